What follows belongs to an exercise in optimizing a design on an open flow for small area, a short achievable clock period and few clock cycles per item; a production flow would make more cautious choices.
In this exercise RTL edits were held to simulation tests only and were not proved equivalent to the original.
Order is by start time. A run may have started before the one above it ended, and the first run may already hold edits.
Not every run is shown, and edits may drop behaviour that the tests do not exercise.

==> design/flow/config.mk <==
export PLATFORM = sky130hd
export DESIGN_NAME = drover_pid
export DESIGN_NICKNAME = drover_pid
export VERILOG_FILES = /design/flow/design.v
export SDC_FILE = /design/flow/constraint.sdc
export NUM_CORES = 8
export LEC_CHECK = 0
export CAP_MARGIN = 20
export CORE_MARGIN = 2
export CORE_UTILIZATION = 45
export CTS_CLUSTER_DIAMETER = 60
export CTS_CLUSTER_SIZE = 10
export SLEW_MARGIN = 20
==> design/flow/constraint.sdc <==
create_clock -name core_clock -period 90.0 [get_ports {clk}]
set_input_delay 18.0000 -clock core_clock [delete_from_list [all_inputs] [get_ports {clk}]]
set_output_delay 18.0000 -clock core_clock [all_outputs]
set_load 0.01 [all_outputs]
==> design/flow/design.v <==
module drover_pid_rsh (
    input  wire signed [63:0] x,
    input  wire        [4:0]  s,
    output wire signed [63:0] y
);
    wire        neg  = x[63];
    wire [63:0] mag  = neg ? (~x + 64'd1) : x;
    wire [63:0] half = (s == 5'd0) ? 64'd0 : (64'd1 << (s - 5'd1));
    wire [63:0] shr  = (mag + half) >> s;
    assign y = neg ? -$signed(shr) : $signed(shr);
endmodule
module drover_pid (
    input  wire        clk,
    input  wire        rst,           
    input  wire        in_valid,
    output wire        in_ready,
    input  wire        first,         
    input  wire        loser,         
    input  wire        bank_changed,  
    input  wire        preset_en,     
    input  wire [2:0]  mode,          
    input  wire [31:0] a,             
    input  wire [31:0] b,             
    input  wire [31:0] sel,           
    input  wire [31:0] preset,        
    input  wire [31:0] kp,
    input  wire [4:0]  kp_sh,
    input  wire [31:0] ki,
    input  wire [4:0]  ki_sh,
    input  wire [31:0] kd,
    input  wire [4:0]  kd_sh,
    input  wire [31:0] kf,
    input  wire [4:0]  kf_sh,
    input  wire [31:0] out_lo,
    input  wire [31:0] out_hi,
    output reg         out_valid,
    output reg  [31:0] y,
    output reg         sat
);
    localparam signed [66:0] MAX32 = 67'sd2147483647;
    localparam signed [66:0] MIN32 = -67'sd2147483648;
    localparam signed [63:0] MAX64 = 64'sd2147483647;
    localparam signed [63:0] MIN64 = -64'sd2147483648;
    reg signed [31:0] st_i;    
    reg signed [31:0] st_m;    
    reg signed [31:0] st_f;    
    reg signed [31:0] st_u;    
    assign in_ready = 1'b1;
    wire go = in_valid & in_ready;
    wire signed [31:0] sa   = a;
    wire signed [31:0] sb   = b;
    wire signed [31:0] lo   = out_lo;
    wire signed [31:0] hi   = out_hi;
    wire               rev  = mode[0];
    wire               trk  = mode[1] & loser;
    wire               bump = mode[2] & bank_changed;
    wire signed [31:0] m_pre = first ? sb    : st_m;
    wire signed [31:0] f_pre = first ? 32'sd0 : st_f;
    wire signed [31:0] u_pre = first ? 32'sd0 : st_u;
    wire signed [31:0] i_old = first ? 32'sd0 : st_i;
    wire signed [31:0] i_pre = !preset_en           ? i_old :
                               ($signed(preset) < lo) ? lo :
                               ($signed(preset) > hi) ? hi : $signed(preset);
    wire signed [32:0] e  = rev ? ({sb[31], sb} - {sa[31], sa})
                                : ({sa[31], sa} - {sb[31], sb});
    wire signed [32:0] dm = rev ? ({sb[31], sb} - {m_pre[31], m_pre})
                                : ({m_pre[31], m_pre} - {sb[31], sb});
    wire signed [63:0] e64  = {{31{e[32]}}, e};
    wire signed [63:0] dm64 = {{31{dm[32]}}, dm};
    wire signed [63:0] kp64 = {{32{kp[31]}}, kp};
    wire signed [63:0] ki64 = {{32{ki[31]}}, ki};
    wire signed [63:0] kd64 = {{32{kd[31]}}, kd};
    wire signed [63:0] kf64 = {{32{kf[31]}}, kf};
    wire signed [63:0] prod_p = e64 * kp64;
    wire signed [63:0] prod_i = e64 * ki64;
    wire signed [63:0] prod_d = dm64 * kd64;
    wire signed [63:0] p, inc, d_raw;
    drover_pid_rsh u_rsh_p (.x(prod_p), .s(kp_sh), .y(p));
    drover_pid_rsh u_rsh_i (.x(prod_i), .s(ki_sh), .y(inc));
    drover_pid_rsh u_rsh_d (.x(prod_d), .s(kd_sh), .y(d_raw));
    wire signed [31:0] d_sat = (d_raw > MAX64) ? 32'h7FFFFFFF :
                               (d_raw < MIN64) ? 32'h80000000 : d_raw[31:0];
    wire signed [32:0] fdiff  = {d_sat[31], d_sat} - {f_pre[31], f_pre};
    wire signed [63:0] fdiff64 = {{31{fdiff[32]}}, fdiff};
    wire signed [63:0] prod_f = fdiff64 * kf64;
    wire signed [63:0] fstep;
    drover_pid_rsh u_rsh_f (.x(prod_f), .s(kf_sh), .y(fstep));
    wire signed [66:0] f_sum = {{35{f_pre[31]}}, f_pre} + {{3{fstep[63]}}, fstep};
    wire signed [31:0] f_new = (f_sum > MAX32) ? 32'h7FFFFFFF :
                               (f_sum < MIN32) ? 32'h80000000 : f_sum[31:0];
    wire signed [66:0] p67   = {{3{p[63]}}, p};
    wire signed [66:0] inc67 = {{3{inc[63]}}, inc};
    wire signed [66:0] i67   = {{35{i_pre[31]}}, i_pre};
    wire signed [66:0] f67   = {{35{f_new[31]}}, f_new};
    wire signed [66:0] u67   = {{35{u_pre[31]}}, u_pre};
    wire signed [66:0] lo67  = {{35{lo[31]}}, lo};
    wire signed [66:0] hi67  = {{35{hi[31]}}, hi};
    wire signed [66:0] s_pre  = p67 + i67 + f67;
    wire               hold   = ((s_pre >= hi67) && (inc67 > 0)) ||
                                ((s_pre <= lo67) && (inc67 < 0));
    wire signed [66:0] i_next = trk  ? {{35{sel[31]}}, sel} :
                                bump ? (u67 - p67 - f67) :
                                hold ? i67 : (i67 + inc67);
    wire signed [66:0] i_clmp = (i_next < lo67) ? lo67 :
                                (i_next > hi67) ? hi67 : i_next;
    wire signed [66:0] raw    = p67 + i_clmp + f67;
    wire signed [66:0] u_clmp = (raw < lo67) ? lo67 :
                                (raw > hi67) ? hi67 : raw;
    wire               u_sat  = (u_clmp != raw);
    always @(posedge clk) begin
        if (rst) begin
            out_valid <= 1'b0;
        end else begin
            out_valid <= go;
        end
        if (go) begin
            st_i <= i_clmp[31:0];
            st_m <= sb;
            st_f <= f_new;
            st_u <= u_clmp[31:0];
            y    <= u_clmp[31:0];
            sat  <= u_sat;
        end
    end
endmodule
==> design/flow/run.sh <==
#!/bin/bash
# synth_recipe.tcl (not shown) runs the flow's synth.tcl, then flattens the netlist and writes it again
# the make line also repeats each setting of config.mk as NAME=value (left out here)
make -C /OpenROAD-flow-scripts/flow DESIGN_CONFIG=/design/flow/config.mk WORK_HOME=/design/flow/orfs CLKGATE_MAP_FILE= SYNTH_SCRIPT=/design/flow/synth_recipe.tcl finish
==> summary.md, run 1 <==
| Metric | Value |
|---|---|
| Status | `timing/DRC/antenna clean` |
| Initial DRC Count | `16974` |
| Compound-Gate Fraction of Synth Area | `14.0%` |
| Die H | `740 µm` |
| Headroom to the max-slew limit | `15.5%` |
| Mean Syn Cell Area | `8.17 µm²` |
| Xor-xnor portion of the synthesized cell area | `4.55%` |
| Synth Cell Area | `244000 µm²` |
| Largest family of logic cells by synthesized area | `adder cells` |
| Antenna-violating nets left | `0` |
| Startpoint types | `primary input` |
| Row Count | `270` |
| Final Cell Area | `260000 µm²` |
| Reg clk slew, reported paths | `100 ps` |
| Pre-CTS setup slack | `-377 ps` |
| Maxcap violations | `0` |
| Clk_skew | `52.8 ps` |
| Critical R2R Launch | `st_m[1]$_DFFE_PP_` |
| Post-synth EDFFs | `129` |
| Area growth syn-to-layout | `6.76%` |
| #FFs+latches synth | `130` |
| Hold Path End | `st_i[19]$_DFFE_PP_` |
| Achievable frequency | `11.7 MHz` |
| First-pass GRT wire length | `1310 mm` |
| Total GRT Usage | `30.3%` |
| Setup TNS | `0 ps` |
| Fin. Hold Viols | `0` |
| DR vias/cell | `5.77` |
| H-tree depth | `4` |
| Synth cell types | `124` |
| Register area share after synthesis | `1.60%` |
| Largest net degree at the start of global routing | `84` |
| Simple-gate portion of the synthesized area | `19.2%` |
| Period utilization | `95.1%` |
| Non-Filler Instances | `36846` |
| R2R depth | `314` |
| CP Capture Type | `register` |
| Top FF cell, synth | `edfxtp_1` |
| Setup CP Type | `primary input to register` |
| Final Setup Violations | `0` |
| CP bufs+invs | `34` |
| Synthesized instance count | `29831` |
| CTS Buffer Depth | `3` |
| Hold WC Path Type | `register to register` |
| Syn. warnings | `1` |
| DR DRC count | `0` |
| Most used cell along the critical path | `a21oi_1` |
| Tightest Pin Transition | `1270 ps` |
| Post-detail-place hpwl | `686 mm` |
| Vias in the first global route | `220181` |
| Hold path start | `st_i[19]$_DFFE_PP_` |
| Post-Route WL | `831 mm` |
| Slowest CP cell | `fa_2` |
| Antenna violations before repair | `30` |
| Final Max Tran Viols | `0` |
| Drt wl/cell | `22.6 µm` |
| Adder-Cell Fraction of Synth Area | `47.3%` |
| Dpl cells | `36750` |
| Starting Density | `45.1%` |
| Placed inst area | `258000 µm²` |
| CTS root buf | `clkbuf_16` |
| Post-CTS Hold Buffers | `0` |
| Largest stage delay, worst path | `720 ps` |
| Clk sinks | `130` |
| Worst r2r dst | `sat$_DFFE_PP_` |
| Top delay family on crit path | `compound AO/OA/AOI/OAI gates` |
| Num CTS Buffers | `25` |
| Worst-Skew Late Latency | `610 ps` |
| Number of buffers added on ports | `383` |
| I/O pins | `385` |
| R2r setup slk | `21740 ps` |
| Final Wtd Congestion | `0.995` |
| Crit-path max FO | `27` |
| Core Region | `540000 µm²` |
| CP Data Arrival Time | `85980 ps` |
| CTS tree | `built` |
| Total die area | `547000 µm²` |
| Post-synthesis mux area share | `3.01%` |
| Final Worst Setup Slack | `4390 ps` |
| Final min period | `85610 ps` |
| Final nets | `36402` |
| Hold path depth | `5` |
| Grt total ovfl | `0` |
| Pre-Repair DR Iteration Count | `9` |
| Vias after detailed routing | `212492` |
| Critical path required time | `90370 ps` |
| Async SR Flop Fraction | `0%` |
| Die width | `740 µm` |
| Layout cell share with drive strength beyond 1 | `5.52%` |
[repair_timing]
item	4_1_cts	5_1_grt
resized for setup	4	236
setup endpoints to repair	1	33
gates cloned	0	0
pin swaps	1	45
setup buffers	2	36
[worst max-delay path by stage]
stage | start | to | depth (start not counted)
4_1_cts | b[1] | sat$_DFFE_PP_ | 326
3_3_place_gp | b[1] | sat$_DFFE_PP_ | 323
3_5_place_dp | b[1] | sat$_DFFE_PP_ | 326
2_1_floorplan | first | sat$_DFFE_PP_ | 342
6_report | b[5] | sat$_DFFE_PP_ | 308
5_1_grt | first | sat$_DFFE_PP_ | 331
[per-layer routing]
layer	part of all wire (%)	track usage, %
met4	4.1	10.9
met5	0.015	0.0699
met3	6.1	3.35
met1	42	39.9
met2	48	51.6
[logic make-up after synthesis]
kind of cell               after synthesis
adders and majority gates             6442
and+or+nand+nor                       9540
other                                    2
buffers and inverters                 6678
muxes                                  638
DFF                                    130
xor gates and xnor gates              1266
AOI/OAI and AO/OA                     5135
[sequential cells by signal (all words and copies together), names as in the netlist]
name and cells:
st_f 32, y 32, sat 1, st_m 32, st_i 32, out_valid 1
[synth_stat cells, drive strengths merged, types with 99 or more instances]
| cell | number | area share (%) |
|---|---|---|
| or2 | 99 | 0.25 |
| mux2 | 137 | 0.63 |
| mux2i | 438 | 1.8 |
| nor2 | 1518 | 2.3 |
| a211oi | 250 | 0.78 |
| nor2b | 398 | 1.0 |
| clkbuf | 1323 | 2.0 |
| ha | 1823 | 9.4 |
| nor4 | 170 | 0.46 |
| xnor2 | 852 | 3.1 |
| a21o | 544 | 1.7 |
| o21a | 187 | 0.58 |
| o21bai | 126 | 0.39 |
| nand2b | 384 | 0.99 |
| and2 | 1639 | 4.2 |
| a31oi | 241 | 0.62 |
| buf | 156 | 0.32 |
| o21ai | 946 | 2.0 |
| fa | 4619 | 38 |
| xor2 | 414 | 1.5 |
| a21oi | 1392 | 2.9 |
| nand3 | 405 | 0.83 |
| o31ai | 142 | 0.44 |
| nand4 | 313 | 0.81 |
| inv | 5191 | 8.0 |
| edfxtp | 129 | 1.6 |
| nand2 | 3504 | 5.4 |
| or3 | 157 | 0.40 |
| nor3 | 456 | 0.94 |
| and3 | 218 | 0.56 |
| o211ai | 170 | 0.52 |
[tightest hold or removal path: stages (launching register included)]
cell	delay (ps)
edfxtp_1	330
a22o_1	270
mux2_2	200
a211o_1	120
a31oi_1	110
mux2i_1	130
[cell usage in the layout, fill, tap and decap left out, types with 234 or more instances in the layout]
cell / n
xor2_1: 381
clkdlybuf4s50_1: 338
buf_4: 820
xnor2_1: 790
nand2b_1: 382
fa_1: 4618
nor3_1: 443
and2_1: 1631
a31oi_1: 234
inv_1: 5174
nand2_1: 3495
nand4_1: 312
mux2i_1: 432
nand3_1: 401
o21ai_0: 879
ha_1: 1822
nor2b_1: 398
a21oi_1: 1371
a21o_1: 543
nor2_1: 1494
[cell type report]
cell class / count / area [µm²]
antenna: 22 / 55.1
clock buffer: 26 / 629
clock inverter: 7 / 82.6
fill: 53286 / 280000
inverter: 5197 / 19500
multi-input combinational: 23023 / 217000
sequential: 130 / 3890
tap: 7208 / 9020
timing repair buffer: 1233 / 10400
[through the flow]
step | util, % | hold WS (ps)
6_report | 48.2 | 1280
5_1_grt | 48.1 | 1330
4_1_cts | 47.9 | 1280
3_5_place_dp | 47.8 | 1260
3_3_place_gp | 47.8 | 1240
2_1_floorplan | - | 860
Testbench counts, summed over its fixed seeds: cycles 12,000, items 12,000.
Power of run 1 is not shown: default switching activity piles up to over one toggle a cycle in this logic, so the estimate is an artifact.
## Run 2: large edit since run 1, in outline
design/flow/design.v: 125 -> 3382 lines; modules unchanged: 0
  drover_pid_rsh: edited, 11 -> 53 lines
  drover_pid_benc: new, 19 lines
  drover_pid_mule: new, 1560 lines, shown in part
  drover_pid_mulb: new, 1608 lines, not shown
  drover_pid: edited, 114 -> 142 lines
==> module drover_pid_rsh as of run 2 <==
module drover_pid_rsh #(
    parameter N     = 34,
    parameter EXACT = 0
) (
    input  wire [63:0]  x,
    input  wire [4:0]   s,
    output wire [N-1:0] y,
    output wire         rb,
    output wire         pos,    
    output wire         neg     
);
    wire        sgn = x[63];
    wire [64:0] z   = $signed({x, 1'b0}) >>> s;
    wire [29:0] lm;             
    wire [30:0] hm;             
    wire [63:0] t   = x ^ {64{sgn}};
    genvar j;
    generate
        for (j = 0; j < 30; j = j + 1) begin : g_lm
            assign lm[j] = (s > j + 1);
        end
        for (j = 0; j < 31; j = j + 1) begin : g_hm
            if (N - 1 + j < 64) begin : g_in
                assign hm[j] = t[N - 1 + j] & (s <= j);
            end else begin : g_out
                assign hm[j] = 1'b0;
            end
        end
    endgenerate
    wire        sticky = |(x[29:0] & lm);
    assign      rb     = z[0] & (~sgn | sticky);
    wire        hi_bad;
    generate
        if (N + 30 <= 63) begin : g_top
            assign hi_bad = (|hm) | (|t[63:N+30]);
        end else begin : g_notop
            assign hi_bad = |hm;
        end
    endgenerate
    wire [N-1:0] satv = {sgn, {(N-1){~sgn}}};
    wire [N-1:0] sh   = hi_bad ? satv : z[N:1];
    assign pos = ~sgn & ((|sh) | rb);
    assign neg = sgn & ~((&sh) & rb);
    generate
        if (EXACT) begin : g_exact
            wire [N-1:0] w   = z[N:1];
            wire [N-1:0] sum = w + {{(N-1){1'b0}}, rb};
            assign y = hi_bad ? satv : (~w[N-1] & sum[N-1]) ? w : sum;
        end else begin : g_plain
            assign y = sh;
        end
    endgenerate
endmodule
==> module drover_pid_benc as of run 2 <==
module drover_pid_benc (
    input  wire [31:0] k,
    input  wire        inv,
    input  wire        zero,
    output wire [15:0] one,
    output wire [15:0] two,
    output wire [15:0] neg
);
    wire [32:0] kk = {k, 1'b0};
    genvar j;
    generate
        for (j = 0; j < 16; j = j + 1) begin : g_d
            wire b2 = kk[2*j+2], b1 = kk[2*j+1], b0 = kk[2*j];
            assign one[j] = ~zero & (b1 ^ b0);
            assign two[j] = ~zero & ((b2 & ~b1 & ~b0) | (~b2 & b1 & b0));
            assign neg[j] = ~zero & ((b2 & ~(b1 & b0)) ^ inv) & (b1 ^ b0 | b2 ^ b1);
        end
    endgenerate
endmodule
==> module drover_pid_mule as of run 2, first 5 of 1560 lines <==
module drover_pid_mule (
    input  wire [32:0] a,
    input  wire [15:0] one, two, neg,
    output wire [63:0] p
);
==> module drover_pid as of run 2 <==
module drover_pid (
    input  wire        clk,
    input  wire        rst,           
    input  wire        in_valid,
    output wire        in_ready,
    input  wire        first,         
    input  wire        loser,         
    input  wire        bank_changed,  
    input  wire        preset_en,     
    input  wire [2:0]  mode,          
    input  wire [31:0] a,             
    input  wire [31:0] b,             
    input  wire [31:0] sel,           
    input  wire [31:0] preset,        
    input  wire [31:0] kp,
    input  wire [4:0]  kp_sh,
    input  wire [31:0] ki,
    input  wire [4:0]  ki_sh,
    input  wire [31:0] kd,
    input  wire [4:0]  kd_sh,
    input  wire [31:0] kf,
    input  wire [4:0]  kf_sh,
    input  wire [31:0] out_lo,
    input  wire [31:0] out_hi,
    output reg         out_valid,
    output wire [31:0] y,
    output reg         sat
);
    assign in_ready = 1'b1;
    reg [31:0] st_i;    
    reg [31:0] st_m;    
    reg [31:0] st_f;    
    reg [31:0] st_u;    
    assign y = st_u;
    wire        trk_in = mode[1] & loser;
    wire [15:0] kp_one, kp_two, kp_neg, ki_one, ki_two, ki_neg, kd_one, kd_two, kd_neg;
    drover_pid_benc u_enc_p (.k(kp), .inv(mode[0]), .zero(1'b0), .one(kp_one), .two(kp_two), .neg(kp_neg));
    drover_pid_benc u_enc_i (.k(ki), .inv(mode[0]), .zero(1'b0), .one(ki_one), .two(ki_two), .neg(ki_neg));
    drover_pid_benc u_enc_d (.k(kd), .inv(mode[0]), .zero(first), .one(kd_one), .two(kd_two), .neg(kd_neg));
    reg        v0, first0, trk0, bump0, pe0;
    reg [31:0] a0, b0, x0, kf0, lo0, hi0;
    reg [15:0] p1_0, p2_0, pn_0, i1_0, i2_0, in_0, d1_0, d2_0, dn_0;
    reg [4:0]  kp_sh0, ki_sh0, kd_sh0, kf_sh0;
    always @(posedge clk) begin
        v0     <= in_valid & ~rst;
        first0 <= first;
        trk0   <= trk_in;
        bump0  <= mode[2] & bank_changed;
        pe0    <= preset_en;
        a0     <= a;
        b0     <= b;
        x0     <= trk_in ? sel : preset;
        kf0    <= kf;
        lo0    <= out_lo;
        hi0    <= out_hi;
        p1_0   <= kp_one;  p2_0 <= kp_two;  pn_0 <= kp_neg;
        i1_0   <= ki_one;  i2_0 <= ki_two;  in_0 <= ki_neg;
        d1_0   <= kd_one;  d2_0 <= kd_two;  dn_0 <= kd_neg;
        kp_sh0 <= kp_sh;   ki_sh0 <= ki_sh; kd_sh0 <= kd_sh;  kf_sh0 <= kf_sh;
    end
    wire [32:0] d_ab = {a0[31], a0} - {b0[31], b0};
    wire [32:0] d_mb = {st_m[31], st_m} - {b0[31], b0};
    wire [63:0] x_p, x_i, x_d;
    drover_pid_mule u_mul_p (.a(d_ab), .one(p1_0), .two(p2_0), .neg(pn_0), .p(x_p));
    drover_pid_mule u_mul_i (.a(d_ab), .one(i1_0), .two(i2_0), .neg(in_0), .p(x_i));
    drover_pid_mule u_mul_d (.a(d_mb), .one(d1_0), .two(d2_0), .neg(dn_0), .p(x_d));
    wire [33:0] p_s;
    wire [32:0] inc_s;
    wire [31:0] d_s;
    wire        p_rb, i_rb, i_pos, i_neg;
    drover_pid_rsh #(.N(34), .EXACT(0)) u_rsh_p (.x(x_p), .s(kp_sh0), .y(p_s), .rb(p_rb), .pos(), .neg());
    drover_pid_rsh #(.N(33), .EXACT(0)) u_rsh_i (.x(x_i), .s(ki_sh0), .y(inc_s), .rb(i_rb), .pos(i_pos), .neg(i_neg));
    drover_pid_rsh #(.N(32), .EXACT(1)) u_rsh_d (.x(x_d), .s(kd_sh0), .y(d_s), .rb(), .pos(), .neg());
    wire [31:0] x_cl = ($signed(x0) < $signed(lo0)) ? lo0 :
                       ($signed(x0) > $signed(hi0)) ? hi0 : x0;
    reg        v1, first1, trk1, bump1, pe1, p_rb1, i_rb1, i_pos1, i_neg1;
    reg [33:0] p1;
    reg [32:0] inc1;
    reg [31:0] d1, kf1, lo1, hi1, x1;
    reg [4:0]  kf_sh1;
    always @(posedge clk) begin
        v1     <= v0 & ~rst;
        first1 <= first0 & v0;          
        kf1    <= kf0 & {32{v0}};       
        kf_sh1 <= kf_sh0;
        trk1   <= trk0;  bump1 <= bump0;  pe1  <= pe0;
        p1     <= p_s;   p_rb1 <= p_rb;
        inc1   <= inc_s; i_rb1 <= i_rb;   i_pos1 <= i_pos;  i_neg1 <= i_neg;
        d1     <= d_s;
        lo1    <= lo0;   hi1   <= hi0;    x1   <= x_cl;
        if (v0) st_m <= b0;
    end
    wire [31:0] f0 = first1 ? 32'd0 : st_f;
    wire [32:0] fd = {d1[31], d1} - {f0[31], f0};
    wire [63:0] x_f;
    drover_pid_mulb u_mul_f (.a(fd), .b(kf1), .p(x_f));
    wire [32:0] fstep;
    wire        f_rb;
    drover_pid_rsh #(.N(33), .EXACT(0)) u_rsh_f (.x(x_f), .s(kf_sh1), .y(fstep), .rb(f_rb), .pos(), .neg());
    wire [33:0] fsum  = {{2{f0[31]}}, f0} + {fstep[32], fstep} + {33'd0, f_rb};
    wire [31:0] f_new = (fsum[33:31] == 3'b000 || fsum[33:31] == 3'b111) ? fsum[31:0] :
                        fsum[33] ? 32'h80000000 : 32'h7FFFFFFF;
    reg        v2, first2, trk2, bump2, pe2, p_rb2, i_rb2, i_pos2, i_neg2;
    reg [33:0] p2;
    reg [32:0] inc2;
    reg [31:0] lo2, hi2, x2;
    always @(posedge clk) begin
        v2     <= v1 & ~rst;
        first2 <= first1; trk2 <= trk1; bump2 <= bump1; pe2 <= pe1;
        p2     <= p1;     p_rb2 <= p_rb1;
        inc2   <= inc1;   i_rb2 <= i_rb1; i_pos2 <= i_pos1; i_neg2 <= i_neg1;
        lo2    <= lo1;    hi2  <= hi1;    x2 <= x1;
        st_f   <= f_new;
    end
    wire signed [35:0] lo36 = {{4{lo2[31]}}, lo2};
    wire signed [35:0] hi36 = {{4{hi2[31]}}, hi2};
    wire signed [35:0] pf   = {{2{p2[33]}}, p2} + {{4{st_f[31]}}, st_f} + {35'd0, p_rb2};
    wire [31:0]        i0   = pe2 ? x2 : (first2 ? 32'd0 : st_i);
    wire [31:0]        u0   = first2 ? 32'd0 : st_u;
    wire signed [35:0] i036 = {{4{i0[31]}}, i0};
    wire signed [35:0] bnd  = i_pos2 ? hi36 : lo36;
    wire signed [35:0] tb   = pf + i036 - bnd;
    wire hold = i_pos2 ? ~tb[35] : (i_neg2 & (tb[35] | (tb == 36'd0)));
    wire signed [35:0] opa  = bump2 ? {{4{u0[31]}}, u0} : i036;
    wire signed [35:0] opb  = bump2 ? ~pf : {{3{inc2[32]}}, inc2};
    wire signed [35:0] sum  = opa + opb + {35'd0, bump2 | i_rb2};
    wire signed [35:0] cand = trk2 ? {{4{x2[31]}}, x2} :
                              (hold & ~bump2) ? i036 : sum;
    wire signed [35:0] i_cl = (cand < lo36) ? lo36 : (cand > hi36) ? hi36 : cand;
    wire signed [35:0] raw  = pf + i_cl;
    wire        raw_lo = raw < lo36;
    wire        raw_hi = raw > hi36;
    wire [31:0] u_new  = raw_lo ? lo2 : raw_hi ? hi2 : raw[31:0];
    always @(posedge clk) begin
        out_valid <= v2 & ~rst;
        sat       <= raw_lo | raw_hi;
        if (v2) begin
            st_i <= i_cl[31:0];
            st_u <= u_new;
        end
    end
endmodule
--- a/design/flow/config.mk
+++ b/design/flow/config.mk
@@ -7,2 +7,3 @@
 export LEC_CHECK = 0
+export ABC_AREA = 1
 export CAP_MARGIN = 20
==> run 2 against run 1 <==
  * Final area decreased by 31%
  * Clock-buffer cell count increased by 131
  * Via count decreased by 23%
  * Synthesized cell count decreased by 23%
  * Die area decreased by 31%
  * Setup slack improved by 66000 ps
  * Critical path type is now register to output pin
  * Highest routed layer unchanged
==> summary.md, run 2 <==
| Metric | Value |
|---|---|
| Top FF cell, synth | `dfxtp_1` |
| Headroom to the max-slew limit | `14.8% (-0.67 points)` |
| Placed inst area | `175000 µm² (-32%)` |
| Die H | `612 µm (-17%)` |
| Layout cell share with drive strength beyond 1 | `4.32% (-1.2 points)` |
| R2r setup slk | `71480 ps (+49740 ps)` |
| CTS resizes | `0 (-4)` |
| Post-Route WL | `673 mm (-19%)` |
| Final nets | `25690 (-29%)` |
| Total GRT Usage | `35.0% (+4.7 points)` |
| RSZ-0062 raised after global routing | `no` |
| Vias after detailed routing | `162913 (-23%)` |
| Final Max Tran Viols | `0 (unchanged)` |
| Final Wtd Congestion | `0.992 (-0.28%)` |
| Post-CTS Setup Inserts | `0 (-2)` |
| Post-CTS Hold Buffers | `0 (unchanged)` |
| Area leader, netlist | `fa_1` |
| Largest stage delay, worst path | `670 ps (-50 ps)` |
| Hold WC Path Type | `register to register` |
| Period utilization | `22.1% (-73 points)` |
| CP Data Arrival Time | `1860 ps (-84120 ps)` |
| Fin util | `48.6% (+0.42 points)` |
| Status | `timing/DRC/antenna clean` |
| CTS tree | `built` |
| Num CTS Buffers | `134 (+440%)` |
| Achievable frequency | `50.4 MHz (+330%)` |
| Synth cell types | `82 (-34%)` |
| Row Count | `223 (-17%)` |
| I/O pins | `385 (unchanged)` |
| Largest net degree at the start of global routing | `67 (-20%)` |
| Filler Cell Count | `37399 (-30%)` |
| Post-detail-place hpwl | `496 mm (-28%)` |
| Async SR Flop Fraction | `0% (unchanged)` |
| Worst r2r dst | `st_u[6]$_DFFE_PP_` |
| Commonest non-fill, non-tap cell in the layout | `inv_1` |
| Critical R2R Launch | `st_f[0]$_DFF_P_` |
| Synth Cell Area | `167000 µm² (-32%)` |
| Hold path depth | `0 (-5)` |
| Crit-path max FO | `2 (-93%)` |
| Vias in the first global route | `160986 (-27%)` |
| Clk_skew | `121 ps (+68.5 ps)` |
| Starting Density | `45.2% (+0.078 points)` |
| Top delay family on crit path | `buffers and inverters` |
| Startpoint types | `register` |
| Total die area | `375000 µm² (-31%)` |
| Register area share after synthesis | `11.4% (+9.8 points)` |
| Worst-Skew Late Latency | `880 ps (+270 ps)` |
| Most frequent cell after synthesis | `inv_1` |
| Mean Syn Cell Area | `7.26 µm² (-11%)` |
| Grt total ovfl | `0 (unchanged)` |
| Hold path start | `x1[11]$_DFF_P_` |
| Antenna-violating nets left | `0 (unchanged)` |
| Final min period | `19860 ps (-65750 ps)` |
| H-tree depth | `4 (unchanged)` |
| Synthesized instance count | `22950 (-23%)` |
| Biggest registers after layout | `p1: 34 flops, p2: 34 flops` |
| Hold Path End | `x2[11]$_DFF_P_` |
| Critical path required time | `72000 ps (-18370 ps)` |
| Setup TNS | `0 ps (unchanged)` |
| Clk sinks | `904 (+600%)` |
| Maxcap violations | `0 (unchanged)` |
| #FFs+latches synth | `904 (+600%)` |
| Final Cell Area | `179000 µm² (-31%)` |
| Top post-synthesis cells by area | `fa_1 (21%), xor2_1 (13%), dfxtp_1 (9.7%)` |
| Antenna violations before repair | `13 (-57%)` |
| Number of buffers added on ports | `383 (unchanged)` |
| Setup CP Type | `register to output pin` |
| DR DRC count | `0 (unchanged)` |
| Post-synth EDFFs | `96 (-26%)` |
| Final Setup Violations | `0 (unchanged)` |
| Crit path cell chain | `clkdlybuf4s50_1` |
| Initial DRC Count | `19155 (+13%)` |
| Drt wl/cell | `24.5 µm (+8.5%)` |
| CTS Buffer Depth | `4 (+1)` |
| Post-synth top area share | `21.2% (-17 points)` |
| Area growth syn-to-layout | `7.49%` |
| Core Region | `369000 µm² (-32%)` |
| Synth cell count leaders | `inv_1 (3737), nand2_1 (3605), xor2_1 (2379)` |
| R2R depth | `86 (-73%)` |
| Die width | `612 µm (-17%)` |
| Pre-Repair DR Iteration Count | `9 (unchanged)` |
| CTS root buf | `clkbuf_16` |
| Syn. warnings | `1 (unchanged)` |
| CP bufs+invs | `1 (-97%)` |
| CP Capture Type | `output pin` |
| Tightest Pin Transition | `1260 ps (-3.30 ps)` |
| Reg clk slew, reported paths | `50 ps (-50 ps)` |
| DR vias/cell | `5.92 (+2.7%)` |
| Fin. Hold Viols | `0 (unchanged)` |
| First-pass GRT wire length | `1010 mm (-23%)` |
| Slowest CP cell | `clkdlybuf4s50_1` |
| Most frequent cells in the layout | `inv_1 (3703), nand2_1 (3603), xor2_1 (2344), o22ai_1 (1896), fa_1 (1761)` |
-- run 2: routing by layer --
layer  track usage (%)  vias up  part of all wire (%)
met5            0.0517        -                0.0068
met4              16.8        6                   5.7
met3              8.97     2023                    12
met2              53.4     9797                    43
met1              46.0    77450                    40
li1                  -    73637                     -
-- run 2: worst max path at each step --
stage	start	end	slack, ps	cells past startpoint
global placement	mode[1]	x0[4]$_DFF_P_	70040	6
finish	st_u[0]$_DFFE_PP_	y[0]	70140	1
CTS	st_u[0]$_DFFE_PP_	y[0]	70090	1
global route	st_f[0]$_DFF_P_	st_u[17]$_DFFE_PP_	69900	91
floorplan	first	d1_0[10]$_DFF_P_	71040	4
detailed placement	mode[1]	x0[15]$_DFF_P_	70030	6
-- run 2: kinds of logic after synthesis --
| group | synth area share (%) |
|---|---|
| xor+xnor | 13.5 |
| mux | 0.0601 |
| compound gates | 16.4 |
| simple gates | 17.1 |
| fa+ha+maj | 29.4 |
| other cells | 0.00225 |
| buf+inv | 12.0 |
| flops | 11.4 |
-- run 2: cell type report --
class | count | area (µm²) | share of cell area (%)
Antenna cell | 6 | 15.0 | 0.00839
Clock buffer | 157 | 3490 | 1.95
Clock inverter | 47 | 564 | 0.315
Inverter | 3861 | 14500 | 8.10
Multi-Input combinational cell | 16798 | 128000 | 71.7
Sequential cell | 904 | 19100 | 10.7
Tap cell | 4950 | 6190 | 3.46
Timing Repair Buffer | 781 | 6850 | 3.83
-- run 2: worst register-to-register path, delay by kind of cell, from the launching register on --
| family | cells | cell delay (ps) |
|---|---|---|
| DFF | 1 | 310 |
| xor gates and xnor gates | 3 | 540 |
| adders and majority gates | 7 | 2970 |
| buffers and inverters | 10 | 1910 |
| AOI/OAI and AO/OA | 24 | 6110 |
| and+or+nand+nor | 42 | 6280 |
-- run 2: metrics by stage --
step	setup slack [ps]	hold slack [ps]	cells
floorplan	71040	310	22950
global placement	70040	311	27291
detailed placement	70030	312	27291
CTS	70090	261	27495
global route	69900	285	27499
finish	70140	271	27504
Testbench counts for the RTL of run 2, summed over its fixed seeds: cycles 12,024, items 12,000.
Power of run 2 is left out for the same reason.
## Run 3: large edit since run 2, in outline
design/flow/design.v: 3382 -> 2764 lines; modules unchanged: 0
  drover_pid_rsh: edited, 53 -> 69 lines
  drover_pid_bdig: new, 10 lines
  drover_pid_bdigz: new, 10 lines
  drover_pid_fa: new, 7 lines
  drover_pid_ha: new, 7 lines
  drover_pid_ao2: new, 7 lines
  drover_pid_ao4: new, 7 lines
  drover_pid_mule: edited, 1560 -> 1146 lines, shown in part
  drover_pid_add33: new, 170 lines
  drover_pid_add34: new, 175 lines
  drover_pid_add36: new, 186 lines, not shown
  drover_pid_add64: new, 335 lines, not shown
  drover_pid_lt32: new, 140 lines
  drover_pid_lt36: new, 157 lines
  drover_pid_msb36: new, 163 lines, not shown
  drover_pid: edited, 142 -> 175 lines, not shown
  removed: drover_pid_benc, drover_pid_mulb
==> module drover_pid_rsh as of run 3 <==
module drover_pid_rsh #(
    parameter N     = 34,
    parameter EXACT = 0
) (
    input  wire [63:0]  x,
    input  wire [4:0]   s,
    output wire [N-1:0] y,
    output wire         rb,
    output wire         pos,    
    output wire         neg     
);
    wire        sgn = x[63];
    wire [95:0]   xe = {{31{sgn}}, x, 1'b0};
    wire [3:0]    h  = {s[3] & s[2], s[3] & ~s[2], ~s[3] & s[2], ~s[3] & ~s[2]};
    wire [3:0]    l  = {s[1] & s[0], s[1] & ~s[0], ~s[1] & s[0], ~s[1] & ~s[0]};
    wire [N+15:0] z1;
    wire [N+3:0]  z2;
    wire [N:0]    z;
    genvar i;
    generate
        for (i = 0; i < N + 16; i = i + 1) begin : g_z1
            drover_pid_ao2 u_m (.s({s[4], ~s[4]}), .d({xe[i + 16], xe[i]}), .y(z1[i]));
        end
        for (i = 0; i < N + 4; i = i + 1) begin : g_z2
            drover_pid_ao4 u_m (.s(h), .d({z1[i + 12], z1[i + 8], z1[i + 4], z1[i]}), .y(z2[i]));
        end
        for (i = 0; i < N + 1; i = i + 1) begin : g_z3
            drover_pid_ao4 u_m (.s(l), .d({z2[i + 3], z2[i + 2], z2[i + 1], z2[i]}), .y(z[i]));
        end
    endgenerate
    wire [29:0] lm;             
    wire [30:0] hm;             
    wire [63:0] t   = x ^ {64{sgn}};
    generate
        for (i = 0; i < 30; i = i + 1) begin : g_lm
            assign lm[i] = (s > i + 1);
        end
        for (i = 0; i < 31; i = i + 1) begin : g_hm
            if (N - 1 + i < 64) begin : g_in
                assign hm[i] = t[N - 1 + i] & (s <= i);
            end else begin : g_out
                assign hm[i] = 1'b0;
            end
        end
    endgenerate
    wire        sticky = |(x[29:0] & lm);
    assign      rb     = z[0] & (~sgn | sticky);
    wire        hi_bad;
    generate
        if (N + 30 <= 63) begin : g_top
            assign hi_bad = (|hm) | (|t[63:N+30]);
        end else begin : g_notop
            assign hi_bad = |hm;
        end
    endgenerate
    wire [N-1:0] satv = {sgn, {(N-1){~sgn}}};
    wire [N-1:0] sh   = hi_bad ? satv : z[N:1];
    assign pos = ~sgn & ((|sh) | rb);
    assign neg = sgn & ~((&sh) & rb);
    generate
        if (EXACT) begin : g_exact
            wire [N-1:0] w   = z[N:1];
            wire [N-1:0] sum = w + {{(N-1){1'b0}}, rb};
            assign y = hi_bad ? satv : (~w[N-1] & sum[N-1]) ? w : sum;
        end else begin : g_plain
            assign y = sh;
        end
    endgenerate
endmodule
==> module drover_pid_bdig as of run 3 <==
module drover_pid_bdig (
    input  wire b2, b1, b0, inv,
    output wire one, two, neg
);
    wire x10 = b1 ^ b0;
    wire x21 = b2 ^ b1;
    assign one = x10;
    assign two = x21 & ~x10;
    assign neg = (b2 ^ inv) & (x10 | x21);
endmodule
==> module drover_pid_bdigz as of run 3 <==
module drover_pid_bdigz (
    input  wire b2, b1, b0, inv, zero,
    output wire one, two, neg
);
    wire x10 = b1 ^ b0;
    wire x21 = b2 ^ b1;
    assign one = ~zero & x10;
    assign two = ~zero & x21 & ~x10;
    assign neg = ~zero & (b2 ^ inv) & (x10 | x21);
endmodule
==> module drover_pid_fa as of run 3 <==
module drover_pid_fa (
    input  wire a, b, c,
    output wire s, co
);
    assign s  = a ^ b ^ c;
    assign co = (a & b) | (a & c) | (b & c);
endmodule
==> module drover_pid_ha as of run 3 <==
module drover_pid_ha (
    input  wire a, b,
    output wire s, co
);
    assign s  = a ^ b;
    assign co = a & b;
endmodule
==> module drover_pid_ao2 as of run 3 <==
module drover_pid_ao2 (
    input  wire [1:0] s,    
    input  wire [1:0] d,
    output wire       y
);
    assign y = (s[0] & d[0]) | (s[1] & d[1]);
endmodule
==> module drover_pid_ao4 as of run 3 <==
module drover_pid_ao4 (
    input  wire [3:0] s,    
    input  wire [3:0] d,
    output wire       y
);
    assign y = (s[0] & d[0]) | (s[1] & d[1]) | (s[2] & d[2]) | (s[3] & d[3]);
endmodule
==> module drover_pid_mule as of run 3, first 23 of 1146 lines <==
module drover_pid_mule (
    input  wire [32:0] a,
    input  wire [15:0] one,
    input  wire [15:0] two,
    input  wire [15:0] neg,
    output wire [63:0] p
);
  wire w1, w2, w3, w4, w5, w6, w7, w8, w9, w10, w11, w12, w13, w14, w15, w16;
  wire w17, w18, w19, w20, w21, w22, w23, w24, w25, w26, w27, w28, w29, w30, w31, w32;
  wire w33, w34, w35, w36, w37, w38, w39, w40, w41, w42, w43, w44, w45, w46, w47, w48;
  wire w49, w50, w51, w52, w53, w54, w55, w56, w57, w58, w59, w60, w61, w62, w63, w64;
  wire w65, w66, w67, w68, w69, w70, w71, w72, w73, w74, w75, w76, w77, w78, w79, w80;
  wire w81, w82, w83, w84, w85, w86, w87, w88, w89, w90, w91, w92, w93, w94, w95, w96;
  wire w97, w98, w99, w100, w101, w102, w103, w104, w105, w106, w107, w108, w109, w110, w111, w112;
  wire w113, w114, w115, w116, w117, w118, w119, w120, w121, w122, w123, w124, w125, w126, w127, w128;
  wire w129, w130, w131, w132, w133, w134, w135, w136, w137, w138, w139, w140, w141, w142, w143, w144;
  wire w145, w146, w147, w148, w149, w150, w151, w152, w153, w154, w155, w156, w157, w158, w159, w160;
  wire w161, w162, w163, w164, w165, w166, w167, w168, w169, w170, w171, w172, w173, w174, w175, w176;
  wire w177, w178, w179, w180, w181, w182, w183, w184, w185, w186, w187, w188, w189, w190, w191, w192;
  wire w193, w194, w195, w196, w197, w198, w199, w200, w201, w202, w203, w204, w205, w206, w207, w208;
  wire w209, w210, w211, w212, w213, w214, w215, w216, w217, w218, w219, w220, w221, w222, w223, w224;
  wire w225, w226, w227, w228, w229, w230, w231, w232, w233, w234, w235, w236, w237, w238, w239, w240;
  wire w241, w242, w243, w244, w245, w246, w247, w248, w249, w250, w251, w252, w253, w254, w255, w256;
==> module drover_pid_add33 as of run 3 <==
module drover_pid_add33 (
    input  wire [32:0] a,
    input  wire [32:0] b,
    input  wire ci,
    output wire [32:0] s,
    output wire co
);
  wire n1, n2, n3, n4, n5, n6, n7, n8, n9, n10, n11, n12, n13, n14, n15, n16;
  wire n17, n18, n19, n20, n21, n22, n23, n24, n25, n26, n27, n28, n29, n30, n31, n32;
  wire n33, n34, n35, n36, n37, n38, n39, n40, n41, n42, n43, n44, n45, n46, n47, n48;
  wire n49, n50, n51, n52, n53, n54, n55, n56, n57, n58, n59, n60, n61, n62, n63, n64;
  wire n65, n66, n67, n68, n69, n70, n71, n72, n73, n74, n75, n76, n77, n78, n79, n80;
  wire n81, n82, n83, n84, n85, n86, n87, n88, n89, n90, n91, n92, n93, n94, n95, n96;
  wire n97, n98, n99, n100, n101, n102, n103, n104, n105, n106, n107, n108, n109, n110, n111, n112;
  wire n113, n114, n115, n116, n117, n118, n119, n120, n121, n122, n123, n124, n125, n126, n127, n128;
  wire n129, n130, n131, n132, n133, n134, n135, n136, n137, n138, n139, n140, n141, n142, n143, n144;
  wire n145, n146, n147, n148, n149, n150, n151;
  drover_pid_ha u_n1 (.a(a[0]), .b(b[0]), .s(n1), .co(n2));
  drover_pid_ha u_n3 (.a(a[1]), .b(b[1]), .s(n3), .co(n4));
  drover_pid_ha u_n5 (.a(a[2]), .b(b[2]), .s(n5), .co(n6));
  drover_pid_ha u_n7 (.a(a[3]), .b(b[3]), .s(n7), .co(n8));
  drover_pid_ha u_n9 (.a(a[4]), .b(b[4]), .s(n9), .co(n10));
  drover_pid_ha u_n11 (.a(a[5]), .b(b[5]), .s(n11), .co(n12));
  drover_pid_ha u_n13 (.a(a[6]), .b(b[6]), .s(n13), .co(n14));
  drover_pid_ha u_n15 (.a(a[7]), .b(b[7]), .s(n15), .co(n16));
  drover_pid_ha u_n17 (.a(a[8]), .b(b[8]), .s(n17), .co(n18));
  drover_pid_ha u_n19 (.a(a[9]), .b(b[9]), .s(n19), .co(n20));
  drover_pid_ha u_n21 (.a(a[10]), .b(b[10]), .s(n21), .co(n22));
  drover_pid_ha u_n23 (.a(a[11]), .b(b[11]), .s(n23), .co(n24));
  drover_pid_ha u_n25 (.a(a[12]), .b(b[12]), .s(n25), .co(n26));
  drover_pid_ha u_n27 (.a(a[13]), .b(b[13]), .s(n27), .co(n28));
  drover_pid_ha u_n29 (.a(a[14]), .b(b[14]), .s(n29), .co(n30));
  drover_pid_ha u_n31 (.a(a[15]), .b(b[15]), .s(n31), .co(n32));
  drover_pid_ha u_n33 (.a(a[16]), .b(b[16]), .s(n33), .co(n34));
  drover_pid_ha u_n35 (.a(a[17]), .b(b[17]), .s(n35), .co(n36));
  drover_pid_ha u_n37 (.a(a[18]), .b(b[18]), .s(n37), .co(n38));
  drover_pid_ha u_n39 (.a(a[19]), .b(b[19]), .s(n39), .co(n40));
  drover_pid_ha u_n41 (.a(a[20]), .b(b[20]), .s(n41), .co(n42));
  drover_pid_ha u_n43 (.a(a[21]), .b(b[21]), .s(n43), .co(n44));
  drover_pid_ha u_n45 (.a(a[22]), .b(b[22]), .s(n45), .co(n46));
  drover_pid_ha u_n47 (.a(a[23]), .b(b[23]), .s(n47), .co(n48));
  drover_pid_ha u_n49 (.a(a[24]), .b(b[24]), .s(n49), .co(n50));
  drover_pid_ha u_n51 (.a(a[25]), .b(b[25]), .s(n51), .co(n52));
  drover_pid_ha u_n53 (.a(a[26]), .b(b[26]), .s(n53), .co(n54));
  drover_pid_ha u_n55 (.a(a[27]), .b(b[27]), .s(n55), .co(n56));
  drover_pid_ha u_n57 (.a(a[28]), .b(b[28]), .s(n57), .co(n58));
  drover_pid_ha u_n59 (.a(a[29]), .b(b[29]), .s(n59), .co(n60));
  drover_pid_ha u_n61 (.a(a[30]), .b(b[30]), .s(n61), .co(n62));
  drover_pid_ha u_n63 (.a(a[31]), .b(b[31]), .s(n63), .co(n64));
  drover_pid_ha u_n65 (.a(a[32]), .b(b[32]), .s(n65), .co(n66));
  assign n67 = n2 | (n1 & ci);
  assign n68 = n4 | (n3 & n67);
  assign n69 = n8 | (n7 & n6);
  assign n70 = n7 & n5;
  assign n71 = n12 | (n11 & n10);
  assign n72 = n11 & n9;
  assign n73 = n16 | (n15 & n14);
  assign n74 = n15 & n13;
  assign n75 = n20 | (n19 & n18);
  assign n76 = n19 & n17;
  assign n77 = n24 | (n23 & n22);
  assign n78 = n23 & n21;
  assign n79 = n28 | (n27 & n26);
  assign n80 = n27 & n25;
  assign n81 = n32 | (n31 & n30);
  assign n82 = n31 & n29;
  assign n83 = n36 | (n35 & n34);
  assign n84 = n35 & n33;
  assign n85 = n40 | (n39 & n38);
  assign n86 = n39 & n37;
  assign n87 = n44 | (n43 & n42);
  assign n88 = n43 & n41;
  assign n89 = n48 | (n47 & n46);
  assign n90 = n47 & n45;
  assign n91 = n52 | (n51 & n50);
  assign n92 = n51 & n49;
  assign n93 = n56 | (n55 & n54);
  assign n94 = n55 & n53;
  assign n95 = n60 | (n59 & n58);
  assign n96 = n59 & n57;
  assign n97 = n64 | (n63 & n62);
  assign n98 = n63 & n61;
  assign n99 = n69 | (n70 & n68);
  assign n100 = n73 | (n74 & n71);
  assign n101 = n74 & n72;
  assign n102 = n77 | (n78 & n75);
  assign n103 = n78 & n76;
  assign n104 = n81 | (n82 & n79);
  assign n105 = n82 & n80;
  assign n106 = n85 | (n86 & n83);
  assign n107 = n86 & n84;
  assign n108 = n89 | (n90 & n87);
  assign n109 = n90 & n88;
  assign n110 = n93 | (n94 & n91);
  assign n111 = n94 & n92;
  assign n112 = n97 | (n98 & n95);
  assign n113 = n98 & n96;
  assign n114 = n100 | (n101 & n99);
  assign n115 = n104 | (n105 & n102);
  assign n116 = n105 & n103;
  assign n117 = n108 | (n109 & n106);
  assign n118 = n109 & n107;
  assign n119 = n112 | (n113 & n110);
  assign n120 = n113 & n111;
  assign n121 = n115 | (n116 & n114);
  assign n122 = n119 | (n120 & n117);
  assign n123 = n120 & n118;
  assign n124 = n122 | (n123 & n121);
  assign n125 = n117 | (n118 & n121);
  assign n126 = n102 | (n103 & n114);
  assign n127 = n106 | (n107 & n121);
  assign n128 = n110 | (n111 & n125);
  assign n129 = n71 | (n72 & n99);
  assign n130 = n75 | (n76 & n114);
  assign n131 = n79 | (n80 & n126);
  assign n132 = n83 | (n84 & n121);
  assign n133 = n87 | (n88 & n127);
  assign n134 = n91 | (n92 & n125);
  assign n135 = n95 | (n96 & n128);
  assign n136 = n6 | (n5 & n68);
  assign n137 = n10 | (n9 & n99);
  assign n138 = n14 | (n13 & n129);
  assign n139 = n18 | (n17 & n114);
  assign n140 = n22 | (n21 & n130);
  assign n141 = n26 | (n25 & n126);
  assign n142 = n30 | (n29 & n131);
  assign n143 = n34 | (n33 & n121);
  assign n144 = n38 | (n37 & n132);
  assign n145 = n42 | (n41 & n127);
  assign n146 = n46 | (n45 & n133);
  assign n147 = n50 | (n49 & n125);
  assign n148 = n54 | (n53 & n134);
  assign n149 = n58 | (n57 & n128);
  assign n150 = n62 | (n61 & n135);
  assign n151 = n66 | (n65 & n124);
  assign s[0] = n1 ^ ci;
  assign s[1] = n3 ^ n67;
  assign s[2] = n5 ^ n68;
  assign s[3] = n7 ^ n136;
  assign s[4] = n9 ^ n99;
  assign s[5] = n11 ^ n137;
  assign s[6] = n13 ^ n129;
  assign s[7] = n15 ^ n138;
  assign s[8] = n17 ^ n114;
  assign s[9] = n19 ^ n139;
  assign s[10] = n21 ^ n130;
  assign s[11] = n23 ^ n140;
  assign s[12] = n25 ^ n126;
  assign s[13] = n27 ^ n141;
  assign s[14] = n29 ^ n131;
  assign s[15] = n31 ^ n142;
  assign s[16] = n33 ^ n121;
  assign s[17] = n35 ^ n143;
  assign s[18] = n37 ^ n132;
  assign s[19] = n39 ^ n144;
  assign s[20] = n41 ^ n127;
  assign s[21] = n43 ^ n145;
  assign s[22] = n45 ^ n133;
  assign s[23] = n47 ^ n146;
  assign s[24] = n49 ^ n125;
  assign s[25] = n51 ^ n147;
  assign s[26] = n53 ^ n134;
  assign s[27] = n55 ^ n148;
  assign s[28] = n57 ^ n128;
  assign s[29] = n59 ^ n149;
  assign s[30] = n61 ^ n135;
  assign s[31] = n63 ^ n150;
  assign s[32] = n65 ^ n124;
  assign co = n151;
endmodule
==> module drover_pid_add34 as of run 3 <==
module drover_pid_add34 (
    input  wire [33:0] a,
    input  wire [33:0] b,
    input  wire ci,
    output wire [33:0] s,
    output wire co
);
  wire n1, n2, n3, n4, n5, n6, n7, n8, n9, n10, n11, n12, n13, n14, n15, n16;
  wire n17, n18, n19, n20, n21, n22, n23, n24, n25, n26, n27, n28, n29, n30, n31, n32;
  wire n33, n34, n35, n36, n37, n38, n39, n40, n41, n42, n43, n44, n45, n46, n47, n48;
  wire n49, n50, n51, n52, n53, n54, n55, n56, n57, n58, n59, n60, n61, n62, n63, n64;
  wire n65, n66, n67, n68, n69, n70, n71, n72, n73, n74, n75, n76, n77, n78, n79, n80;
  wire n81, n82, n83, n84, n85, n86, n87, n88, n89, n90, n91, n92, n93, n94, n95, n96;
  wire n97, n98, n99, n100, n101, n102, n103, n104, n105, n106, n107, n108, n109, n110, n111, n112;
  wire n113, n114, n115, n116, n117, n118, n119, n120, n121, n122, n123, n124, n125, n126, n127, n128;
  wire n129, n130, n131, n132, n133, n134, n135, n136, n137, n138, n139, n140, n141, n142, n143, n144;
  wire n145, n146, n147, n148, n149, n150, n151, n152, n153, n154, n155, n156;
  drover_pid_ha u_n1 (.a(a[0]), .b(b[0]), .s(n1), .co(n2));
  drover_pid_ha u_n3 (.a(a[1]), .b(b[1]), .s(n3), .co(n4));
  drover_pid_ha u_n5 (.a(a[2]), .b(b[2]), .s(n5), .co(n6));
  drover_pid_ha u_n7 (.a(a[3]), .b(b[3]), .s(n7), .co(n8));
  drover_pid_ha u_n9 (.a(a[4]), .b(b[4]), .s(n9), .co(n10));
  drover_pid_ha u_n11 (.a(a[5]), .b(b[5]), .s(n11), .co(n12));
  drover_pid_ha u_n13 (.a(a[6]), .b(b[6]), .s(n13), .co(n14));
  drover_pid_ha u_n15 (.a(a[7]), .b(b[7]), .s(n15), .co(n16));
  drover_pid_ha u_n17 (.a(a[8]), .b(b[8]), .s(n17), .co(n18));
  drover_pid_ha u_n19 (.a(a[9]), .b(b[9]), .s(n19), .co(n20));
  drover_pid_ha u_n21 (.a(a[10]), .b(b[10]), .s(n21), .co(n22));
  drover_pid_ha u_n23 (.a(a[11]), .b(b[11]), .s(n23), .co(n24));
  drover_pid_ha u_n25 (.a(a[12]), .b(b[12]), .s(n25), .co(n26));
  drover_pid_ha u_n27 (.a(a[13]), .b(b[13]), .s(n27), .co(n28));
  drover_pid_ha u_n29 (.a(a[14]), .b(b[14]), .s(n29), .co(n30));
  drover_pid_ha u_n31 (.a(a[15]), .b(b[15]), .s(n31), .co(n32));
  drover_pid_ha u_n33 (.a(a[16]), .b(b[16]), .s(n33), .co(n34));
  drover_pid_ha u_n35 (.a(a[17]), .b(b[17]), .s(n35), .co(n36));
  drover_pid_ha u_n37 (.a(a[18]), .b(b[18]), .s(n37), .co(n38));
  drover_pid_ha u_n39 (.a(a[19]), .b(b[19]), .s(n39), .co(n40));
  drover_pid_ha u_n41 (.a(a[20]), .b(b[20]), .s(n41), .co(n42));
  drover_pid_ha u_n43 (.a(a[21]), .b(b[21]), .s(n43), .co(n44));
  drover_pid_ha u_n45 (.a(a[22]), .b(b[22]), .s(n45), .co(n46));
  drover_pid_ha u_n47 (.a(a[23]), .b(b[23]), .s(n47), .co(n48));
  drover_pid_ha u_n49 (.a(a[24]), .b(b[24]), .s(n49), .co(n50));
  drover_pid_ha u_n51 (.a(a[25]), .b(b[25]), .s(n51), .co(n52));
  drover_pid_ha u_n53 (.a(a[26]), .b(b[26]), .s(n53), .co(n54));
  drover_pid_ha u_n55 (.a(a[27]), .b(b[27]), .s(n55), .co(n56));
  drover_pid_ha u_n57 (.a(a[28]), .b(b[28]), .s(n57), .co(n58));
  drover_pid_ha u_n59 (.a(a[29]), .b(b[29]), .s(n59), .co(n60));
  drover_pid_ha u_n61 (.a(a[30]), .b(b[30]), .s(n61), .co(n62));
  drover_pid_ha u_n63 (.a(a[31]), .b(b[31]), .s(n63), .co(n64));
  drover_pid_ha u_n65 (.a(a[32]), .b(b[32]), .s(n65), .co(n66));
  drover_pid_ha u_n67 (.a(a[33]), .b(b[33]), .s(n67), .co(n68));
  assign n69 = n2 | (n1 & ci);
  assign n70 = n4 | (n3 & n69);
  assign n71 = n8 | (n7 & n6);
  assign n72 = n7 & n5;
  assign n73 = n12 | (n11 & n10);
  assign n74 = n11 & n9;
  assign n75 = n16 | (n15 & n14);
  assign n76 = n15 & n13;
  assign n77 = n20 | (n19 & n18);
  assign n78 = n19 & n17;
  assign n79 = n24 | (n23 & n22);
  assign n80 = n23 & n21;
  assign n81 = n28 | (n27 & n26);
  assign n82 = n27 & n25;
  assign n83 = n32 | (n31 & n30);
  assign n84 = n31 & n29;
  assign n85 = n36 | (n35 & n34);
  assign n86 = n35 & n33;
  assign n87 = n40 | (n39 & n38);
  assign n88 = n39 & n37;
  assign n89 = n44 | (n43 & n42);
  assign n90 = n43 & n41;
  assign n91 = n48 | (n47 & n46);
  assign n92 = n47 & n45;
  assign n93 = n52 | (n51 & n50);
  assign n94 = n51 & n49;
  assign n95 = n56 | (n55 & n54);
  assign n96 = n55 & n53;
  assign n97 = n60 | (n59 & n58);
  assign n98 = n59 & n57;
  assign n99 = n64 | (n63 & n62);
  assign n100 = n63 & n61;
  assign n101 = n68 | (n67 & n66);
  assign n102 = n67 & n65;
  assign n103 = n71 | (n72 & n70);
  assign n104 = n75 | (n76 & n73);
  assign n105 = n76 & n74;
  assign n106 = n79 | (n80 & n77);
  assign n107 = n80 & n78;
  assign n108 = n83 | (n84 & n81);
  assign n109 = n84 & n82;
  assign n110 = n87 | (n88 & n85);
  assign n111 = n88 & n86;
  assign n112 = n91 | (n92 & n89);
  assign n113 = n92 & n90;
  assign n114 = n95 | (n96 & n93);
  assign n115 = n96 & n94;
  assign n116 = n99 | (n100 & n97);
  assign n117 = n100 & n98;
  assign n118 = n104 | (n105 & n103);
  assign n119 = n108 | (n109 & n106);
  assign n120 = n109 & n107;
  assign n121 = n112 | (n113 & n110);
  assign n122 = n113 & n111;
  assign n123 = n116 | (n117 & n114);
  assign n124 = n117 & n115;
  assign n125 = n119 | (n120 & n118);
  assign n126 = n123 | (n124 & n121);
  assign n127 = n124 & n122;
  assign n128 = n126 | (n127 & n125);
  assign n129 = n121 | (n122 & n125);
  assign n130 = n106 | (n107 & n118);
  assign n131 = n110 | (n111 & n125);
  assign n132 = n114 | (n115 & n129);
  assign n133 = n73 | (n74 & n103);
  assign n134 = n77 | (n78 & n118);
  assign n135 = n81 | (n82 & n130);
  assign n136 = n85 | (n86 & n125);
  assign n137 = n89 | (n90 & n131);
  assign n138 = n93 | (n94 & n129);
  assign n139 = n97 | (n98 & n132);
  assign n140 = n101 | (n102 & n128);
  assign n141 = n6 | (n5 & n70);
  assign n142 = n10 | (n9 & n103);
  assign n143 = n14 | (n13 & n133);
  assign n144 = n18 | (n17 & n118);
  assign n145 = n22 | (n21 & n134);
  assign n146 = n26 | (n25 & n130);
  assign n147 = n30 | (n29 & n135);
  assign n148 = n34 | (n33 & n125);
  assign n149 = n38 | (n37 & n136);
  assign n150 = n42 | (n41 & n131);
  assign n151 = n46 | (n45 & n137);
  assign n152 = n50 | (n49 & n129);
  assign n153 = n54 | (n53 & n138);
  assign n154 = n58 | (n57 & n132);
  assign n155 = n62 | (n61 & n139);
  assign n156 = n66 | (n65 & n128);
  assign s[0] = n1 ^ ci;
  assign s[1] = n3 ^ n69;
  assign s[2] = n5 ^ n70;
  assign s[3] = n7 ^ n141;
  assign s[4] = n9 ^ n103;
  assign s[5] = n11 ^ n142;
  assign s[6] = n13 ^ n133;
  assign s[7] = n15 ^ n143;
  assign s[8] = n17 ^ n118;
  assign s[9] = n19 ^ n144;
  assign s[10] = n21 ^ n134;
  assign s[11] = n23 ^ n145;
  assign s[12] = n25 ^ n130;
  assign s[13] = n27 ^ n146;
  assign s[14] = n29 ^ n135;
  assign s[15] = n31 ^ n147;
  assign s[16] = n33 ^ n125;
  assign s[17] = n35 ^ n148;
  assign s[18] = n37 ^ n136;
  assign s[19] = n39 ^ n149;
  assign s[20] = n41 ^ n131;
  assign s[21] = n43 ^ n150;
  assign s[22] = n45 ^ n137;
  assign s[23] = n47 ^ n151;
  assign s[24] = n49 ^ n129;
  assign s[25] = n51 ^ n152;
  assign s[26] = n53 ^ n138;
  assign s[27] = n55 ^ n153;
  assign s[28] = n57 ^ n132;
  assign s[29] = n59 ^ n154;
  assign s[30] = n61 ^ n139;
  assign s[31] = n63 ^ n155;
  assign s[32] = n65 ^ n128;
  assign s[33] = n67 ^ n156;
  assign co = n140;
endmodule
==> module drover_pid_lt32 as of run 3 <==
module drover_pid_lt32 (
    input  wire [31:0] a,
    input  wire [31:0] b,
    output wire lt
);
  wire n1, n2, n3, n4, n5, n6, n7, n8, n9, n10, n11, n12, n13, n14, n15, n16;
  wire n17, n18, n19, n20, n21, n22, n23, n24, n25, n26, n27, n28, n29, n30, n31, n32;
  wire n33, n34, n35, n36, n37, n38, n39, n40, n41, n42, n43, n44, n45, n46, n47, n48;
  wire n49, n50, n51, n52, n53, n54, n55, n56, n57, n58, n59, n60, n61, n62, n63, n64;
  wire n65, n66, n67, n68, n69, n70, n71, n72, n73, n74, n75, n76, n77, n78, n79, n80;
  wire n81, n82, n83, n84, n85, n86, n87, n88, n89, n90, n91, n92, n93, n94, n95, n96;
  wire n97, n98, n99, n100, n101, n102, n103, n104, n105, n106, n107, n108, n109, n110, n111, n112;
  wire n113, n114, n115, n116, n117, n118, n119, n120, n121, n122, n123, n124, n125;
  assign n1 = a[0] | ~b[0];
  assign n2 = a[1] & ~b[1];
  assign n3 = a[1] | ~b[1];
  assign n4 = a[2] & ~b[2];
  assign n5 = a[2] | ~b[2];
  assign n6 = a[3] & ~b[3];
  assign n7 = a[3] | ~b[3];
  assign n8 = a[4] & ~b[4];
  assign n9 = a[4] | ~b[4];
  assign n10 = a[5] & ~b[5];
  assign n11 = a[5] | ~b[5];
  assign n12 = a[6] & ~b[6];
  assign n13 = a[6] | ~b[6];
  assign n14 = a[7] & ~b[7];
  assign n15 = a[7] | ~b[7];
  assign n16 = a[8] & ~b[8];
  assign n17 = a[8] | ~b[8];
  assign n18 = a[9] & ~b[9];
  assign n19 = a[9] | ~b[9];
  assign n20 = a[10] & ~b[10];
  assign n21 = a[10] | ~b[10];
  assign n22 = a[11] & ~b[11];
  assign n23 = a[11] | ~b[11];
  assign n24 = a[12] & ~b[12];
  assign n25 = a[12] | ~b[12];
  assign n26 = a[13] & ~b[13];
  assign n27 = a[13] | ~b[13];
  assign n28 = a[14] & ~b[14];
  assign n29 = a[14] | ~b[14];
  assign n30 = a[15] & ~b[15];
  assign n31 = a[15] | ~b[15];
  assign n32 = a[16] & ~b[16];
  assign n33 = a[16] | ~b[16];
  assign n34 = a[17] & ~b[17];
  assign n35 = a[17] | ~b[17];
  assign n36 = a[18] & ~b[18];
  assign n37 = a[18] | ~b[18];
  assign n38 = a[19] & ~b[19];
  assign n39 = a[19] | ~b[19];
  assign n40 = a[20] & ~b[20];
  assign n41 = a[20] | ~b[20];
  assign n42 = a[21] & ~b[21];
  assign n43 = a[21] | ~b[21];
  assign n44 = a[22] & ~b[22];
  assign n45 = a[22] | ~b[22];
  assign n46 = a[23] & ~b[23];
  assign n47 = a[23] | ~b[23];
  assign n48 = a[24] & ~b[24];
  assign n49 = a[24] | ~b[24];
  assign n50 = a[25] & ~b[25];
  assign n51 = a[25] | ~b[25];
  assign n52 = a[26] & ~b[26];
  assign n53 = a[26] | ~b[26];
  assign n54 = a[27] & ~b[27];
  assign n55 = a[27] | ~b[27];
  assign n56 = a[28] & ~b[28];
  assign n57 = a[28] | ~b[28];
  assign n58 = a[29] & ~b[29];
  assign n59 = a[29] | ~b[29];
  assign n60 = a[30] & ~b[30];
  assign n61 = a[30] | ~b[30];
  assign n62 = ~a[31] & b[31];
  assign n63 = ~a[31] | b[31];
  assign n64 = n2 | (n3 & n1);
  assign n65 = n3 & 1'b0;
  assign n66 = n6 | (n7 & n4);
  assign n67 = n7 & n5;
  assign n68 = n10 | (n11 & n8);
  assign n69 = n11 & n9;
  assign n70 = n14 | (n15 & n12);
  assign n71 = n15 & n13;
  assign n72 = n18 | (n19 & n16);
  assign n73 = n19 & n17;
  assign n74 = n22 | (n23 & n20);
  assign n75 = n23 & n21;
  assign n76 = n26 | (n27 & n24);
  assign n77 = n27 & n25;
  assign n78 = n30 | (n31 & n28);
  assign n79 = n31 & n29;
  assign n80 = n34 | (n35 & n32);
  assign n81 = n35 & n33;
  assign n82 = n38 | (n39 & n36);
  assign n83 = n39 & n37;
  assign n84 = n42 | (n43 & n40);
  assign n85 = n43 & n41;
  assign n86 = n46 | (n47 & n44);
  assign n87 = n47 & n45;
  assign n88 = n50 | (n51 & n48);
  assign n89 = n51 & n49;
  assign n90 = n54 | (n55 & n52);
  assign n91 = n55 & n53;
  assign n92 = n58 | (n59 & n56);
  assign n93 = n59 & n57;
  assign n94 = n62 | (n63 & n60);
  assign n95 = n63 & n61;
  assign n96 = n66 | (n67 & n64);
  assign n97 = n67 & n65;
  assign n98 = n70 | (n71 & n68);
  assign n99 = n71 & n69;
  assign n100 = n74 | (n75 & n72);
  assign n101 = n75 & n73;
  assign n102 = n78 | (n79 & n76);
  assign n103 = n79 & n77;
  assign n104 = n82 | (n83 & n80);
  assign n105 = n83 & n81;
  assign n106 = n86 | (n87 & n84);
  assign n107 = n87 & n85;
  assign n108 = n90 | (n91 & n88);
  assign n109 = n91 & n89;
  assign n110 = n94 | (n95 & n92);
  assign n111 = n95 & n93;
  assign n112 = n98 | (n99 & n96);
  assign n113 = n99 & n97;
  assign n114 = n102 | (n103 & n100);
  assign n115 = n103 & n101;
  assign n116 = n106 | (n107 & n104);
  assign n117 = n107 & n105;
  assign n118 = n110 | (n111 & n108);
  assign n119 = n111 & n109;
  assign n120 = n114 | (n115 & n112);
  assign n121 = n115 & n113;
  assign n122 = n118 | (n119 & n116);
  assign n123 = n119 & n117;
  assign n124 = n122 | (n123 & n120);
  assign n125 = n123 & n121;
  assign lt = ~n124;
endmodule
==> module drover_pid_lt36 as of run 3 <==
module drover_pid_lt36 (
    input  wire [35:0] a,
    input  wire [35:0] b,
    output wire lt
);
  wire n1, n2, n3, n4, n5, n6, n7, n8, n9, n10, n11, n12, n13, n14, n15, n16;
  wire n17, n18, n19, n20, n21, n22, n23, n24, n25, n26, n27, n28, n29, n30, n31, n32;
  wire n33, n34, n35, n36, n37, n38, n39, n40, n41, n42, n43, n44, n45, n46, n47, n48;
  wire n49, n50, n51, n52, n53, n54, n55, n56, n57, n58, n59, n60, n61, n62, n63, n64;
  wire n65, n66, n67, n68, n69, n70, n71, n72, n73, n74, n75, n76, n77, n78, n79, n80;
  wire n81, n82, n83, n84, n85, n86, n87, n88, n89, n90, n91, n92, n93, n94, n95, n96;
  wire n97, n98, n99, n100, n101, n102, n103, n104, n105, n106, n107, n108, n109, n110, n111, n112;
  wire n113, n114, n115, n116, n117, n118, n119, n120, n121, n122, n123, n124, n125, n126, n127, n128;
  wire n129, n130, n131, n132, n133, n134, n135, n136, n137, n138, n139, n140, n141;
  assign n1 = a[0] | ~b[0];
  assign n2 = a[1] & ~b[1];
  assign n3 = a[1] | ~b[1];
  assign n4 = a[2] & ~b[2];
  assign n5 = a[2] | ~b[2];
  assign n6 = a[3] & ~b[3];
  assign n7 = a[3] | ~b[3];
  assign n8 = a[4] & ~b[4];
  assign n9 = a[4] | ~b[4];
  assign n10 = a[5] & ~b[5];
  assign n11 = a[5] | ~b[5];
  assign n12 = a[6] & ~b[6];
  assign n13 = a[6] | ~b[6];
  assign n14 = a[7] & ~b[7];
  assign n15 = a[7] | ~b[7];
  assign n16 = a[8] & ~b[8];
  assign n17 = a[8] | ~b[8];
  assign n18 = a[9] & ~b[9];
  assign n19 = a[9] | ~b[9];
  assign n20 = a[10] & ~b[10];
  assign n21 = a[10] | ~b[10];
  assign n22 = a[11] & ~b[11];
  assign n23 = a[11] | ~b[11];
  assign n24 = a[12] & ~b[12];
  assign n25 = a[12] | ~b[12];
  assign n26 = a[13] & ~b[13];
  assign n27 = a[13] | ~b[13];
  assign n28 = a[14] & ~b[14];
  assign n29 = a[14] | ~b[14];
  assign n30 = a[15] & ~b[15];
  assign n31 = a[15] | ~b[15];
  assign n32 = a[16] & ~b[16];
  assign n33 = a[16] | ~b[16];
  assign n34 = a[17] & ~b[17];
  assign n35 = a[17] | ~b[17];
  assign n36 = a[18] & ~b[18];
  assign n37 = a[18] | ~b[18];
  assign n38 = a[19] & ~b[19];
  assign n39 = a[19] | ~b[19];
  assign n40 = a[20] & ~b[20];
  assign n41 = a[20] | ~b[20];
  assign n42 = a[21] & ~b[21];
  assign n43 = a[21] | ~b[21];
  assign n44 = a[22] & ~b[22];
  assign n45 = a[22] | ~b[22];
  assign n46 = a[23] & ~b[23];
  assign n47 = a[23] | ~b[23];
  assign n48 = a[24] & ~b[24];
  assign n49 = a[24] | ~b[24];
  assign n50 = a[25] & ~b[25];
  assign n51 = a[25] | ~b[25];
  assign n52 = a[26] & ~b[26];
  assign n53 = a[26] | ~b[26];
  assign n54 = a[27] & ~b[27];
  assign n55 = a[27] | ~b[27];
  assign n56 = a[28] & ~b[28];
  assign n57 = a[28] | ~b[28];
  assign n58 = a[29] & ~b[29];
  assign n59 = a[29] | ~b[29];
  assign n60 = a[30] & ~b[30];
  assign n61 = a[30] | ~b[30];
  assign n62 = a[31] & ~b[31];
  assign n63 = a[31] | ~b[31];
  assign n64 = a[32] & ~b[32];
  assign n65 = a[32] | ~b[32];
  assign n66 = a[33] & ~b[33];
  assign n67 = a[33] | ~b[33];
  assign n68 = a[34] & ~b[34];
  assign n69 = a[34] | ~b[34];
  assign n70 = ~a[35] & b[35];
  assign n71 = ~a[35] | b[35];
  assign n72 = n2 | (n3 & n1);
  assign n73 = n3 & 1'b0;
  assign n74 = n6 | (n7 & n4);
  assign n75 = n7 & n5;
  assign n76 = n10 | (n11 & n8);
  assign n77 = n11 & n9;
  assign n78 = n14 | (n15 & n12);
  assign n79 = n15 & n13;
  assign n80 = n18 | (n19 & n16);
  assign n81 = n19 & n17;
  assign n82 = n22 | (n23 & n20);
  assign n83 = n23 & n21;
  assign n84 = n26 | (n27 & n24);
  assign n85 = n27 & n25;
  assign n86 = n30 | (n31 & n28);
  assign n87 = n31 & n29;
  assign n88 = n34 | (n35 & n32);
  assign n89 = n35 & n33;
  assign n90 = n38 | (n39 & n36);
  assign n91 = n39 & n37;
  assign n92 = n42 | (n43 & n40);
  assign n93 = n43 & n41;
  assign n94 = n46 | (n47 & n44);
  assign n95 = n47 & n45;
  assign n96 = n50 | (n51 & n48);
  assign n97 = n51 & n49;
  assign n98 = n54 | (n55 & n52);
  assign n99 = n55 & n53;
  assign n100 = n58 | (n59 & n56);
  assign n101 = n59 & n57;
  assign n102 = n62 | (n63 & n60);
  assign n103 = n63 & n61;
  assign n104 = n66 | (n67 & n64);
  assign n105 = n67 & n65;
  assign n106 = n70 | (n71 & n68);
  assign n107 = n71 & n69;
  assign n108 = n74 | (n75 & n72);
  assign n109 = n75 & n73;
  assign n110 = n78 | (n79 & n76);
  assign n111 = n79 & n77;
  assign n112 = n82 | (n83 & n80);
  assign n113 = n83 & n81;
  assign n114 = n86 | (n87 & n84);
  assign n115 = n87 & n85;
  assign n116 = n90 | (n91 & n88);
  assign n117 = n91 & n89;
  assign n118 = n94 | (n95 & n92);
  assign n119 = n95 & n93;
  assign n120 = n98 | (n99 & n96);
  assign n121 = n99 & n97;
  assign n122 = n102 | (n103 & n100);
  assign n123 = n103 & n101;
  assign n124 = n106 | (n107 & n104);
  assign n125 = n107 & n105;
  assign n126 = n110 | (n111 & n108);
  assign n127 = n111 & n109;
  assign n128 = n114 | (n115 & n112);
  assign n129 = n115 & n113;
  assign n130 = n118 | (n119 & n116);
  assign n131 = n119 & n117;
  assign n132 = n122 | (n123 & n120);
  assign n133 = n123 & n121;
  assign n134 = n128 | (n129 & n126);
  assign n135 = n129 & n127;
  assign n136 = n132 | (n133 & n130);
  assign n137 = n133 & n131;
  assign n138 = n136 | (n137 & n134);
  assign n139 = n137 & n135;
  assign n140 = n124 | (n125 & n138);
  assign n141 = n125 & n139;
  assign lt = ~n140;
endmodule
--- a/design/flow/config.mk
+++ b/design/flow/config.mk
@@ -7,6 +7,5 @@
 export LEC_CHECK = 0
-export ABC_AREA = 1
 export CAP_MARGIN = 20
 export CORE_MARGIN = 2
-export CORE_UTILIZATION = 45
+export CORE_UTILIZATION = 55
 export CTS_CLUSTER_DIAMETER = 60
@@ -14 +13,3 @@
 export SLEW_MARGIN = 20
+export SYNTH_HIERARCHICAL = 1
+export SYNTH_MINIMUM_KEEP_SIZE = 0
==> run 3 against run 2 <==
  * Still clean
  * Maximum frequency grew 0.32%
  * Final cell count down 33%
  * Register-to-register slack improved by 1600 ps
  * Synthesized area is 7.0% lower
  * Sequential cell count up 16
  * Routed wire length is 15% lower
  * First-iteration DRC count shrank 23%
==> summary.md, run 3 <==
| Metric | Value |
|---|---|
| CP Capture Type | `output pin` |
| Post-CTS Hold Buffers | `0 (unchanged)` |
| Num CTS Buffers | `121 (-9.7%)` |
| Die width | `535 µm (-13%)` |
| Total GRT Usage | `39.2% (+4.2 points)` |
| Crit. path cell count | `1 (unchanged)` |
| Post-Route WL | `574 mm (-15%)` |
| Synth Cell Area | `155000 µm² (-7.0%)` |
| CP bufs+invs | `1 (unchanged)` |
| Headroom to the max-slew limit | `17.7% (+2.9 points)` |
| GR Layer Usage met3 | `10.8% (+1.8 points)` |
| Critical R2R Launch | `first1$_DFF_P_` |
| Antenna-violating nets left | `0 (unchanged)` |
| Biggest registers after layout | `p1: 34 flops, p2: 34 flops` |
| Core Region | `280000 µm² (-24%)` |
| DR DRC count | `0 (unchanged)` |
| Post-CTS Setup Inserts | `0 (unchanged)` |
| Maxcap violations | `0 (unchanged)` |
| Vias in the first global route | `132965 (-17%)` |
| Slowest CP cell | `clkdlybuf4s50_1` |
| Final Max Tran Viols | `0 (unchanged)` |
| Initial DRC Count | `14839 (-23%)` |
| Crit path cell chain | `clkdlybuf4s50_1` |
| Drt wl/cell | `31.0 µm (+27%)` |
| Setup CP Type | `register to output pin` |
| M2 GR Usage | `60.7% (+7.3 points)` |
| Setup crit end | `y[21]` |
| CP startpoint | `st_u[21]$_DFFE_PP_` |
| Startpoint types | `register` |
| Largest net degree at the start of global routing | `82 (+22%)` |
| Crit-path max FO | `2 (unchanged)` |
| Commonest non-fill, non-tap cell in the layout | `xnor2_1` |
| FF+latch area | `19600 µm² (+2.5%)` |
| Starting Density | `55.4% (+10 points)` |
| Final Setup Violations | `0 (unchanged)` |
| Vias after detailed routing | `127889 (-21%)` |
| Hold WC Path Type | `register to register` |
| R2r setup slk | `73130 ps (+1650 ps)` |
| Clk_skew | `76.5 ps (-44.9 ps)` |
| CTS tree | `built` |
| First-pass GRT wire length | `854 mm (-15%)` |
| Reg clk slew, reported paths | `60 ps (about the same)` |
| Layout cell share with drive strength beyond 1 | `14.8% (+10 points)` |
| Clk sinks | `920 (+1.8%)` |
| Worst r2r dst | `st_f[15]$_DFF_P_` |
| Fin. Hold Viols | `0 (unchanged)` |
| Most frequent cells in the layout | `xnor2_1 (2346), fa_1 (1832), a22oi_1 (1590), a22oi_2 (1080), ha_1 (952)` |
| Die H | `535 µm (-13%)` |
| R2R depth | `65 (-24%)` |
| Post-detail-place hpwl | `377 mm (-24%)` |
| Gr busiest metal | `met2` |
| Final nets | `17869 (-30%)` |
| Row Count | `194 (-13%)` |
| Period utilization | `22.0% (-0.070 points)` |
| CTS Buffer Depth | `4 (unchanged)` |
| RSZ-0062 raised after global routing | `no` |
| CTS resizes | `0 (unchanged)` |
| Number of buffers added on ports | `383 (unchanged)` |
| CP Data Arrival Time | `1800 ps (-60 ps)` |
| Antenna violations before repair | `7 (-6)` |
| Total die area | `286000 µm² (-24%)` |
| DR vias/cell | `6.91 (+17%)` |
| Syn. warnings | `7 (+6)` |
| Worst-Skew Late Latency | `880 ps (about the same)` |
| Synthesized instance count | `15039 (-34%)` |
| Routing usage on met1 | `49.6% (+3.6 points)` |
| Top delay family on crit path | `buffers and inverters` |
| Mean Syn Cell Area | `10.3 µm² (+42%)` |
| Area growth syn-to-layout | `4.11%` |
| Footprint of the multi-input gates | `125000 µm² (-2.5%)` |
| Critical path required time | `72000 ps (about the same)` |
| Final min period | `19800 ps (-62.7 ps)` |
| Filler Cell Count | `24280 (-35%)` |
| Achievable frequency | `50.5 MHz (+0.32%)` |
| Setup TNS | `0 ps (unchanged)` |
| Largest stage delay, worst path | `550 ps (-120 ps)` |
| Pre-Repair DR Iteration Count | `9 (unchanged)` |
| Final Wtd Congestion | `0.945 (-4.7%)` |
| Tightest Pin Transition | `1230 ps (-38.6 ps)` |
| H-tree depth | `3 (-1)` |
| Status | `timing/DRC/antenna clean` |
| Grt total ovfl | `0 (unchanged)` |
| CTS root buf | `clkbuf_16` |
| I/O pins | `385 (unchanged)` |
run 3: per-stage QoR:
stage	cell area, µm²	instances	worst slack (ps)	utilization, %	hold WS, ps
final	161000	18499	70200	57.7	307
after floorplan	155000	15156	71030	-	310
after global routing	161000	18498	70120	57.7	315
after global placement	158000	18304	70370	56.4	310
after detailed placement	158000	18304	70270	56.4	312
after CTS	161000	18493	70140	57.6	308
run 3: per-layer routing:
layer  vias to the layer above  routed length, µm
li1                      53187                  -
met1                     64430             220000
met2                      8403             254000
met3                      1861              64600
met4                         8              34700
met5                         -                 41
run 3: area by class of cell:
type                       count  area share [%]
inverter                     408           0.950
sequential                   920            12.1
tap                         3724            2.89
timing repair buffer         780            4.27
multi-input combinational  12476            77.6
antenna                        2         0.00310
clock buffer                 163            2.03
clock inverter                26           0.179
run 3: worst min-delay path by stage:
stage,slack [ps],from,cells after the start,end
floorplan,310,bump0$_DFF_P_,0,bump1$_DFF_P_
global route,310,hi1[0]$_DFF_P_,0,hi2[0]$_DFF_P_
finish,310,p1[6]$_DFF_P_,0,p2[6]$_DFF_P_
detailed placement,310,i_pos1$_DFF_P_,0,i_pos2$_DFF_P_
global placement,310,i_pos1$_DFF_P_,0,i_pos2$_DFF_P_
CTS,310,hi1[0]$_DFF_P_,0,hi2[0]$_DFF_P_
run 3: worst reg2reg max path: cells and delay by family, from the launching register on:
| kind | cells | cell delay (ps) |
|---|---|---|
| fa+ha+maj | 16 | 5150 |
| xor+xnor | 5 | 770 |
| mux | 1 | 470 |
| buf+inv | 5 | 2080 |
| simple gates | 17 | 3120 |
| compound gates | 21 | 4910 |
| flops | 1 | 310 |
Testbench counts for the RTL of run 3, summed over its fixed seeds: cycles 12,024, items 12,000.
Power of run 3 is left out for the same reason.
==> inputs of run 4 (changes only) <==
--- a/design/flow/design.v
+++ b/design/flow/design.v
@@ -26,5 +26,2 @@
         end
-        for (i = 0; i < N + 1; i = i + 1) begin : g_z3
-            drover_pid_ao4 u_m (.s(l), .d({z2[i + 3], z2[i + 2], z2[i + 1], z2[i]}), .y(z[i]));
-        end
     endgenerate
@@ -56,14 +53,24 @@
     wire [N-1:0] satv = {sgn, {(N-1){~sgn}}};
-    wire [N-1:0] sh   = hi_bad ? satv : z[N:1];
-    assign pos = ~sgn & ((|sh) | rb);
-    assign neg = sgn & ~((&sh) & rb);
+    wire [N-1:0] sh;
     generate
         if (EXACT) begin : g_exact
+            for (i = 0; i < N + 1; i = i + 1) begin : g_z3
+                drover_pid_ao4 u_m (.s(l), .d({z2[i + 3], z2[i + 2], z2[i + 1], z2[i]}), .y(z[i]));
+            end
             wire [N-1:0] w   = z[N:1];
             wire [N-1:0] sum = w + {{(N-1){1'b0}}, rb};
-            assign y = hi_bad ? satv : (~w[N-1] & sum[N-1]) ? w : sum;
+            assign sh = hi_bad ? satv : w;
+            assign y  = hi_bad ? satv : (~w[N-1] & sum[N-1]) ? w : sum;
         end else begin : g_plain
-            assign y = sh;
+            wire [3:0] lg = l & {4{~hi_bad}};
+            for (i = 0; i < N + 1; i = i + 1) begin : g_z3
+                drover_pid_ao4o u_m (.s(lg), .d({z2[i + 3], z2[i + 2], z2[i + 1], z2[i]}),
+                                     .k(i == 0 ? 1'b0 : hi_bad & satv[i > 0 ? i - 1 : 0]), .y(z[i]));
+            end
+            assign sh = z[N:1];
+            assign y  = sh;
         end
     endgenerate
+    assign pos = ~sgn & ((|sh) | rb);
+    assign neg = sgn & ~((&sh) & rb);
 endmodule
@@ -117,2 +124,10 @@
 endmodule
+module drover_pid_ao4o (
+    input  wire [3:0] s,    
+    input  wire [3:0] d,
+    input  wire       k,
+    output wire       y
+);
+    assign y = (s[0] & d[0]) | (s[1] & d[1]) | (s[2] & d[2]) | (s[3] & d[3]) | k;
+endmodule
 module drover_pid_mule (
@@ -2624,18 +2639,4 @@
     wire        trk_in = mode[1] & loser;
-    wire [15:0] kp_one, kp_two, kp_neg, ki_one, ki_two, ki_neg, kd_one, kd_two, kd_neg;
-    wire [32:0] kp_x = {kp, 1'b0}, ki_x = {ki, 1'b0}, kd_x = {kd, 1'b0};
-    genvar j;
-    generate
-        for (j = 0; j < 16; j = j + 1) begin : g_enc
-            drover_pid_bdig  u_p (.b2(kp_x[2*j+2]), .b1(kp_x[2*j+1]), .b0(kp_x[2*j]), .inv(mode[0]),
-                                  .one(kp_one[j]), .two(kp_two[j]), .neg(kp_neg[j]));
-            drover_pid_bdig  u_i (.b2(ki_x[2*j+2]), .b1(ki_x[2*j+1]), .b0(ki_x[2*j]), .inv(mode[0]),
-                                  .one(ki_one[j]), .two(ki_two[j]), .neg(ki_neg[j]));
-            drover_pid_bdigz u_d (.b2(kd_x[2*j+2]), .b1(kd_x[2*j+1]), .b0(kd_x[2*j]), .inv(mode[0]),
-                                  .zero(first), .one(kd_one[j]), .two(kd_two[j]), .neg(kd_neg[j]));
-        end
-    endgenerate
-    reg        v0, first0, trk0, bump0, pe0;
-    reg [31:0] a0, b0, x0, kf0, lo0, hi0;
-    reg [15:0] p1_0, p2_0, pn_0, i1_0, i2_0, in_0, d1_0, d2_0, dn_0;
+    reg        v0, first0, rev0, trk0, bump0, pe0;
+    reg [31:0] a0, b0, x0, kp0, ki0, kd0, kf0, lo0, hi0;
     reg [4:0]  kp_sh0, ki_sh0, kd_sh0, kf_sh0;
@@ -2644,2 +2645,3 @@
         first0 <= first;
+        rev0   <= mode[0];
         trk0   <= trk_in;
@@ -2650,2 +2652,5 @@
         x0     <= trk_in ? sel : preset;
+        kp0    <= kp;
+        ki0    <= ki;
+        kd0    <= kd;
         kf0    <= kf;
@@ -2653,7 +2658,17 @@
         hi0    <= out_hi;
-        p1_0   <= kp_one;  p2_0 <= kp_two;  pn_0 <= kp_neg;
-        i1_0   <= ki_one;  i2_0 <= ki_two;  in_0 <= ki_neg;
-        d1_0   <= kd_one;  d2_0 <= kd_two;  dn_0 <= kd_neg;
         kp_sh0 <= kp_sh;   ki_sh0 <= ki_sh; kd_sh0 <= kd_sh;  kf_sh0 <= kf_sh;
     end
+    wire [15:0] kp_one, kp_two, kp_neg, ki_one, ki_two, ki_neg, kd_one, kd_two, kd_neg;
+    wire [32:0] kp_x = {kp0, 1'b0}, ki_x = {ki0, 1'b0}, kd_x = {kd0, 1'b0};
+    genvar j;
+    generate
+        for (j = 0; j < 16; j = j + 1) begin : g_enc
+            drover_pid_bdig  u_p (.b2(kp_x[2*j+2]), .b1(kp_x[2*j+1]), .b0(kp_x[2*j]), .inv(rev0),
+                                  .one(kp_one[j]), .two(kp_two[j]), .neg(kp_neg[j]));
+            drover_pid_bdig  u_i (.b2(ki_x[2*j+2]), .b1(ki_x[2*j+1]), .b0(ki_x[2*j]), .inv(rev0),
+                                  .one(ki_one[j]), .two(ki_two[j]), .neg(ki_neg[j]));
+            drover_pid_bdigz u_d (.b2(kd_x[2*j+2]), .b1(kd_x[2*j+1]), .b0(kd_x[2*j]), .inv(rev0),
+                                  .zero(first0), .one(kd_one[j]), .two(kd_two[j]), .neg(kd_neg[j]));
+        end
+    endgenerate
     wire [32:0] d_ab, d_mb;
@@ -2662,5 +2677,5 @@
     wire [63:0] x_p, x_i, x_d;
-    drover_pid_mule u_mul_p (.a(d_ab), .one(p1_0), .two(p2_0), .neg(pn_0), .p(x_p));
-    drover_pid_mule u_mul_i (.a(d_ab), .one(i1_0), .two(i2_0), .neg(in_0), .p(x_i));
-    drover_pid_mule u_mul_d (.a(d_mb), .one(d1_0), .two(d2_0), .neg(dn_0), .p(x_d));
+    drover_pid_mule u_mul_p (.a(d_ab), .one(kp_one), .two(kp_two), .neg(kp_neg), .p(x_p));
+    drover_pid_mule u_mul_i (.a(d_ab), .one(ki_one), .two(ki_two), .neg(ki_neg), .p(x_i));
+    drover_pid_mule u_mul_d (.a(d_mb), .one(kd_one), .two(kd_two), .neg(kd_neg), .p(x_d));
     wire [33:0] p_s;
@@ -2676,10 +2691,2 @@
     wire [31:0] x_cl = x_lo ? lo0 : x_hi ? hi0 : x0;
-    wire [15:0] kf_one, kf_two, kf_neg;
-    wire [32:0] kf_x = {kf0, 1'b0};
-    generate
-        for (j = 0; j < 16; j = j + 1) begin : g_enc_f
-            drover_pid_bdigz u_f (.b2(kf_x[2*j+2]), .b1(kf_x[2*j+1]), .b0(kf_x[2*j]), .inv(1'b0),
-                                  .zero(~v0), .one(kf_one[j]), .two(kf_two[j]), .neg(kf_neg[j]));
-        end
-    endgenerate
     reg        v1, first1, trk1, bump1, pe1, p_rb1, i_rb1, i_pos1, i_neg1;
@@ -2688,3 +2695,3 @@
     reg [31:0] d1, lo1, hi1, x1;
-    reg [15:0] f1_1, f2_1, fn_1;
+    reg [31:0] kf1;
     reg [4:0]  kf_sh1;
@@ -2693,5 +2700,3 @@
         first1 <= first0 & v0;          
-        f1_1   <= kf_one;                 
-        f2_1   <= kf_two;
-        fn_1   <= kf_neg;
+        kf1    <= kf0 & {32{v0}};       
         kf_sh1 <= kf_sh0;
@@ -2708,3 +2713,11 @@
     wire [63:0] x_f;
-    drover_pid_mule u_mul_f (.a(fd), .one(f1_1), .two(f2_1), .neg(fn_1), .p(x_f));
+    wire [15:0] kf_one, kf_two, kf_neg;
+    wire [32:0] kf_x = {kf1, 1'b0};
+    generate
+        for (j = 0; j < 16; j = j + 1) begin : g_enc_f
+            drover_pid_bdig u_f (.b2(kf_x[2*j+2]), .b1(kf_x[2*j+1]), .b0(kf_x[2*j]), .inv(1'b0),
+                                 .one(kf_one[j]), .two(kf_two[j]), .neg(kf_neg[j]));
+        end
+    endgenerate
+    drover_pid_mule u_mul_f (.a(fd), .one(kf_one), .two(kf_two), .neg(kf_neg), .p(x_f));
     wire [32:0] fstep;
==> run 4 against run 3 <==
  * Clock skew up 29 ps
  * Routed wire length rose by 1.2%
  * Largest cell class unchanged
  * Final area hardly changed
  * Global-route usage up 0.71 points
  * Maximum frequency decreased by 0.26%
  * Sequential cell count decreased by 63
==> summary.md, run 4 <==
| Metric | Value |
|---|---|
| Crit-path max FO | `2 (unchanged)` |
| Vias in the first global route | `133838 (+0.66%)` |
| Post-Route WL | `580 mm (+1.2%)` |
| Hold WC Path Type | `register to register` |
| Die H | `531 µm (-0.60%)` |
| Most frequent cells in the layout | `xnor2_1 (2347), fa_1 (1832), a22oi_1 (1383), a22oi_2 (1080), ha_1 (954)` |
| Number of buffers added on ports | `383 (unchanged)` |
| Final nets | `17717 (-0.85%)` |
| First-pass GRT wire length | `863 mm (+1.0%)` |
| Mean Syn Cell Area | `10.2 µm² (-0.76%)` |
| Biggest registers after layout | `p1: 34 flops, p2: 34 flops` |
| Reg clk slew, reported paths | `60 ps (about the same)` |
| Area growth syn-to-layout | `5.31%` |
| Total die area | `282000 µm² (-1.2%)` |
| DR DRC count | `0 (unchanged)` |
| Antenna-violating nets left | `0 (unchanged)` |
| Fin. Hold Viols | `0 (unchanged)` |
| Final min period | `19850 ps (+52.0 ps)` |
| Syn. warnings | `7 (unchanged)` |
| Antenna violations before repair | `12 (+5)` |
| Startpoint types | `register` |
| Die width | `531 µm (-0.60%)` |
| CP bufs+invs | `1 (unchanged)` |
| Final Max Tran Viols | `0 (unchanged)` |
| Slowest CP cell | `clkdlybuf4s50_1` |
| RSZ-0062 raised after global routing | `no` |
| R2r setup slk | `73150 ps (+20 ps)` |
| Setup CP Type | `register to output pin` |
| Post-CTS Hold Buffers | `0 (unchanged)` |
| CP Capture Type | `output pin` |
| Placed inst area | `158000 µm² (about the same)` |
| Min Hold Slack | `236 ps (-72.0 ps)` |
| Largest net degree at the start of global routing | `90 (+9.8%)` |
| CTS resizes | `0 (unchanged)` |
| Num CTS Buffers | `115 (-5.0%)` |
| Drt wl/cell | `31.7 µm (+2.0%)` |
| Tightest Pin Transition | `1290 ps (+64.9 ps)` |
| Grt total ovfl | `0 (unchanged)` |
| Maxcap violations | `0 (unchanged)` |
| Filler Cell Count | `23647 (-2.6%)` |
| Period utilization | `22.1% (+0.058 points)` |
| Final Cell Area | `161000 µm² (about the same)` |
| Initial DRC Count | `15827 (+6.7%)` |
| Crit path cell chain | `clkdlybuf4s50_1` |
| CTS Buffer Depth | `4 (unchanged)` |
| Synth Cell Area | `153000 µm² (-1.2%)` |
| Worst-Skew Late Latency | `920 ps (+40 ps)` |
| Post-CTS Setup Inserts | `0 (unchanged)` |
| Status | `timing/DRC/antenna clean` |
| Final Worst Setup Slack | `70150 ps (-52.0 ps)` |
| Pre-CTS setup slack | `70310 ps (+38.3 ps)` |
| Critical path required time | `72000 ps (about the same)` |
| Top delay family on crit path | `buffers and inverters` |
| I/O pins | `385 (unchanged)` |
| Clk sinks | `857 (-6.8%)` |
| CTS root buf | `clkbuf_16` |
| Setup TNS | `0 ps (unchanged)` |
| Clk_skew | `105 ps (+28.8 ps)` |
| Core Region | `276000 µm² (-1.1%)` |
| Headroom to the max-slew limit | `13.5% (-4.3 points)` |
| Synthesized instance count | `14971 (-0.45%)` |
| DR vias/cell | `7.03 (+1.6%)` |
| Layout cell share with drive strength beyond 1 | `14.8% (about the same)` |
| Achievable frequency | `50.4 MHz (-0.26%)` |
| Row Count | `193 (-0.52%)` |
| Final Wtd Congestion | `0.951 (+0.66%)` |
| Final Setup Violations | `0 (unchanged)` |
| Post-detail-place hpwl | `382 mm (+1.3%)` |
| CP Data Arrival Time | `1850 ps (+50 ps)` |
| Pre-Repair DR Iteration Count | `10 (+1)` |
| Starting Density | `55.3% (about the same)` |
| Total GRT Usage | `39.9% (+0.71 points)` |
| CTS tree | `built` |
| Vias after detailed routing | `128867 (+0.76%)` |
| Largest stage delay, worst path | `580 ps (+30 ps)` |
| Commonest non-fill, non-tap cell in the layout | `xnor2_1` |
| H-tree depth | `3 (unchanged)` |
[run 4: worst register-to-register path, delay by kind of cell, from the launching register on]
family / cells / cell delay [ps]
adder cells (fa/ha/maj): 16 / 5200
buffers and inverters: 4 / 1510
XOR/XNOR: 5 / 1290
AO/OA/AOI/OAI: 21 / 5180
flip-flops: 1 / 300
AND/OR/NAND/NOR: 16 / 3210
[run 4: through the flow]
stage	utilization, %	cells
after detailed placement	57.0	18140
after global placement	57.0	18140
after CTS	58.2	18326
after floorplan	-	15090
final	58.3	18340
after global routing	58.3	18332
[run 4: final cells by class]
class                   instances  area [µm²]  area share, %
clock buffers                 156        3110           1.93
repair buffers                787        7000           4.35
inverters                     427        1600          0.995
multi-input cells           12368      126000           78.4
well taps                    3705        4640           2.88
clock inverters                30         349          0.217
flip-flops and latches        857       18100           11.3
diodes                         10        25.0         0.0155
[run 4: path summary, 6_finish.rpt]
| kind | from | to | depth (start not counted) |
|---|---|---|---|
| setup / recovery | st_u[31]$_DFFE_PP_ | y[31] | 1 |
| hold / removal | hi1[3]$_DFF_P_ | hi2[3]$_DFF_P_ | 0 |
| setup reg to reg | first1$_DFF_P_ | st_f[0]$_DFF_P_ | 62 |
| hold reg to reg | hi1[3]$_DFF_P_ | hi2[3]$_DFF_P_ | 0 |
[run 4: routing by layer]
layer / global-route usage, % / vias to the layer above / share of wire [%]
met2: 61.3 / 9291 / 44
met4: 19.1 / 4 / 5.3
met1: 52.2 / 64748 / 39
met5: 0.135 / - / 0.0059
li1: - / 52708 / -
met3: 10.3 / 2116 / 11
Testbench counts for the RTL of run 4, summed over its fixed seeds: cycles 12,024, items 12,000.
Power of run 4 is left out for the same reason.

==> re-timing with driven ports <==
The flow's constraints put no driver on any port. The routed layouts listed below were extracted and timed again, unchanged, in two steps. Step 1 sets driving cells, clkbuf_16 on the clock port and buf_2 on the other inputs (assumed; they add their load-dependent delay and slew). Step 2 times the ports against the registers' clock, not the clock port: input delays grow and output delays shrink by t, the midpoint of the rising clock arrivals with the driver on. Slacks: ideal ports / drivers / drivers and shift; pairs: ideal ports / drivers.
run | t, ns | slack for setup (ns) | cell pins on the clock port's net
run 1 | 0.693 | 4.393 / 4.474 / 3.781 | 1
run 2 | 0.922 | 70.140 / 70.037 / 70.187 | 1
run 3 | 0.948 | 70.203 / 70.102 / 70.187 | 1
run 4 | 0.967 | 70.151 / 70.051 / 70.309 | 1
After both steps every run listed still meets setup and hold. For run 1, which loses most, drivers alone change the setup slack by +0.081 ns; drivers and shift together by -0.612 ns.
